What follows belongs to an exercise in optimizing a design on an open flow for small area, a short achievable clock period and few clock cycles per item; a production flow would make more cautious choices. Only simulation tests tie the RTL to the original design; equivalence was not proved. Runs are listed by start time; runs that overlapped did not see each other's results, and the first one shown may already differ from the original design. Not every run is shown, and edits may drop behaviour that the tests do not exercise.

<file path="design/flow/design.v">
module opx_xalu (
    input  wire        clk,
    input  wire        rst,
    input  wire        in_valid,
    output wire        in_ready,
    input  wire [4:0]  in_op,
    input  wire [3:0]  in_fn,
    input  wire [31:0] in_a,
    input  wire [31:0] in_b,
    input  wire        in_c,
    output reg         out_valid,
    output reg  [63:0] out_res,
    output reg  [5:0]  out_fset,
    output reg  [5:0]  out_fmask,
    output reg         out_illegal
);
    localparam [5:0] F_Z = 6'h01, F_N = 6'h02, F_C = 6'h04, F_V = 6'h08,
                     F_S = 6'h10, F_DZ = 6'h20;
    localparam [5:0] F_ZN = F_Z | F_N, F_ZNCV = F_Z | F_N | F_C | F_V;
    localparam [4:0] OP_ADD = 5'h00, OP_ADDC = 5'h01, OP_SUB = 5'h02, OP_SUBC = 5'h03,
                     OP_ADDS = 5'h04, OP_SUBS = 5'h05, OP_AND = 5'h06, OP_OR = 5'h07,
                     OP_XOR = 5'h08, OP_ANDN = 5'h09, OP_SHL = 5'h0A, OP_SHR = 5'h0B,
                     OP_SAR = 5'h0C, OP_MIN = 5'h0D, OP_MAX = 5'h0E, OP_MINU = 5'h0F,
                     OP_MAXU = 5'h10, OP_MUL = 5'h11, OP_MULH = 5'h12, OP_MULQ = 5'h13,
                     OP_MULW = 5'h14, OP_DIV = 5'h15, OP_DIVS = 5'h16, OP_DIVU = 5'h17,
                     OP_REM = 5'h18, OP_REMU = 5'h19, OP_UNARY = 5'h1A, OP_CMP = 5'h1B,
                     OP_ADDI = 5'h1C, OP_LOGI = 5'h1D, OP_SHIFTI = 5'h1E, OP_CMPI = 5'h1F;
    localparam [31:0] IMAX = 32'h7FFF_FFFF, IMIN = 32'h8000_0000;
    reg        busy;
    reg [5:0]  cnt;
    reg [4:0]  d_op;
    reg [31:0] d_a;         
    reg [31:0] d_b;         
    reg [31:0] d_div;       
    reg [31:0] d_q;         
    reg [32:0] d_r;         
    reg        d_qneg;      
    reg        d_rneg;      
    assign in_ready = !busy;
    wire accept = in_valid && in_ready;
    wire is_div = (in_op >= OP_DIV) && (in_op <= OP_REMU);
    wire signed [31:0] sa = in_a;
    wire signed [31:0] sb = in_b;
    function [5:0] zn(input [31:0] r);
        zn = {4'b0, r[31], r == 32'd0};
    endfunction
    function [31:0] clz32(input [31:0] x);
        integer i;
        reg found;
        begin
            clz32 = 32'd0;
            found = 1'b0;
            for (i = 31; i >= 0; i = i - 1) begin
                if (!found && x[i]) found = 1'b1;
                else if (!found) clz32 = clz32 + 32'd1;
            end
        end
    endfunction
    function [31:0] popc32(input [31:0] x);
        integer i;
        begin
            popc32 = 32'd0;
            for (i = 0; i < 32; i = i + 1) popc32 = popc32 + {31'd0, x[i]};
        end
    endfunction
    wire [32:0] add_full  = {1'b0, in_a} + {1'b0, in_b};
    wire [32:0] addc_full = {1'b0, in_a} + {1'b0, in_b} + {32'd0, in_c};
    wire [32:0] sub_full  = {1'b0, in_a} - {1'b0, in_b};
    wire [32:0] subc_full = {1'b0, in_a} - {1'b0, in_b} - {32'd0, !in_c};
    wire signed [32:0] s_add = {sa[31], sa} + {sb[31], sb};
    wire signed [32:0] s_sub = {sa[31], sa} - {sb[31], sb};
    wire signed [63:0] prod = sa * sb;
    wire [63:0] prod_q = prod + 64'sh4000_0000;
    wire        sh_big = |in_b[31:5];
    wire [31:0] shl_r  = sh_big ? 32'd0 : (in_a << in_b[4:0]);
    wire [31:0] shr_r  = sh_big ? 32'd0 : (in_a >> in_b[4:0]);
    wire signed [31:0] sar_s = sa >>> in_b[4:0];
    wire [31:0] sar_r  = sh_big ? {32{in_a[31]}} : sar_s;
    reg [63:0] r_res;
    reg [5:0]  r_fset;
    reg [5:0]  r_fmask;
    reg        r_ill;
    reg [31:0] t;
    reg        holds;
    reg [32:0] rnd;
    always @* begin
        r_res   = 64'd0;
        r_fset  = 6'd0;
        r_fmask = 6'd0;
        r_ill   = 1'b0;
        t       = 32'd0;
        holds   = 1'b0;
        rnd     = 33'd0;
        case (in_op)
            OP_ADD, OP_ADDI: begin
                t = add_full[31:0];
                r_res = {32'd0, t};
                r_fset = zn(t) | (add_full[32] ? F_C : 6'd0)
                       | ((s_add[32] != s_add[31]) ? F_V : 6'd0);
                r_fmask = F_ZNCV;
            end
            OP_ADDC: begin
                t = addc_full[31:0];
                r_res = {32'd0, t};
                r_fset = zn(t) | (addc_full[32] ? F_C : 6'd0)
                       | ((in_a[31] == in_b[31] && t[31] != in_a[31]) ? F_V : 6'd0);
                r_fmask = F_ZNCV;
            end
            OP_SUB: begin
                t = sub_full[31:0];
                r_res = {32'd0, t};
                r_fset = zn(t) | (!sub_full[32] ? F_C : 6'd0)
                       | ((s_sub[32] != s_sub[31]) ? F_V : 6'd0);
                r_fmask = F_ZNCV;
            end
            OP_SUBC: begin
                t = subc_full[31:0];
                r_res = {32'd0, t};
                r_fset = zn(t) | (!subc_full[32] ? F_C : 6'd0)
                       | ((in_a[31] != in_b[31] && t[31] != in_a[31]) ? F_V : 6'd0);
                r_fmask = F_ZNCV;
            end
            OP_ADDS, OP_SUBS: begin
                if (in_op == OP_ADDS) t = s_add[31:0];
                else                  t = s_sub[31:0];
                if (in_op == OP_ADDS ? (s_add[32] != s_add[31]) : (s_sub[32] != s_sub[31])) begin
                    t = (in_op == OP_ADDS ? s_add[32] : s_sub[32]) ? IMIN : IMAX;
                    r_fset = zn(t) | F_S;
                    r_fmask = F_ZN | F_S;
                end else begin
                    r_fset = zn(t);
                    r_fmask = F_ZN;
                end
                r_res = {32'd0, t};
            end
            OP_AND, OP_OR, OP_XOR, OP_ANDN, OP_SHL, OP_SHR, OP_SAR: begin
                case (in_op)
                    OP_AND:  t = in_a & in_b;
                    OP_OR:   t = in_a | in_b;
                    OP_XOR:  t = in_a ^ in_b;
                    OP_ANDN: t = in_a & ~in_b;
                    OP_SHL:  t = shl_r;
                    OP_SHR:  t = shr_r;
                    default: t = sar_r;
                endcase
                r_res = {32'd0, t};
                r_fset = zn(t);
                r_fmask = F_ZN;
            end
            OP_LOGI: begin
                case (in_fn)
                    4'd0: t = in_a & in_b;
                    4'd1: t = in_a | in_b;
                    4'd2: t = in_a ^ in_b;
                    default: r_ill = 1'b1;
                endcase
                if (!r_ill) begin
                    r_res = {32'd0, t};
                    r_fset = zn(t);
                    r_fmask = F_ZN;
                end
            end
            OP_SHIFTI: begin
                case (in_fn)
                    4'd0: t = shl_r;
                    4'd1: t = shr_r;
                    4'd2: t = sar_r;
                    default: r_ill = 1'b1;
                endcase
                if (!r_ill) begin
                    r_res = {32'd0, t};
                    r_fset = zn(t);
                    r_fmask = F_ZN;
                end
            end
            OP_MIN:  r_res = {32'd0, (sa < sb) ? in_a : in_b};
            OP_MAX:  r_res = {32'd0, (sa > sb) ? in_a : in_b};
            OP_MINU: r_res = {32'd0, (in_a < in_b) ? in_a : in_b};
            OP_MAXU: r_res = {32'd0, (in_a > in_b) ? in_a : in_b};
            OP_MUL:  r_res = {32'd0, prod[31:0]};
            OP_MULH: r_res = {32'd0, prod[63:32]};
            OP_MULW: r_res = prod;
            OP_MULQ: begin
                if (in_a == IMIN && in_b == IMIN) begin
                    r_res = {32'd0, IMAX};
                    r_fset = F_S;
                    r_fmask = F_S;
                end else begin
                    r_res = {32'd0, prod_q[62:31]};
                end
            end
            OP_CMP, OP_CMPI: begin
                case (in_fn)
                    4'd0: holds = in_a == in_b;
                    4'd1: holds = in_a != in_b;
                    4'd2: holds = sa < sb;
                    4'd3: holds = sa <= sb;
                    4'd4: holds = in_a < in_b;
                    4'd5: holds = in_a <= in_b;
                    4'd6: holds = (in_a & in_b) != 32'd0;
                    default: r_ill = 1'b1;
                endcase
                if (!r_ill) begin
                    r_res = {64{holds}};
                    if (in_fn == 4'd6) begin
                        r_fset = zn(in_a & in_b);
                        r_fmask = F_ZN;
                    end else begin
                        r_fset = zn(sub_full[31:0]) | (!sub_full[32] ? F_C : 6'd0)
                               | ((s_sub[32] != s_sub[31]) ? F_V : 6'd0);
                        r_fmask = F_ZNCV;
                    end
                end
            end
            OP_UNARY: begin
                case (in_fn)
                    4'd0: begin  
                        t = 32'd0 - in_a;
                        r_fset = zn(t) | ((in_a == 32'd0) ? F_C : 6'd0)
                               | ((in_a == IMIN) ? F_V : 6'd0);
                        r_fmask = F_ZNCV;
                    end
                    4'd1, 4'd3: begin  
                        if (in_fn == 4'd1 || in_a[31]) t = 32'd0 - in_a;
                        else                            t = in_a;
                        if (in_a == IMIN) begin
                            if (in_fn == 4'd1 || in_a[31]) begin
                                t = IMAX;
                                r_fset = zn(t) | F_S;
                                r_fmask = F_ZN | F_S;
                            end
                        end else begin
                            r_fset = zn(t);
                            r_fmask = F_ZN;
                        end
                    end
                    4'd2: begin  
                        t = in_a[31] ? 32'd0 - in_a : in_a;
                        r_fset = zn(t) | ((in_a == IMIN) ? F_V : 6'd0);
                        r_fmask = F_ZN | F_V;
                    end
                    4'd4: begin  
                        t = ~in_a;
                        r_fset = zn(t);
                        r_fmask = F_ZN;
                    end
                    4'd5: t = clz32(in_a);
                    4'd6: t = {{24{in_a[7]}}, in_a[7:0]};
                    4'd7: t = {{16{in_a[15]}}, in_a[15:0]};
                    4'd8: t = {{8{in_a[23]}}, in_a[23:0]};
                    4'd9: begin  
                        rnd = {sa[31], sa} + 33'sh80;
                        if (!rnd[32] && rnd[31]) begin
                            t = 32'h7FFF_FF00;
                            r_fset = F_S;
                            r_fmask = F_S;
                        end else begin
                            t = {rnd[31:8], 8'h00};
                        end
                    end
                    4'd10: t = popc32(in_a);
                    default: r_ill = 1'b1;
                endcase
                r_res = {32'd0, t};
                if (r_ill) r_res = 64'd0;
            end
            default: ;   
        endcase
    end
    wire [32:0] d_shift = {d_r[31:0], d_q[31]};
    wire [32:0] d_trial = d_shift - {1'b0, d_div};
    wire        d_ge    = !d_trial[32];
    reg [31:0] dv_res;
    reg [5:0]  dv_fset;
    reg [5:0]  dv_fmask;
    reg [31:0] q_s, r_s;
    always @* begin
        dv_res   = 32'd0;
        dv_fset  = 6'd0;
        dv_fmask = 6'd0;
        q_s = d_qneg ? 32'd0 - d_q : d_q;
        r_s = d_rneg ? 32'd0 - d_r[31:0] : d_r[31:0];
        if (d_b == 32'd0) begin
            dv_fset  = F_DZ;
            dv_fmask = (d_op == OP_DIV) ? (F_DZ | F_V) : F_DZ;
            case (d_op)
                OP_DIVU:         dv_res = 32'hFFFF_FFFF;
                OP_REM, OP_REMU: dv_res = d_a;
                default:         dv_res = d_a[31] ? IMIN : IMAX;
            endcase
        end else begin
            case (d_op)
                OP_DIVU: dv_res = d_q;
                OP_REMU: dv_res = d_r[31:0];
                OP_REM:  dv_res = r_s;
                OP_DIV: begin
                    dv_fmask = F_V;
                    if (d_a == IMIN && d_b == 32'hFFFF_FFFF) begin
                        dv_res = IMIN;
                        dv_fset = F_V;
                    end else begin
                        dv_res = q_s;
                    end
                end
                default: begin  
                    if (d_a == IMIN && d_b == 32'hFFFF_FFFF) begin
                        dv_res = IMAX;
                        dv_fset = F_S;
                        dv_fmask = F_S;
                    end else begin
                        dv_res = q_s;
                    end
                end
            endcase
        end
    end
    wire signed_div = (in_op == OP_DIV) || (in_op == OP_DIVS) || (in_op == OP_REM);
    always @(posedge clk) begin
        if (rst) begin
            busy      <= 1'b0;
            cnt       <= 6'd0;
            out_valid <= 1'b0;
        end else begin
            out_valid <= 1'b0;
            if (busy) begin
                if (cnt != 6'd0) begin
                    d_r <= d_ge ? d_trial : d_shift;
                    d_q <= {d_q[30:0], d_ge};
                    cnt <= cnt - 6'd1;
                end else begin
                    busy      <= 1'b0;
                    out_valid <= 1'b1;
                end
            end else if (accept) begin
                if (is_div) begin
                    busy  <= 1'b1;
                    cnt   <= 6'd32;
                    d_op  <= in_op;
                    d_a   <= in_a;
                    d_b   <= in_b;
                    d_div <= (signed_div && in_b[31]) ? 32'd0 - in_b : in_b;
                    d_q   <= (signed_div && in_a[31]) ? 32'd0 - in_a : in_a;
                    d_r   <= 33'd0;
                    d_qneg <= signed_div && (in_a[31] != in_b[31]);
                    d_rneg <= signed_div && in_a[31];
                end else begin
                    out_valid <= 1'b1;
                end
            end
        end
    end
    always @(posedge clk) begin
        if (busy && cnt == 6'd0) begin
            out_res     <= {32'd0, dv_res};
            out_fset    <= dv_fset;
            out_fmask   <= dv_fmask;
            out_illegal <= 1'b0;
        end else if (accept && !is_div) begin
            out_res     <= r_res;
            out_fset    <= r_fset;
            out_fmask   <= r_fmask;
            out_illegal <= r_ill;
        end
    end
endmodule
</file>
<file path="design/flow/config.mk">
export PLATFORM = sky130hd
export DESIGN_NAME = opx_xalu
export DESIGN_NICKNAME = opx_xalu
export VERILOG_FILES = /design/flow/design.v
export SDC_FILE = /design/flow/constraint.sdc
export NUM_CORES = 4
export LEC_CHECK = 0
export CAP_MARGIN = 40
export CORE_MARGIN = 2
export CORE_UTILIZATION = 40
export PLACE_DENSITY = 0.6
export SLEW_MARGIN = 40
</file>
<file path="design/flow/constraint.sdc">
create_clock -name core_clock -period 27.0 [get_ports {clk}]
set_input_delay 5.4000 -clock core_clock [delete_from_list [all_inputs] [get_ports {clk}]]
set_output_delay 5.4000 -clock core_clock [all_outputs]
set_load 0.01 [all_outputs]
</file>
<file path="design/flow/run.sh">
#!/bin/bash
# synth_recipe.tcl (not shown) runs the flow's synth.tcl, then flattens the netlist and writes it again
# the make line also repeats each setting of config.mk as NAME=value (left out here)
make -C /OpenROAD-flow-scripts/flow DESIGN_CONFIG=/design/flow/config.mk WORK_HOME=/design/flow/orfs CLKGATE_MAP_FILE= SYNTH_SCRIPT=/design/flow/synth_recipe.tcl finish
</file>
==> results_dict.tcl, run 1 <==
set metrics [dict create \
    antenna_found_initial 79 \
    synth_xor_area_share_pct 6.21 \
    maxCapViolCount 0 \
    setup_viol_count_final 0 \
    drc_errors 0 \
    worstPathArrival_ns 25.70 \
    endpoint_kind "flip-flop" \
    synthMuxAreaShare_pct 2.43 \
    synth_top_area_cell "fa_1" \
    nFillCells 18377 \
    synth_area_um2 73400 \
    fin_util_pct 44.1 \
    routed_via_density 6.61 \
    relSlewSlack_pct 26.9 \
    synthDistinctLibCells 104 \
    wirelength_mm 472 \
    die_y_um 432 \
    clockBufferDepth 3 \
    row_count 157 \
    io_pins 156 \
    clock_latency_ns 0.62 \
    synth_comb_area_leader "adder cells" \
    syn_area_per_cell_um2 7.81 \
    drive_above_1_share_pct 8.43 \
    hp-class "flip-flop to flip-flop" \
    synth_cells 9396 \
    drt-pass1-iter-count 9 \
    synthArstFlopShare_pct 0 \
    yosysWarningCount 1 \
    areaGrowthSynthToFinish_pct 9.80 \
    synth-edff-count 208 \
    drv_slew 0 \
    fp.dieArea_um2 187000 \
    synth_most_common_cell "nand2_1" \
    synth.yosys.seq_area_share_pct 9.62 \
    crit_path_frequent_cell "ha_1" \
    dp.cells 11771 \
    antenna_left 0 \
    max_stage_delay_ns 0.52 \
    grt_setup_unrepaired "false" \
    fin_skew_ns 0.0303 \
    cts_buffers 25 \
    netlist.area_leader.share_pct 30.2 \
    hold_viol 0 \
    synthTopCellsByCount "nand2_1, inv_1, fa_1" \
    core_area_um2 183000 \
    grt_overflow_total 0 \
    syn_nets 10947 \
    gp_congestion 1.15 \
    ctsHoldBuffers 0 \
    ys.flop_type "edfxtp_1" \
    drtIter0Drc 11387 \
    fmax_mhz 39.4 \
    vias 78411 \
    path_clk_slew_ns 0.07 \
    htree_levels 1 \
    synthAdderAreaFrac_pct 36.5 \
    synth_compound_area_share_pct 16.1 \
    cp_max_fo 9 \
    wire_per_inst_um 39.8 \
    synthSimpleGateAreaFrac_pct 19.0 \
    tns_ns 0 \
    grt_pass1_wl_mm 640 \
    reg2regPathDepth 27 \
    max_slew.worst_pin.slew_ns 1.09 \
    worst_setup_path_start_kind "primary input" \
    whs_path_depth 2 \
    period_minus_slack_ns 25.35 \
    start_util_pct 40.2 \
    grt_use_total_pct 49.9 \
    required_ns 27.35 \
    cts_tree "done" \
    final_cells 11858 \
    clock_sinks 249 \
    grt_max_degree 76 \
    critical_path_class "primary input to flip-flop" \
    rrSetupSlack_ns 19.66 \
    dieWidth_um 432 \
    clockRootBuffer "clkbuf_16" \
    portBuffers 155 \
    ys_top_cells_by_area "fa_1, edfxtp_1, nand2_1, inv_1, ha_1" \
    ys_ff_latch 249 \
    finalNetCount 10967 \
    dpl.hpwl_mm 373 \
    grt_pass1_vias 76958 \
    min_period_over_period_pct 93.9 \
    cts_setup_buffers 0 \
    cts_resized 0 \
    outcome "complete, no violations" \
    worst_path_max_delay_cell "a2111oi_0" \
]
logic make-up (layout without fill, tap and decap cells):
kind of cell / count (synthesis) / after routing
AO/OA/AOI/OAI: 1864 / 1864
XOR/XNOR: 492 / 492
adder cells (fa/ha/maj): 1477 / 1477
buffers and inverters: 1977 / 2015
flip-flops: 249 / 249
multiplexers: 162 / 162
other: 0 / 39
AND/OR/NAND/NOR: 3175 / 3175
final cells by class:
cell class	count	area, µm²	share of cell area [%]
Timing Repair Buffer	599	4660	5.77
Antenna cell	39	97.6	0.121
Clock inverter	18	173	0.214
Multi-Input combinational cell	7170	59900	74.2
Clock buffer	27	633	0.785
Tap cell	2385	2980	3.70
Inverter	1371	5150	6.39
Sequential cell	249	7070	8.77
registers in the layout, summed over array words and instances (netlist names), 5 cells and up:
signal and count:
out_fset 6, d_div 32, out_res 64, d_q 32
d_b 31, cnt 6, d_a 32, d_r 32
d_op 5
per-layer routing:
layer	part of all wire, %	global-route usage [%]	vias to the layer above
met2	40	69.7	6257
met1	36	60.2	39205
li1	-	-	31084
met3	14	19.8	1827
met4	10	40.7	38
met5	0.056	0.208	-
path summary, 6_finish.rpt:
kind                     from          end
setup reg to reg       d_r[0]      d_r[12]
hold / removal    out_res[47]  out_res[47]
hold reg to reg   out_res[47]  out_res[47]
setup / recovery     in_a[30]   out_res[1]
cells in the final DEF (no fill, tap or decap), types with 208 or more instances in the layout:
| master | Yosys | final |
|---|---|---|
| inv_1 | 1362 | 1347 |
| xnor2_1 | 341 | 306 |
| nor2_1 | 869 | 856 |
| o21ai_0 | 506 | 498 |
| buf_4 | 2 | 430 |
| a21oi_1 | 506 | 499 |
| ha_1 | 365 | 364 |
| nand2_1 | 1400 | 1397 |
| edfxtp_1 | 208 | 208 |
| fa_1 | 1109 | 1109 |
through the flow:
step / area [µm²] / hold slack (ns) / worst slack, ns
after floorplan: 73400 / 0.463 / 1.29
after global placement: 79200 / 0.434 / 0.910
after detailed placement: 79600 / 0.437 / 1.20
after CTS: 80400 / 0.447 / 1.70
after global routing: 80500 / 0.461 / 0.195
final: 80600 / 0.446 / 1.65
worst max-delay path, delay by kind of cell:
family	cells	cell delay [ns]
compound gates	30	5.97
mux	20	3.77
buf+inv	5	0.61
fa+ha+maj	29	8.86
simple gates	15	1.05
Testbench counts, summed over its fixed seeds: cycles 26,799, ops 16,000.
Power of run 1 is left out: the tool's default activity adds up to more than one toggle a clock period on the data nets, which glitch-free logic cannot reach.
==> inputs of run 2 (changes only) <==
==> design/flow/design.v (replaced) <==
module opx_xalu (
    input  wire        clk,
    input  wire        rst,
    input  wire        in_valid,
    output wire        in_ready,
    input  wire [4:0]  in_op,
    input  wire [3:0]  in_fn,
    input  wire [31:0] in_a,
    input  wire [31:0] in_b,
    input  wire        in_c,
    output reg         out_valid,
    output reg  [63:0] out_res,
    output reg  [5:0]  out_fset,
    output reg  [5:0]  out_fmask,
    output reg         out_illegal
);
    localparam [5:0] F_Z = 6'h01, F_N = 6'h02, F_C = 6'h04, F_V = 6'h08,
                     F_S = 6'h10, F_DZ = 6'h20;
    localparam [5:0] F_ZN = F_Z | F_N, F_ZNCV = F_Z | F_N | F_C | F_V;
    localparam [4:0] OP_ADD = 5'h00, OP_ADDC = 5'h01, OP_SUB = 5'h02, OP_SUBC = 5'h03,
                     OP_ADDS = 5'h04, OP_SUBS = 5'h05, OP_AND = 5'h06, OP_OR = 5'h07,
                     OP_XOR = 5'h08, OP_ANDN = 5'h09, OP_SHL = 5'h0A, OP_SHR = 5'h0B,
                     OP_SAR = 5'h0C, OP_MIN = 5'h0D, OP_MAX = 5'h0E, OP_MINU = 5'h0F,
                     OP_MAXU = 5'h10, OP_MUL = 5'h11, OP_MULH = 5'h12, OP_MULQ = 5'h13,
                     OP_MULW = 5'h14, OP_DIV = 5'h15, OP_DIVS = 5'h16, OP_DIVU = 5'h17,
                     OP_REM = 5'h18, OP_REMU = 5'h19, OP_UNARY = 5'h1A, OP_CMP = 5'h1B,
                     OP_ADDI = 5'h1C, OP_LOGI = 5'h1D, OP_SHIFTI = 5'h1E, OP_CMPI = 5'h1F;
    localparam [31:0] IMAX = 32'h7FFF_FFFF, IMIN = 32'h8000_0000;
    reg        rdy;         
    reg        v1;
    reg [4:0]  op1;
    reg [3:0]  fn1;
    reg [31:0] a1;
    reg [31:0] b1;          
    reg        c1;
    reg        lng1;        
    reg        swp1;        
    reg        st;          
    reg        fin;         
    reg        al;          
    reg [5:0]  cnt;         
    reg        dz1, ovf1, qneg1, rneg1;
    reg        v2;
    reg [4:0]  op2;
    reg [3:0]  fn2;
    reg [31:0] t2;          
    reg        c2;          
    reg        o2;          
    reg [47:0] m2;          
    assign in_ready = rdy;
    wire in_fa = (in_a[31:15] == 17'h00000) | (in_a[31:15] == 17'h1FFFF);
    wire in_fb = (in_b[31:15] == 17'h00000) | (in_b[31:15] == 17'h1FFFF);
    wire in_mul = (in_op == OP_MUL) | (in_op == OP_MULH) | (in_op == OP_MULQ) | (in_op == OP_MULW);
    wire in_div = (in_op == OP_DIV) | (in_op == OP_DIVS) | (in_op == OP_DIVU) |
                  (in_op == OP_REM) | (in_op == OP_REMU);
    wire in_multi = in_div | (in_mul & !in_fa & !in_fb);
    localparam K_AX0 = 0, K_YB = 1, K_YA = 2, K_Y80 = 3, K_INV = 4, K_CIN = 5,
               K_TSUM = 6, K_TAND = 7, K_TOR = 8, K_TXOR = 9, K_TANDN = 10, K_TNOT = 11,
               K_TSHL = 12, K_TSHR = 13, K_SAR = 14, K_TMIN = 15, K_TMAX = 16, K_MMU = 17,
               K_TCLZ = 18, K_TPOP = 19, K_TSX8 = 20, K_TSX16 = 21, K_TSX24 = 22, K_TRND = 23,
               K_TMUL = 24, K_DIV = 25, K_SGN = 26, K_REM = 27, K_MULQ = 28, KW = 29;
    reg [KW-1:0] kd;
    always @* begin
        kd = {KW{1'b0}};
        case (in_op)
            OP_ADD, OP_ADDI, OP_ADDS: begin kd[K_YB] = 1'b1; kd[K_TSUM] = 1'b1; end
            OP_ADDC: begin kd[K_YB] = 1'b1; kd[K_CIN] = in_c; kd[K_TSUM] = 1'b1; end
            OP_SUB, OP_SUBS: begin kd[K_YB] = 1'b1; kd[K_INV] = 1'b1; kd[K_CIN] = 1'b1; kd[K_TSUM] = 1'b1; end
            OP_SUBC: begin kd[K_YB] = 1'b1; kd[K_INV] = 1'b1; kd[K_CIN] = in_c; kd[K_TSUM] = 1'b1; end
            OP_AND:  kd[K_TAND] = 1'b1;
            OP_OR:   kd[K_TOR] = 1'b1;
            OP_XOR:  kd[K_TXOR] = 1'b1;
            OP_ANDN: kd[K_TANDN] = 1'b1;
            OP_SHL:  kd[K_TSHL] = 1'b1;
            OP_SHR:  kd[K_TSHR] = 1'b1;
            OP_SAR:  begin kd[K_TSHR] = 1'b1; kd[K_SAR] = 1'b1; end
            OP_LOGI: begin
                kd[K_TAND] = (in_fn == 4'd0);
                kd[K_TOR]  = (in_fn == 4'd1);
                kd[K_TXOR] = (in_fn == 4'd2);
            end
            OP_SHIFTI: begin
                kd[K_TSHL] = (in_fn == 4'd0);
                kd[K_TSHR] = (in_fn == 4'd1) | (in_fn == 4'd2);
                kd[K_SAR]  = (in_fn == 4'd2);
            end
            OP_MIN, OP_MAX, OP_MINU, OP_MAXU: begin
                kd[K_YB] = 1'b1; kd[K_INV] = 1'b1; kd[K_CIN] = 1'b1;
                kd[K_TMIN] = in_op[0];
                kd[K_TMAX] = !in_op[0];
                kd[K_MMU]  = (in_op == OP_MINU) | (in_op == OP_MAXU);
            end
            OP_CMP, OP_CMPI: begin
                kd[K_YB] = 1'b1; kd[K_INV] = 1'b1; kd[K_CIN] = 1'b1;
                kd[K_TSUM] = (in_fn != 4'd6);
                kd[K_TAND] = (in_fn == 4'd6);
            end
            OP_MUL, OP_MULH, OP_MULW: kd[K_TMUL] = 1'b1;
            OP_MULQ: begin kd[K_TMUL] = 1'b1; kd[K_MULQ] = 1'b1; end
            OP_DIV, OP_DIVS, OP_REM: begin
                kd[K_AX0] = 1'b1; kd[K_YA] = 1'b1; kd[K_DIV] = 1'b1; kd[K_SGN] = 1'b1;
                kd[K_INV] = in_a[31]; kd[K_CIN] = in_a[31]; kd[K_TSUM] = 1'b1;
                kd[K_REM] = (in_op == OP_REM);
            end
            OP_DIVU, OP_REMU: begin
                kd[K_AX0] = 1'b1; kd[K_YA] = 1'b1; kd[K_DIV] = 1'b1; kd[K_TSUM] = 1'b1;
                kd[K_REM] = (in_op == OP_REMU);
            end
            OP_UNARY: begin
                case (in_fn)
                    4'd0, 4'd1: begin
                        kd[K_AX0] = 1'b1; kd[K_YA] = 1'b1; kd[K_INV] = 1'b1; kd[K_CIN] = 1'b1;
                        kd[K_TSUM] = 1'b1;
                    end
                    4'd2, 4'd3: begin
                        kd[K_AX0] = 1'b1; kd[K_YA] = 1'b1; kd[K_INV] = in_a[31]; kd[K_CIN] = in_a[31];
                        kd[K_TSUM] = 1'b1;
                    end
                    4'd4: kd[K_TNOT] = 1'b1;
                    4'd5: begin kd[K_AX0] = 1'b1; kd[K_YA] = 1'b1; kd[K_TCLZ] = 1'b1; end
                    4'd6: kd[K_TSX8] = 1'b1;
                    4'd7: kd[K_TSX16] = 1'b1;
                    4'd8: kd[K_TSX24] = 1'b1;
                    4'd9: begin kd[K_Y80] = 1'b1; kd[K_TRND] = 1'b1; end
                    4'd10: kd[K_TPOP] = 1'b1;
                    default: ;
                endcase
            end
            default: ;
        endcase
    end
    reg [KW-1:0] k;         
    wire is_div  = k[K_DIV];
    wire sgn_div = k[K_SGN];
    wire is_rem  = k[K_REM];
    wire div_setup = is_div & !st;
    wire [31:0] dv_r = t2;
    wire [31:0] dv_q = m2[31:0];
    wire [32:0] dv_t1 = {1'b0, dv_r} - {1'b0, b1};
    wire        dv_ge1 = !dv_t1[32];
    wire [31:0] dv_r1 = dv_ge1 ? dv_t1[31:0] : dv_r;
    wire [32:0] dv_t2 = {1'b0, dv_r1} - {2'b0, b1[31:1]};
    wire        dv_ge2 = !dv_t2[32];
    wire [31:0] dv_r2 = dv_ge2 ? dv_t2[31:0] : dv_r1;
    wire        dv_one = (cnt == 6'd1);
    wire [31:0] dv_rn = dv_one ? dv_r1 : dv_r2;
    wire [31:0] dv_qn = dv_one ? {dv_q[30:0], dv_ge1} : {dv_q[29:0], dv_ge1, dv_ge2};
    wire        dv_selr = is_rem | dz1;
    wire [31:0] dv_val = dv_selr ? dv_r : dv_q;
    wire        dv_neg = dv_selr ? rneg1 : qneg1;
    wire        dv_fin = is_div & st;
    wire [31:0] ax = k[K_AX0] ? 32'd0 : a1;
    wire [31:0] ay_p = ({32{k[K_YB]}} & b1) | ({32{k[K_YA]}} & a1) |
                       {24'd0, k[K_Y80], 7'd0};
    wire [31:0] ay = dv_fin ? (dv_val ^ {32{dv_neg}}) : (ay_p ^ {32{k[K_INV]}});
    wire        acin = dv_fin ? dv_neg : k[K_CIN];
    wire [32:0] sum  = {1'b0, ax} + {1'b0, ay} + {32'd0, acin};
    wire        s_c  = sum[32];
    wire        s_v  = (ax[31] == ay[31]) & (sum[31] != ax[31]);
    wire        lt_s = sum[31] ^ s_v;
    wire        lt_u = !s_c;
    function [5:0] clz32(input [31:0] x);
        reg [15:0] kv1;
        reg [15:0] kc1;
        reg [7:0]  kv2;
        reg [15:0] kc2;
        reg [3:0]  kv3;
        reg [11:0] kc3;
        reg [1:0]  kv4;
        reg [7:0]  kc4;
        integer i;
        begin
            for (i = 0; i < 16; i = i + 1) begin
                kv1[i] = x[2*i+1] | x[2*i];
                kc1[i] = !x[2*i+1];
            end
            for (i = 0; i < 8; i = i + 1) begin
                kv2[i] = kv1[2*i+1] | kv1[2*i];
                kc2[2*i +: 2] = kv1[2*i+1] ? {1'b0, kc1[2*i+1]} : {1'b1, kc1[2*i]};
            end
            for (i = 0; i < 4; i = i + 1) begin
                kv3[i] = kv2[2*i+1] | kv2[2*i];
                kc3[3*i +: 3] = kv2[2*i+1] ? {1'b0, kc2[4*i+2 +: 2]} : {1'b1, kc2[4*i +: 2]};
            end
            for (i = 0; i < 2; i = i + 1) begin
                kv4[i] = kv3[2*i+1] | kv3[2*i];
                kc4[4*i +: 4] = kv3[2*i+1] ? {1'b0, kc3[6*i+3 +: 3]} : {1'b1, kc3[6*i +: 3]};
            end
            if (kv4[1])      clz32 = {2'b00, kc4[7:4]};
            else if (kv4[0]) clz32 = {2'b01, kc4[3:0]};
            else             clz32 = 6'd32;
        end
    endfunction
    function [5:0] popc32(input [31:0] x);
        reg [31:0] p2;
        reg [23:0] p3;
        reg [15:0] p4;
        reg [9:0]  p5;
        integer i;
        begin
            for (i = 0; i < 16; i = i + 1) p2[2*i +: 2] = {1'b0, x[2*i]} + {1'b0, x[2*i+1]};
            for (i = 0; i < 8; i = i + 1)  p3[3*i +: 3] = {1'b0, p2[4*i +: 2]} + {1'b0, p2[4*i+2 +: 2]};
            for (i = 0; i < 4; i = i + 1)  p4[4*i +: 4] = {1'b0, p3[6*i +: 3]} + {1'b0, p3[6*i+3 +: 3]};
            for (i = 0; i < 2; i = i + 1)  p5[5*i +: 5] = {1'b0, p4[8*i +: 4]} + {1'b0, p4[8*i+4 +: 4]};
            popc32 = {1'b0, p5[4:0]} + {1'b0, p5[9:5]};
        end
    endfunction
    function [31:0] rev32(input [31:0] x);
        integer i;
        begin
            for (i = 0; i < 32; i = i + 1) rev32[i] = x[31 - i];
        end
    endfunction
    wire [31:0] nb   = (sgn_div & b1[31]) ? (32'd0 - b1) : b1;
    wire [5:0]  za   = clz32(sum[31:0]);       
    wire [5:0]  zb   = clz32(nb);
    wire [6:0]  sdif = {1'b0, zb} - {1'b0, za};
    wire        dzs  = (b1 == 32'd0);
    wire        dskip = dzs | sdif[6];         
    wire [4:0]  dsh  = sdif[4:0];
    wire [31:0] sh_in  = al ? rev32(b1) : (k[K_TSHL] ? rev32(a1) : a1);
    wire [4:0]  sh_amt = al ? cnt[4:0] : b1[4:0];
    wire        sh_fill = k[K_SAR] & a1[31];
    wire signed [32:0] sh_x = {sh_fill, sh_in};
    wire [32:0] sh_o   = sh_x >>> sh_amt;
    wire        sh_big = |b1[31:5];
    wire [31:0] sh_r   = sh_big ? {32{sh_fill}} : sh_o[31:0];
    wire [31:0] sh_l   = sh_big ? 32'd0 : rev32(sh_o[31:0]);
    wire [31:0] sh_ld  = rev32(sh_o[31:0]);
    wire [31:0] mx = swp1 ? b1 : a1;
    wire [31:0] my = swp1 ? a1 : b1;
    wire [16:0] my17 = st ? {my[31], my[31:16]} : (lng1 ? {1'b0, my[15:0]} : {my[15], my[15:0]});
    wire [31:0] madd = st ? m2[47:16] : {1'b0, k[K_MULQ], 30'd0};
    wire signed [31:0] mxs  = mx;
    wire signed [16:0] mys  = my17;
    wire signed [31:0] mas  = madd;
    wire signed [47:0] mres = mxs * mys + mas;
    wire        mq_sat = (a1 == IMIN) & (b1 == IMIN);
    wire [31:0] t1 = ({32{k[K_TSUM]}}  & sum[31:0]) |
                     ({32{k[K_TAND]}}  & (a1 & b1)) |
                     ({32{k[K_TOR]}}   & (a1 | b1)) |
                     ({32{k[K_TXOR]}}  & (a1 ^ b1)) |
                     ({32{k[K_TANDN]}} & (a1 & ~b1)) |
                     ({32{k[K_TNOT]}}  & ~a1) |
                     ({32{k[K_TSHL]}}  & sh_l) |
                     ({32{k[K_TSHR]}}  & sh_r) |
                     ({32{k[K_TMIN] & ((k[K_MMU] ? lt_u : lt_s))}} & a1) |
                     ({32{k[K_TMIN] & !((k[K_MMU] ? lt_u : lt_s))}} & b1) |
                     ({32{k[K_TMAX] & ((k[K_MMU] ? lt_u : lt_s))}} & b1) |
                     ({32{k[K_TMAX] & !((k[K_MMU] ? lt_u : lt_s))}} & a1) |
                     ({32{k[K_TCLZ]}}  & {26'd0, za}) |
                     ({32{k[K_TPOP]}}  & {26'd0, popc32(a1)}) |
                     ({32{k[K_TSX8]}}  & {{24{a1[7]}}, a1[7:0]}) |
                     ({32{k[K_TSX16]}} & {{16{a1[15]}}, a1[15:0]}) |
                     ({32{k[K_TSX24]}} & {{8{a1[23]}}, a1[23:0]}) |
                     ({32{k[K_TRND]}}  & {sum[31:8], 8'h00}) |
                     ({32{k[K_TMUL]}}  & {16'd0, m2[15:0]});
    always @(posedge clk) begin
        if (rst) begin
            rdy       <= 1'b1;
            v1        <= 1'b0;
            st        <= 1'b0;
            fin       <= 1'b0;
            al        <= 1'b0;
            v2        <= 1'b0;
            out_valid <= 1'b0;
        end else begin
            out_valid <= v2;
            v2 <= v1 & rdy;
            if (rdy) begin
                v1  <= in_valid;
                st  <= 1'b0;
                fin <= 1'b0;
                al  <= 1'b0;
                rdy <= !(in_valid & in_multi);
            end else if (is_div) begin
                st <= 1'b1;
                al <= !st & !dskip;
                if (!st) begin
                    fin <= dskip;
                    rdy <= dskip;
                end else if (al) begin
                    fin <= 1'b0;
                    rdy <= 1'b0;
                end else begin
                    fin <= (cnt <= 6'd2);
                    rdy <= (cnt <= 6'd2);
                end
            end else begin
                st  <= 1'b1;
                rdy <= 1'b1;
            end
        end
    end
    always @(posedge clk) begin
        if (rdy) begin
            op1  <= in_op;
            fn1  <= in_fn;
            a1   <= in_a;
            b1   <= in_b;
            c1   <= in_c;
            lng1 <= !in_fa & !in_fb;
            k    <= kd;
            swp1 <= in_fa & !in_fb;
        end else if (is_div) begin
            if (!st) begin
                b1    <= nb;                          
                cnt   <= {1'b0, dsh};
                dz1   <= dzs;
                ovf1  <= (a1 == IMIN) & (b1 == 32'hFFFF_FFFF);
                qneg1 <= sgn_div & (a1[31] ^ b1[31]);
                rneg1 <= sgn_div & a1[31];
            end else if (al) begin
                b1  <= sh_ld;                         
                cnt <= cnt + 6'd1;
            end else begin
                b1  <= {2'b00, b1[31:2]};
                cnt <= cnt - 6'd2;
            end
        end
    end
    always @(posedge clk) begin
        op2 <= op1;
        fn2 <= fn1;
        if (is_div & !st) begin
            t2 <= sum[31:0];                   
            m2 <= 48'd0;
        end else if (al) begin
            t2 <= t2;
            m2 <= m2;
        end else if (is_div & !fin) begin
            t2 <= dv_rn;
            m2 <= {16'd0, dv_qn};
        end else begin
            t2 <= t1;
            m2 <= mres;
        end
        if (is_div) begin
            c2 <= dz1;
            o2 <= ovf1;
        end else if (k[K_TMUL]) begin
            c2 <= st;
            o2 <= mq_sat;
        end else begin
            c2 <= s_c;
            o2 <= s_v;
        end
    end
    wire        z2 = (t2 == 32'd0);
    wire        n2 = t2[31];
    wire [63:0] prod = c2 ? {m2, t2[15:0]} : {{16{m2[47]}}, m2};
    reg [63:0] r_res;
    reg [5:0]  r_fs;        
    reg [5:0]  r_fm;
    reg        r_ill;
    reg        holds;
    always @* begin
        r_res = {32'd0, t2};
        r_fs  = {2'b00, o2, c2, n2, z2};
        r_fm  = 6'd0;
        r_ill = 1'b0;
        holds = 1'b0;
        case (op2)
            OP_ADD, OP_ADDI, OP_ADDC, OP_SUB, OP_SUBC: r_fm = F_ZNCV;
            OP_ADDS, OP_SUBS: begin
                if (o2) begin
                    r_res = {32'd0, n2 ? IMAX : IMIN};
                    r_fs  = {2'b01, 2'b00, !n2, 1'b0};
                    r_fm  = F_ZN | F_S;
                end else begin
                    r_fm  = F_ZN;
                end
            end
            OP_AND, OP_OR, OP_XOR, OP_ANDN, OP_SHL, OP_SHR, OP_SAR: r_fm = F_ZN;
            OP_LOGI, OP_SHIFTI: begin
                if (fn2[3:2] != 2'd0 || fn2[1:0] == 2'd3) begin
                    r_ill = 1'b1;
                    r_res = 64'd0;
                end else begin
                    r_fm = F_ZN;
                end
            end
            OP_MIN, OP_MAX, OP_MINU, OP_MAXU: ;
            OP_MUL:  r_res = {32'd0, prod[31:0]};
            OP_MULH: r_res = {32'd0, prod[63:32]};
            OP_MULW: r_res = prod;
            OP_MULQ: begin
                r_res = {32'd0, o2 ? IMAX : prod[62:31]};
                r_fs  = 6'h10;
                r_fm  = o2 ? F_S : 6'd0;
            end
            OP_DIV, OP_DIVS, OP_DIVU, OP_REM, OP_REMU: begin
                r_fs = {c2, 1'b1, o2, 3'b000};
                if (c2) begin
                    r_fm = (op2 == OP_DIV) ? (F_DZ | F_V) : F_DZ;
                    r_fs[3] = 1'b0;
                    case (op2)
                        OP_DIVU:         r_res = {32'd0, 32'hFFFF_FFFF};
                        OP_REM, OP_REMU: r_res = {32'd0, t2};
                        default:         r_res = {32'd0, n2 ? IMIN : IMAX};
                    endcase
                end else if (op2 == OP_DIV) begin
                    r_fm = F_V;
                end else if (op2 == OP_DIVS && o2) begin
                    r_res = {32'd0, IMAX};
                    r_fm = F_S;
                end
            end
            OP_CMP, OP_CMPI: begin
                case (fn2)
                    4'd0: holds = z2;
                    4'd1: holds = !z2;
                    4'd2: holds = n2 ^ o2;
                    4'd3: holds = (n2 ^ o2) | z2;
                    4'd4: holds = !c2;
                    4'd5: holds = !c2 | z2;
                    4'd6: holds = !z2;
                    default: r_ill = 1'b1;
                endcase
                r_res = {64{holds}};
                if (fn2 == 4'd6)  r_fm = F_ZN;
                else if (!r_ill) r_fm = F_ZNCV;
            end
            OP_UNARY: begin
                case (fn2)
                    4'd0: r_fm = F_ZNCV;
                    4'd1, 4'd3: begin  
                        if (o2) begin
                            r_res = {32'd0, IMAX};
                            r_fs  = 6'h10;
                            r_fm  = F_ZN | F_S;
                        end else begin
                            r_fm  = F_ZN;
                        end
                    end
                    4'd2: r_fm = F_ZN | F_V;
                    4'd4: r_fm = F_ZN;
                    4'd5, 4'd6, 4'd7, 4'd8, 4'd10: ;
                    4'd9: begin  
                        if (o2) begin
                            r_res = {32'd0, 32'h7FFF_FF00};
                            r_fs  = 6'h10;
                            r_fm  = F_S;
                        end
                    end
                    default: begin
                        r_ill = 1'b1;
                        r_res = 64'd0;
                    end
                endcase
            end
            default: ;
        endcase
    end
    always @(posedge clk) begin
        out_res     <= r_res;
        out_fset    <= r_fs & r_fm;
        out_fmask   <= r_fm;
        out_illegal <= r_ill;
    end
endmodule
==> design/flow/flow/run.sh (new file) <==
#!/bin/bash
set -o pipefail
bash standard.sh SETUP_SLACK_MARGIN=19 finish > flow_make.log 2>&1
==> design/flow/standard.sh (new file) <==
#!/bin/bash
# synth_recipe.tcl (not shown) runs the flow's synth.tcl, then flattens the netlist and writes it again
# the make line also repeats each setting of config.mk as NAME=value (left out here)
make -C /OpenROAD-flow-scripts/flow DESIGN_CONFIG=/design/flow/config.mk WORK_HOME=/design/flow/orfs CLKGATE_MAP_FILE= SYNTH_SCRIPT=/design/flow/synth_recipe.tcl "${@:-finish}"
removed: design/flow/run.sh
==> run 2 against run 1 <==
Against the previous run: register-to-register slack worse by 0.58 ns; fmax increased to 3.2 times the previous value; wire length fell by 48%; global-route usage is 14 points lower; non-clock buffer count down 143; critical path depth decreased by 72; die area shrank 31%; via count decreased by 35%; area after synthesis down 31%; critical endpoint is now m2[46]; largest cell class unchanged.
==> results_dict.tcl, run 2 <==
set metrics [dict create \
    synth_area_um2 50500 \
    synth_most_common_cell "nand2_1" \
    synth_top_area_cell "fa_1" \
    required_ns 27.50 \
    critical_path_class "flip-flop to flip-flop" \
    worstPathArrival_ns 8.42 \
    fmax_mhz 126 \
    drc_errors 0 \
    worst_setup_path_start_kind "flip-flop" \
    portBuffers 155 \
    synth-edff-count 145 \
    seqCellArea_um2 7210 \
    ys.flop_type "edfxtp_1" \
    antenna_left 0 \
    core_area_um2 125000 \
    gp_congestion 1.04 \
    wire_per_inst_um 30.4 \
    final_cells 8083 \
    clock_sinks 287 \
    nFillCells 12446 \
    fp.dieArea_um2 129000 \
    ys_ff_latch 287 \
    grt_use_total_pct 36.4 \
    setup_viol_count_final 0 \
    synthTopCellsByCount "nand2_1, inv_1, fa_1" \
    netlist.area_leader.share_pct 22.9 \
    min_to "op2[0]" \
    worst_path_max_delay_cell "fa_1" \
    htree_levels 2 \
    start_util_pct 40.2 \
    reg2regPathDepth 27 \
    synth_cells 6260 \
    yosysWarningCount 1 \
    synthDistinctLibCells 100 \
    min_period_over_period_pct 29.3 \
    cts_buffers 37 \
    ys_top_cells_by_area "fa_1, edfxtp_1, ha_1, nand2_1, inv_1" \
    drtIter0Drc 7033 \
    hp-class "flip-flop to flip-flop" \
    dieWidth_um 359 \
    hold_viol 0 \
    antenna_found_initial 25 \
    max_slew.worst_pin.slew_ns 1.07 \
    rrSetupSlack_ns 19.08 \
    vias 51119 \
    clock_latency_ns 0.62 \
    outcome "complete, no violations" \
    path_clk_slew_ns 0.07 \
    tns_ns 0 \
    maxCapViolCount 0 \
    syn_nets 7246 \
    wirelength_mm 246 \
    drt-pass1-iter-count 10 \
    synth.yosys.seq_area_share_pct 14.3 \
    synthArstFlopShare_pct 0 \
    grt_pass1_wl_mm 344 \
    layout_common_cells "nand2_1, inv_1, fa_1, nor2_1, a21oi_1" \
    final_common_cell "nand2_1" \
    period_minus_slack_ns 7.92 \
    r2r_end "m2[46]" \
    drive_above_1_share_pct 9.60 \
    reg.largest.list "out_res (64), m2 (48)" \
    endpoint_kind "flip-flop" \
    dpl.hpwl_mm 176 \
    relSlewSlack_pct 28.3 \
    grt_pass1_vias 48986 \
    drv_slew 0 \
    rr_startpoint "a1[26]" \
    grt_setup_unrepaired "false" \
    grt_max_degree 78 \
    fin_skew_ns 0.0365 \
    cp_max_fo 11 \
    grt_overflow_total 0 \
    syn_area_per_cell_um2 8.06 \
    finalNetCount 7373 \
    largest-register "out_res" \
    areaGrowthSynthToFinish_pct 14.1 \
    cts_tree "done" \
    largest_reg_flops 64 \
    io_pins 156 \
    max_stage_delay_ns 0.55 \
    die_y_um 359 \
    routed_via_density 6.32 \
    dp.cells 7878 \
    clockBufferDepth 3 \
    hold_start "op1[0]" \
    clockRootBuffer "clkbuf_16" \
    whs_path_depth 0 \
    row_count 130 \
    multiInputGateArea_um2 39500 \
]
run 2: area by class of cell:
cell class / count / share of cell area, %
sequential: 287 / 12.5
timing repair buffer: 456 / 7.51
tap: 1650 / 3.59
multi-input combinational: 4780 / 68.6
antenna: 17 / 0.0739
clock inverter: 27 / 0.498
inverter: 825 / 5.47
clock buffer: 41 / 1.71
run 2: metal layers:
metal / part of all wire, % / track usage (%)
met5: 0.073 / 0.592
met4: 8.7 / 24.8
met3: 12 / 10.4
met2: 42 / 54.5
met1: 37 / 45.3
run 2: worst max path at each step:
stage / slack (ns) / endpoint / cells after the start / start
finish: 19.08 / m2[46] / 27 / a1[26]
global placement: 17.11 / m2[46] / 30 / swp1
global route: 18.96 / m2[46] / 29 / swp1
CTS: 18.88 / m2[46] / 30 / swp1
detailed placement: 16.82 / m2[46] / 30 / swp1
floorplan: 19.00 / m2[46] / 31 / swp1
run 2: what timing repair did:
action,CTS,global route
gates resized for setup,54,95
hold buffers,0,0
cloned,8,12
pin swaps,5,15
endpoints found under the hold margin,0,0
endpoints found under the setup margin,52,33
setup buffers,34,64
run 2: cell families (layout without fill, tap and decap cells):
group | count (synthesis) | count (layout) | synth area share, %
adder cells (fa/ha/maj) | 909 | 909 | 31.1
buffers and inverters | 1205 | 1349 | 9.03
flip-flops | 287 | 287 | 14.3
XOR/XNOR | 236 | 236 | 4.10
other | 0 | 17 | 0
multiplexers | 221 | 229 | 4.96
AO/OA/AOI/OAI | 1569 | 1573 | 20.4
AND/OR/NAND/NOR | 1833 | 1833 | 16.1
run 2: through the flow:
step	hold WS (ns)	setup slack, ns	instance area (µm²)	utilization [%]
detailed placement	0.333	16.82	54200	43.3
floorplan	0.323	19.00	50500	-
global placement	0.327	17.11	54200	43.2
global route	0.365	18.96	57500	45.9
CTS	0.349	18.88	56300	44.9
finish	0.345	19.08	57600	45.9
run 2: worst max-delay path: cells and delay by family, from the launching register on:
kind,cells,cell delay [ns]
adder cells (fa/ha/maj),7,3.42
AO/OA/AOI/OAI,8,2.25
buffers and inverters,8,1.32
AND/OR/NAND/NOR,3,0.36
flip-flops,1,0.33
XOR/XNOR,1,0.10
Testbench counts for the RTL of run 2, summed over its fixed seeds: cycles 17,992, ops 16,000.
Power of run 2 is left out for the same reason.
==> inputs of run 3 (changes only) <==
--- a/design/flow/design.v
+++ b/design/flow/design.v
@@ -37,5 +37,4 @@
     reg        swp1;        
     reg        st;          
-    reg        fin;         
     reg        al;          
     reg [5:0]  cnt;         
@@ -47,6 +46,7 @@
     reg        c2;          
     reg        o2;          
+    reg        dn2;         
     reg [47:0] m2;          
-    assign in_ready = rdy;
+    reg [47:0] mc2;         
     wire in_fa = (in_a[31:15] == 17'h00000) | (in_a[31:15] == 17'h1FFFF);
     wire in_fb = (in_b[31:15] == 17'h00000) | (in_b[31:15] == 17'h1FFFF);
@@ -59,5 +59,6 @@
                K_TSHL = 12, K_TSHR = 13, K_SAR = 14, K_TMIN = 15, K_TMAX = 16, K_MMU = 17,
                K_TCLZ = 18, K_TPOP = 19, K_TSX8 = 20, K_TSX16 = 21, K_TSX24 = 22, K_TRND = 23,
-               K_TMUL = 24, K_DIV = 25, K_SGN = 26, K_REM = 27, K_MULQ = 28, KW = 29;
+               K_TMUL = 24, K_DIV = 25, K_SGN = 26, K_REM = 27, K_MULQ = 28, K_CC = 29,
+               K_SA = 30, KW = 31;
     reg [KW-1:0] kd;
     always @* begin
@@ -65,7 +66,7 @@
         case (in_op)
             OP_ADD, OP_ADDI, OP_ADDS: begin kd[K_YB] = 1'b1; kd[K_TSUM] = 1'b1; end
-            OP_ADDC: begin kd[K_YB] = 1'b1; kd[K_CIN] = in_c; kd[K_TSUM] = 1'b1; end
+            OP_ADDC: begin kd[K_YB] = 1'b1; kd[K_CC] = 1'b1; kd[K_TSUM] = 1'b1; end
             OP_SUB, OP_SUBS: begin kd[K_YB] = 1'b1; kd[K_INV] = 1'b1; kd[K_CIN] = 1'b1; kd[K_TSUM] = 1'b1; end
-            OP_SUBC: begin kd[K_YB] = 1'b1; kd[K_INV] = 1'b1; kd[K_CIN] = in_c; kd[K_TSUM] = 1'b1; end
+            OP_SUBC: begin kd[K_YB] = 1'b1; kd[K_INV] = 1'b1; kd[K_CC] = 1'b1; kd[K_TSUM] = 1'b1; end
             OP_AND:  kd[K_TAND] = 1'b1;
             OP_OR:   kd[K_TOR] = 1'b1;
@@ -100,5 +101,5 @@
             OP_DIV, OP_DIVS, OP_REM: begin
                 kd[K_AX0] = 1'b1; kd[K_YA] = 1'b1; kd[K_DIV] = 1'b1; kd[K_SGN] = 1'b1;
-                kd[K_INV] = in_a[31]; kd[K_CIN] = in_a[31]; kd[K_TSUM] = 1'b1;
+                kd[K_SA] = 1'b1; kd[K_TSUM] = 1'b1;
                 kd[K_REM] = (in_op == OP_REM);
             end
@@ -114,5 +115,5 @@
                     end
                     4'd2, 4'd3: begin
-                        kd[K_AX0] = 1'b1; kd[K_YA] = 1'b1; kd[K_INV] = in_a[31]; kd[K_CIN] = in_a[31];
+                        kd[K_AX0] = 1'b1; kd[K_YA] = 1'b1; kd[K_SA] = 1'b1;
                         kd[K_TSUM] = 1'b1;
                     end
@@ -146,13 +147,11 @@
     wire [31:0] dv_rn = dv_one ? dv_r1 : dv_r2;
     wire [31:0] dv_qn = dv_one ? {dv_q[30:0], dv_ge1} : {dv_q[29:0], dv_ge1, dv_ge2};
-    wire        dv_selr = is_rem | dz1;
-    wire [31:0] dv_val = dv_selr ? dv_r : dv_q;
-    wire        dv_neg = dv_selr ? rneg1 : qneg1;
-    wire        dv_fin = is_div & st;
+    wire        dv_neg = (is_rem | dz1) ? rneg1 : qneg1;
     wire [31:0] ax = k[K_AX0] ? 32'd0 : a1;
     wire [31:0] ay_p = ({32{k[K_YB]}} & b1) | ({32{k[K_YA]}} & a1) |
                        {24'd0, k[K_Y80], 7'd0};
-    wire [31:0] ay = dv_fin ? (dv_val ^ {32{dv_neg}}) : (ay_p ^ {32{k[K_INV]}});
-    wire        acin = dv_fin ? dv_neg : k[K_CIN];
+    wire        inv  = k[K_INV] | (k[K_SA] & a1[31]);
+    wire [31:0] ay = ay_p ^ {32{inv}};
+    wire        acin = k[K_CIN] | (k[K_CC] & c1) | (k[K_SA] & a1[31]);
     wire [32:0] sum  = {1'b0, ax} + {1'b0, ay} + {32'd0, acin};
     wire        s_c  = sum[32];
@@ -213,12 +212,13 @@
     endfunction
     wire [31:0] nb   = (sgn_div & b1[31]) ? (32'd0 - b1) : b1;
-    wire [5:0]  za   = clz32(sum[31:0]);       
-    wire [5:0]  zb   = clz32(nb);
+    wire [5:0]  za   = clz32(a1);
+    wire [5:0]  zu   = clz32(a1);                     
+    wire [5:0]  zb   = clz32(b1);
     wire [6:0]  sdif = {1'b0, zb} - {1'b0, za};
     wire        dzs  = (b1 == 32'd0);
-    wire        dskip = dzs | sdif[6];         
+    wire        dskip = dz1 | sdif[6];         
     wire [4:0]  dsh  = sdif[4:0];
     wire [31:0] sh_in  = al ? rev32(b1) : (k[K_TSHL] ? rev32(a1) : a1);
-    wire [4:0]  sh_amt = al ? cnt[4:0] : b1[4:0];
+    wire [4:0]  sh_amt = al ? dsh : b1[4:0];
     wire        sh_fill = k[K_SAR] & a1[31];
     wire signed [32:0] sh_x = {sh_fill, sh_in};
@@ -231,9 +231,40 @@
     wire [31:0] my = swp1 ? a1 : b1;
     wire [16:0] my17 = st ? {my[31], my[31:16]} : (lng1 ? {1'b0, my[15:0]} : {my[15], my[15:0]});
-    wire [31:0] madd = st ? m2[47:16] : {1'b0, k[K_MULQ], 30'd0};
-    wire signed [31:0] mxs  = mx;
-    wire signed [16:0] mys  = my17;
-    wire signed [31:0] mas  = madd;
-    wire signed [47:0] mres = mxs * mys + mas;
+    reg [431:0] pp;
+    reg [47:0] pneg;
+    reg        bo, bt, bn, ps;
+    reg [32:0] psel;
+    integer bi;
+    always @* begin
+        pneg = 48'd0;
+        for (bi = 0; bi < 9; bi = bi + 1) begin
+            bn = (bi == 8) ? my17[16] : my17[2*bi+1];
+            bo = my17[2*bi] ^ ((bi == 0) ? 1'b0 : my17[2*bi-1]);
+            bt = (bn & !my17[2*bi] & !((bi == 0) ? 1'b0 : my17[2*bi-1])) |
+                 (!bn & my17[2*bi] & ((bi == 0) ? 1'b0 : my17[2*bi-1]));
+            psel = ({33{bo}} & {mx[31], mx}) | ({33{bt}} & {mx, 1'b0});
+            psel = psel ^ {33{bn}};
+            ps = ((bo | bt) & mx[31]) ^ bn;
+            pp[48*bi +: 48] = ({15'd0, !ps, psel} << (2 * bi));
+            pneg[2*bi] = bn;
+        end
+        pneg[30] = k[K_MULQ] & !st;        
+    end
+    localparam [47:0] MCONST = 48'd0
+                             - 48'h0002_0000_0000 - 48'h0008_0000_0000 - 48'h0020_0000_0000
+                             - 48'h0080_0000_0000 - 48'h0200_0000_0000 - 48'h0800_0000_0000
+                             - 48'h2000_0000_0000 - 48'h8000_0000_0000;
+    function [95:0] csa(input [47:0] x, input [47:0] y, input [47:0] z);
+        csa = {((x & y) | (x & z) | (y & z)) << 1, x ^ y ^ z};
+    endfunction
+    wire [95:0] cs1a = csa(pp[47:0], pp[95:48], pp[143:96]);
+    wire [95:0] cs1b = csa(pp[191:144], pp[239:192], pp[287:240]);
+    wire [95:0] cs1c = csa(pp[335:288], pp[383:336], pp[431:384]);
+    wire [95:0] cs2a = csa(cs1a[47:0], cs1a[95:48], cs1b[47:0]);
+    wire [95:0] cs2b = csa(cs1b[95:48], cs1c[47:0], cs1c[95:48]);
+    wire [95:0] cs3a = csa(cs2a[47:0], cs2a[95:48], cs2b[47:0]);
+    wire [95:0] cs3b = csa(cs2b[95:48], pneg, MCONST);
+    wire [95:0] cs4  = csa(cs3a[47:0], cs3a[95:48], cs3b[47:0]);
+    wire [95:0] cs5  = csa(cs4[47:0], cs4[95:48], cs3b[95:48]);
     wire        mq_sat = (a1 == IMIN) & (b1 == IMIN);
     wire [31:0] t1 = ({32{k[K_TSUM]}}  & sum[31:0]) |
@@ -249,17 +280,27 @@
                      ({32{k[K_TMAX] & ((k[K_MMU] ? lt_u : lt_s))}} & b1) |
                      ({32{k[K_TMAX] & !((k[K_MMU] ? lt_u : lt_s))}} & a1) |
-                     ({32{k[K_TCLZ]}}  & {26'd0, za}) |
+                     ({32{k[K_TCLZ]}}  & {26'd0, zu}) |
                      ({32{k[K_TPOP]}}  & {26'd0, popc32(a1)}) |
                      ({32{k[K_TSX8]}}  & {{24{a1[7]}}, a1[7:0]}) |
                      ({32{k[K_TSX16]}} & {{16{a1[15]}}, a1[15:0]}) |
                      ({32{k[K_TSX24]}} & {{8{a1[23]}}, a1[23:0]}) |
-                     ({32{k[K_TRND]}}  & {sum[31:8], 8'h00}) |
-                     ({32{k[K_TMUL]}}  & {16'd0, m2[15:0]});
+                     ({32{k[K_TRND]}}  & {sum[31:8], 8'h00});
+    reg rdy_n;
+    always @* begin
+        if (rdy)
+            rdy_n = !(in_valid & in_multi);
+        else if (is_div)
+            rdy_n = (!st) ? 1'b0 : (al ? (dskip | (dsh <= 5'd1)) : (cnt <= 6'd4));
+        else
+            rdy_n = 1'b1;              
+    end
+    reg nrdy_o;             
+    assign in_ready = !nrdy_o;
     always @(posedge clk) begin
         if (rst) begin
             rdy       <= 1'b1;
+            nrdy_o    <= 1'b0;
             v1        <= 1'b0;
             st        <= 1'b0;
-            fin       <= 1'b0;
             al        <= 1'b0;
             v2        <= 1'b0;
@@ -268,26 +309,13 @@
             out_valid <= v2;
             v2 <= v1 & rdy;
+            rdy <= rdy_n;
+            nrdy_o <= !rdy_n;
             if (rdy) begin
                 v1  <= in_valid;
                 st  <= 1'b0;
-                fin <= 1'b0;
                 al  <= 1'b0;
-                rdy <= !(in_valid & in_multi);
-            end else if (is_div) begin
-                st <= 1'b1;
-                al <= !st & !dskip;
-                if (!st) begin
-                    fin <= dskip;
-                    rdy <= dskip;
-                end else if (al) begin
-                    fin <= 1'b0;
-                    rdy <= 1'b0;
-                end else begin
-                    fin <= (cnt <= 6'd2);
-                    rdy <= (cnt <= 6'd2);
-                end
             end else begin
                 st  <= 1'b1;
-                rdy <= 1'b1;
+                al  <= is_div & !st;
             end
         end
@@ -305,6 +333,6 @@
         end else if (is_div) begin
             if (!st) begin
+                a1    <= sum[31:0];                   
                 b1    <= nb;                          
-                cnt   <= {1'b0, dsh};
                 dz1   <= dzs;
                 ovf1  <= (a1 == IMIN) & (b1 == 32'hFFFF_FFFF);
@@ -312,6 +340,6 @@
                 rneg1 <= sgn_div & a1[31];
             end else if (al) begin
-                b1  <= sh_ld;                         
-                cnt <= cnt + 6'd1;
+                b1  <= dz1 ? 32'd0 : (dskip ? 32'hFFFF_FFFF : sh_ld);
+                cnt <= dskip ? 6'd1 : ({1'b0, dsh} + 6'd1);
             end else begin
                 b1  <= {2'b00, b1[31:2]};
@@ -323,17 +351,18 @@
         op2 <= op1;
         fn2 <= fn1;
-        if (is_div & !st) begin
-            t2 <= sum[31:0];                   
+        if (al) begin
+            t2 <= a1;                          
             m2 <= 48'd0;
-        end else if (al) begin
-            t2 <= t2;
-            m2 <= m2;
-        end else if (is_div & !fin) begin
+            mc2 <= cs5[95:48];
+        end else if (is_div) begin
             t2 <= dv_rn;
             m2 <= {16'd0, dv_qn};
+            mc2 <= cs5[95:48];
         end else begin
             t2 <= t1;
-            m2 <= mres;
+            m2 <= cs5[47:0];
+            mc2 <= cs5[95:48];
         end
+        dn2 <= dv_neg;
         if (is_div) begin
             c2 <= dz1;
@@ -349,5 +378,9 @@
     wire        z2 = (t2 == 32'd0);
     wire        n2 = t2[31];
-    wire [63:0] prod = c2 ? {m2, t2[15:0]} : {{16{m2[47]}}, m2};
+    wire [47:0] mlo  = c2 ? {{16{out_res[47]}}, out_res[47:16]} : 48'd0;
+    wire [47:0] mm   = m2 + mc2 + mlo;
+    wire [63:0] prod = c2 ? {mm, out_res[15:0]} : {{16{mm[47]}}, mm};
+    wire [31:0] dvv  = ((op2 == OP_REM) | (op2 == OP_REMU) | c2) ? t2 : m2[31:0];
+    wire [31:0] dres = dn2 ? (32'd0 - dvv) : dvv;
     reg [63:0] r_res;
     reg [5:0]  r_fs;        
@@ -391,4 +424,5 @@
             end
             OP_DIV, OP_DIVS, OP_DIVU, OP_REM, OP_REMU: begin
+                r_res = {32'd0, dres};
                 r_fs = {c2, 1'b1, o2, 3'b000};
                 if (c2) begin
@@ -397,6 +431,6 @@
                     case (op2)
                         OP_DIVU:         r_res = {32'd0, 32'hFFFF_FFFF};
-                        OP_REM, OP_REMU: r_res = {32'd0, t2};
-                        default:         r_res = {32'd0, n2 ? IMIN : IMAX};
+                        OP_REM, OP_REMU: r_res = {32'd0, dres};
+                        default:         r_res = {32'd0, dres[31] ? IMIN : IMAX};
                     endcase
                 end else if (op2 == OP_DIV) begin
@@ -452,4 +486,5 @@
             default: ;
         endcase
+        if (!v2) r_res = prod;
     end
     always @(posedge clk) begin
==> design/flow/flow/run.sh (replaced) <==
#!/bin/bash
set -o pipefail
bash standard.sh SETUP_SLACK_MARGIN=20.5 "BUFFER_PORTS_ARGS=-buffer_cell sky130_fd_sc_hd__buf_4" finish > flow_make.log 2>&1
--- a/design/flow/config.mk
+++ b/design/flow/config.mk
@@ -6,7 +6,8 @@
 export NUM_CORES = 4
 export LEC_CHECK = 0
+export ABC_AREA = 1
 export CAP_MARGIN = 40
 export CORE_MARGIN = 2
-export CORE_UTILIZATION = 40
-export PLACE_DENSITY = 0.6
+export CORE_UTILIZATION = 50
+export PLACE_DENSITY = 0.65
 export SLEW_MARGIN = 40
==> run 3 against run 2 <==
Against the previous run: fmax up 20%; register-to-register slack improved by 1.5 ns; cell count increased by 9.3%; global-route usage increased by 13 points; non-clock buffer count is 48 lower; highest routed layer unchanged.
==> results_dict.tcl, run 3 <==
set metrics [dict create \
    drc_errors 0 \
    place_ws_ns 19.68 \
    core_area_um2 98000 \
    netlist.area_leader.share_pct 12.3 \
    synth.yosys.seq_area_share_pct 16.0 \
    final_cells 8838 \
    synth_comb_area_leader "simple AND/OR/NAND/NOR gates" \
    reg.largest.list "out_res (64), m2 (48), mc2 (44)" \
    drive_above_1_share_pct 9.47 \
    setup_viol_count_final 0 \
    layout_common_cells "nand2_1, inv_1, nor2_1, o21ai_0, nand3_1" \
    multiInputGateArea_um2 36300 \
    cts_buffers 44 \
    syn_area_per_cell_um2 6.63 \
    synthAdderAreaFrac_pct 20.8 \
    grt_overflow_total 0 \
    worst_path_max_delay_cell "dfxtp_4" \
    routed_via_density 6.52 \
    synth_area_um2 49200 \
    grt_use_total_pct 49.8 \
    grt_setup_unrepaired "true" \
    grt_pass1_wl_mm 369 \
    finalWorstSetupSlack_ns 20.42 \
    period_minus_slack_ns 6.58 \
    finalNetCount 8220 \
    dieWidth_um 318 \
    drt-pass1-iter-count 12 \
    syn_nets 8142 \
    worst_setup_path_start_kind "flip-flop" \
    synthDistinctLibCells 68 \
    synth_xor_area_share_pct 7.19 \
    synthArstFlopShare_pct 0 \
    largest-register "out_res" \
    portBuffers 155 \
    max_stage_delay_ns 0.39 \
    tns_ns 0 \
    nFillCells 9819 \
    fmax_mhz 152 \
    wirelength_mm 260 \
    synth_compound_area_share_pct 18.9 \
    max_slew.worst_pin.slew_ns 0.981 \
    antenna_found_initial 22 \
    hp-class "flip-flop to flip-flop" \
    cp_top_family "flip-flops" \
    crit_buf_inv 1 \
    clockRootBuffer "clkbuf_16" \
    required_ns 21.60 \
    worstPathArrival_ns 1.18 \
    maxCapViolCount 0 \
    cts_tree "done" \
    synthSimpleGateAreaFrac_pct 26.2 \
    grt_pass1_vias 53034 \
    io_pins 156 \
    largest_reg_flops 64 \
    hold_viol 0 \
    start_util_pct 50.2 \
    yosysWarningCount 1 \
    path_cells "buf_6" \
    drtIter0Drc 8467 \
    relSlewSlack_pct 34.6 \
    path_clk_slew_ns 0.07 \
    ys_top_cells_by_area "nand2_1, fa_1, dfxtp_1, ha_1, inv_1" \
    synth_most_common_cell "nand2_1" \
    outcome "complete, no violations" \
    synth_cells 7427 \
    synth_top_area_cell "nand2_1" \
    seqCellArea_um2 8010 \
    drv_slew 0 \
    clockBufferDepth 3 \
    wire_per_inst_um 29.5 \
    fin_hold_ws_ns 0.341 \
    vias 57632 \
    synthMuxAreaShare_pct 0.206 \
    ys_ff_latch 335 \
    cp_max_fo 2 \
    final_common_cell "nand2_1" \
    ctsHoldBuffers 0 \
    dpl.hpwl_mm 197 \
    grt_max_degree 101 \
    areaGrowthSynthToFinish_pct 11.3 \
    clock_latency_ns 0.68 \
    endpoint_kind "output pin" \
    synth-edff-count 116 \
    antenna_left 0 \
    die_y_um 318 \
    htree_levels 2 \
    ys.flop_type "dfxtp_1" \
    critical_path_class "flip-flop to output pin" \
    gp_congestion 1.20 \
    synthTopCellsByCount "nand2_1, inv_1, nor2_1" \
    min_period_over_period_pct 24.4 \
    fp.dieArea_um2 101000 \
    row_count 115 \
    dp.cells 8652 \
    clock_sinks 335 \
    fin_skew_ns 0.0487 \
]
[run 3: changes by cell type after synthesis, sizes merged, moves of 165 or more]
cell	change
nand3	+467
fa	-278
o21ai	+165
xor2	+307
nand2	+770
o22ai	+263
[run 3: what timing repair did]
action                                  CTS  global route
pin swaps                                 0             5
cloned                                    1             1
endpoints found under the setup margin  153           171
endpoints found under the hold margin     0             0
setup buffers                            39            50
gates resized for setup                 139           115
[run 3: metal layers]
| layer | GRT usage [%] | routed length, µm |
|---|---|---|
| met2 | 71.8 | 105000 |
| met1 | 59.1 | 91000 |
| met3 | 17.5 | 35500 |
| met4 | 42.7 | 28400 |
| met5 | 0 | 197 |
[run 3: cells by family (layout without fill, tap and decap cells)]
| logic type | Yosys count | after routing |
|---|---|---|
| xor gates and xnor gates | 404 | 404 |
| buffers and inverters | 1385 | 1496 |
| muxes | 10 | 10 |
| DFF | 335 | 335 |
| AOI/OAI and AO/OA | 1593 | 1593 |
| adders and majority gates | 638 | 638 |
| other | 0 | 12 |
| and+or+nand+nor | 3062 | 3063 |
[run 3: stage by stage]
step,utilization [%],area (µm²)
2_1_floorplan,-,49200
3_3_place_gp,52.8,51800
3_5_place_dp,52.9,51800
4_1_cts,55.1,53900
5_1_grt,55.9,54800
6_report,55.9,54800
[run 3: path summary, 6_finish.rpt]
check | slack [ns] | to | cells past startpoint | from
max | 20.42 | out_res[21] | 1 | out_res[21]
min | 0.34 | op2[1] | 0 | op1[1]
max reg2reg | 20.54 | b1[23] | 21 | a1[20]
min reg2reg | 0.34 | op2[1] | 0 | op1[1]
[run 3: final cells by class]
class | count | share of cell area (%)
clock inverter | 26 | 0.420
multi-input combinational | 5708 | 66.3
sequential | 335 | 14.6
timing repair inverter | 1 | 0.0137
tap | 1287 | 2.94
timing repair buffer | 408 | 6.37
antenna | 12 | 0.0548
clock buffer | 54 | 2.21
inverter | 1007 | 7.05
Testbench counts for the RTL of run 3, summed over its fixed seeds: cycles 17,971, ops 16,000.
Power of run 3 is left out for the same reason.
==> inputs of run 4 (changes only) <==
--- a/design/flow/design.v
+++ b/design/flow/design.v
@@ -37,5 +37,4 @@
     reg        swp1;        
     reg        st;          
-    reg        al;          
     reg [5:0]  cnt;         
     reg        dz1, ovf1, qneg1, rneg1;
@@ -212,13 +211,14 @@
     endfunction
     wire [31:0] nb   = (sgn_div & b1[31]) ? (32'd0 - b1) : b1;
-    wire [5:0]  za   = clz32(a1);
+    wire        sa   = sgn_div & a1[31];
+    wire [5:0]  za   = clz32(a1 ^ {32{sa}});
     wire [5:0]  zu   = clz32(a1);                     
-    wire [5:0]  zb   = clz32(b1);
-    wire [6:0]  sdif = {1'b0, zb} - {1'b0, za};
+    wire [5:0]  zb   = clz32(nb);
+    wire [6:0]  sdif = {1'b0, zb} - {1'b0, za} + {6'd0, sa};
     wire        dzs  = (b1 == 32'd0);
-    wire        dskip = dz1 | sdif[6];         
+    wire        dskip = dzs | sdif[6];         
     wire [4:0]  dsh  = sdif[4:0];
-    wire [31:0] sh_in  = al ? rev32(b1) : (k[K_TSHL] ? rev32(a1) : a1);
-    wire [4:0]  sh_amt = al ? dsh : b1[4:0];
+    wire [31:0] sh_in  = div_setup ? rev32(nb) : (k[K_TSHL] ? rev32(a1) : a1);
+    wire [4:0]  sh_amt = div_setup ? dsh : b1[4:0];
     wire        sh_fill = k[K_SAR] & a1[31];
     wire signed [32:0] sh_x = {sh_fill, sh_in};
@@ -291,5 +291,5 @@
             rdy_n = !(in_valid & in_multi);
         else if (is_div)
-            rdy_n = (!st) ? 1'b0 : (al ? (dskip | (dsh <= 5'd1)) : (cnt <= 6'd4));
+            rdy_n = (!st) ? (dskip | (dsh <= 5'd1)) : (cnt <= 6'd4);
         else
             rdy_n = 1'b1;              
@@ -303,5 +303,4 @@
             v1        <= 1'b0;
             st        <= 1'b0;
-            al        <= 1'b0;
             v2        <= 1'b0;
             out_valid <= 1'b0;
@@ -314,8 +313,6 @@
                 v1  <= in_valid;
                 st  <= 1'b0;
-                al  <= 1'b0;
             end else begin
                 st  <= 1'b1;
-                al  <= is_div & !st;
             end
         end
@@ -333,13 +330,10 @@
         end else if (is_div) begin
             if (!st) begin
-                a1    <= sum[31:0];                   
-                b1    <= nb;                          
+                b1    <= dzs ? 32'd0 : (dskip ? 32'hFFFF_FFFF : sh_ld);
+                cnt   <= dskip ? 6'd1 : ({1'b0, dsh} + 6'd1);
                 dz1   <= dzs;
                 ovf1  <= (a1 == IMIN) & (b1 == 32'hFFFF_FFFF);
                 qneg1 <= sgn_div & (a1[31] ^ b1[31]);
                 rneg1 <= sgn_div & a1[31];
-            end else if (al) begin
-                b1  <= dz1 ? 32'd0 : (dskip ? 32'hFFFF_FFFF : sh_ld);
-                cnt <= dskip ? 6'd1 : ({1'b0, dsh} + 6'd1);
             end else begin
                 b1  <= {2'b00, b1[31:2]};
@@ -351,6 +345,6 @@
         op2 <= op1;
         fn2 <= fn1;
-        if (al) begin
-            t2 <= a1;                          
+        if (div_setup) begin
+            t2 <= sum[31:0];                   
             m2 <= 48'd0;
             mc2 <= cs5[95:48];
==> run 4 against run 3 <==
Against the previous run: die area shrank 0.13%; wire length up 1.7%; cell count is 1.2% lower; sequential share of layout area is 0.14 points lower; final area rose by 0.24%; sequential cell count shrank 1; largest cell class unchanged; highest routed layer unchanged; synthesized cell count fell by 1.3%; still clean; hold slack got worse by 0.0035 ns; worst setup slack worse by 0.21 ns; first-iteration DRC count rose by 15%; clock skew fell by 0.0015 ns; critical path depth up 9.
==> results_dict.tcl, run 4 <==
set metrics [dict create \
    synthArstFlopShare_pct 0 \
    worst_setup_path_start_kind "primary input" \
    fmax_mhz 147 \
    final_common_cell "nand2_1" \
    endpoint_kind "flip-flop" \
    largest-register "out_res" \
    synthSimpleGateAreaFrac_pct 26.2 \
    critical_path_class "primary input to flip-flop" \
    synthMuxAreaShare_pct 0.0636 \
    netlist.area_leader.share_pct 12.2 \
    clockRootBuffer "clkbuf_16" \
    tns_ns 0 \
    crit_path_frequent_cell "nand2_1" \
    antenna_found_initial 15 \
    layout_common_cells "nand2_1, inv_1, nand3_1, nor2_1, o21ai_0" \
    worst_path_max_delay_cell "nand4_1" \
    min_to "op2[1]" \
    routed_via_density 6.63 \
    synth_xor_area_share_pct 7.20 \
    clock_sinks 334 \
    synth_compound_area_share_pct 19.1 \
    areaGrowthSynthToFinish_pct 11.8 \
    clock_latency_ns 0.66 \
    setup_viol_count_final 0 \
    fp.dieArea_um2 101000 \
    clockBufferDepth 3 \
    drive_above_1_share_pct 10.1 \
    synth-edff-count 116 \
    period_minus_slack_ns 6.78 \
    synth_most_common_cell "nand2_1" \
    required_ns 27.54 \
    rr_startpoint "b1[3]" \
    synth_area_um2 49100 \
    row_count 115 \
    die_y_um 318 \
    cp_top_family "simple AND/OR/NAND/NOR gates" \
    dieWidth_um 318 \
    syn_area_per_cell_um2 6.70 \
    largest_reg_flops 64 \
    min_period_over_period_pct 25.1 \
    portBuffers 155 \
    htree_levels 2 \
    start_util_pct 50.2 \
    synthTopCellsByCount "nand2_1, inv_1, nand3_1" \
    outcome "complete, no violations" \
    synth_comb_area_leader "simple AND/OR/NAND/NOR gates" \
    ys_top_cells_by_area "fa_1, nand2_1, dfxtp_1, ha_1, edfxtp_1" \
    drt-pass1-iter-count 14 \
    synthDistinctLibCells 77 \
    drv_slew 0 \
    synthAdderAreaFrac_pct 21.0 \
    drc_errors 0 \
    gp_congestion 1.15 \
    path_clk_slew_ns 0.06 \
    synth_cells 7332 \
    cts_tree "done" \
    cts_buffers 43 \
    reg2regPathDepth 33 \
    hold_start "op1[1]" \
    grt_setup_unrepaired "true" \
    worstPathArrival_ns 7.33 \
    io_pins 156 \
    hp-class "flip-flop to flip-flop" \
    synth.yosys.seq_area_share_pct 16.0 \
    cp_max_fo 3 \
    r2r_end "t2[19]" \
    wire_per_inst_um 30.3 \
    crit_buf_inv 2 \
    grt_overflow_total 0 \
    dpl.hpwl_mm 201 \
    rrSetupSlack_ns 20.62 \
    grt_max_degree 76 \
    core_area_um2 97800 \
    grt_use_total_pct 50.2 \
    wirelength_mm 265 \
    finalNetCount 8127 \
    drtIter0Drc 9741 \
    relSlewSlack_pct 35.1 \
    syn_nets 8053 \
    vias 57952 \
    ys.flop_type "dfxtp_1" \
    grt_pass1_vias 52313 \
    max_slew.worst_pin.slew_ns 0.964 \
    fin_skew_ns 0.0471 \
    yosysWarningCount 1 \
    synth_top_area_cell "fa_1" \
    hold_viol 0 \
    startpoint "in_b[30]" \
    path_cells "buf_8 > nand4_1 > nor4_2 > nand2_1 > o21ai_4 > nor2_4 > o2111ai_2 > nand2_1 > inv_2 > nor2_2" \
    antenna_left 0 \
    maxCapViolCount 0 \
    reg.largest.list "out_res (64), m2 (48), mc2 (44)" \
    grt_pass1_wl_mm 370 \
    ys_ff_latch 334 \
    whs_path_depth 0 \
    max_stage_delay_ns 0.57 \
]
-- run 4: worst max path at each step --
stage	to	slack, ns	cells past startpoint
floorplan	k[5]	20.18	11
global placement	nrdy_o	18.25	9
detailed placement	nrdy_o	19.13	10
CTS	in_ready	20.39	2
global route	rdy	20.25	11
finish	nrdy_o	20.22	10
-- run 4: layer usage --
metal | routed length, µm | part of all wire, % | global-route usage (%)
met1 | 96600 | 36 | 64.3
met2 | 101000 | 38 | 68.2
met3 | 41900 | 16 | 18.9
met4 | 25100 | 9.5 | 37.3
met5 | 337 | 0.13 | 0.567
-- run 4: area by class of cell --
class                   instances  area (µm²)
well taps                    1287        1610
diodes                          9        22.5
fillers                      9648       42900
multi-input cells            5665       36700
flip-flops and latches        334        7950
inverters                     965        3720
repair buffers                397        3500
clock buffers                  59        1230
clock inverters                19         211
-- run 4: per-stage QoR --
stage          util [%]  instance area [µm²]  instances  hold slack [ns]  setup WS (ns)
2_1_floorplan         -                49200       7332            0.323          20.18
3_3_place_gp       52.8                51700       8559            0.324          18.25
3_5_place_dp       52.9                51800       8565            0.328          19.13
4_1_cts            55.2                54000       8673            0.338          20.39
5_1_grt            56.1                54900       8726            0.340          20.25
6_report           56.1                54900       8735            0.338          20.22
-- run 4: kinds of logic (layout without fill, tap and decap cells) --
kind of cell    after synthesis  after routing
mux                           3              3
buf+inv                    1335           1440
flops                       334            334
simple gates               3032           3034
compound gates             1580           1580
fa+ha+maj                   644            644
other cells                   0              9
xor+xnor                    404            404
-- run 4: repair_timing --
action                     in CTS  in global routing
cloned                          0                  6
setup endpoints to repair     198                151
hold buffers                    0                  0
pin swaps                       6                 14
gates resized for setup       170                125
setup buffers                  30                 45
-- run 4: worst reg2reg max path, delay by kind of cell, from the launching register on --
family | cells | cell delay, ns
AND/OR/NAND/NOR | 13 | 1.67
AO/OA/AOI/OAI | 11 | 2.29
buffers and inverters | 6 | 1.12
adder cells (fa/ha/maj) | 3 | 0.80
flip-flops | 1 | 0.36
Testbench counts for the RTL of run 4, summed over its fixed seeds: cycles 17,662, ops 16,000.
Power of run 4 is left out for the same reason.
==> inputs of run 5 (changes only) <==
==> design/flow/flow/run.sh (replaced) <==
#!/bin/bash
set -o pipefail
bash standard.sh SETUP_SLACK_MARGIN=20.2 "BUFFER_PORTS_ARGS=-buffer_cell sky130_fd_sc_hd__buf_4" finish > flow_make.log 2>&1
==> run 5 against run 4 <==
Against the previous run: still clean; area after synthesis unchanged; synthesized cell count unchanged; core utilization down 0.64 points; non-clock buffer count down 24; final area down 1.1%; global-route usage up 1.5 points; hold slack better by 0.0026 ns; clock-buffer cell count down 10; clock skew down 0.0022 ns; via count up 0.23%; register-to-register slack worse by 0.44 ns; highest routed layer unchanged.
==> results_dict.tcl, run 5 <==
set metrics [dict create \
    relSlewSlack_pct 33.3 \
    drc_errors 0 \
    cts_buffers 44 \
    hold_viol 0 \
    synthDistinctLibCells 77 \
    reg.largest.list "out_res (64), m2 (48), mc2 (44)" \
    io_pins 156 \
    clock_latency_ns 0.70 \
    die_y_um 318 \
    fin_skew_ns 0.0449 \
    grtUsageMet3_pct 20.7 \
    dp.cells 8569 \
    synthTopCellsByCount "nand2_1, inv_1, nand3_1" \
    syn_area_per_cell_um2 6.70 \
    clockBufferDepth 3 \
    ys_top_cells_by_area "fa_1, nand2_1, dfxtp_1, ha_1, edfxtp_1" \
    core_area_um2 97800 \
    yosysWarningCount 1 \
    grt_max_degree 74 \
    drt-pass1-iter-count 10 \
    grt_overflow_total 0 \
    fmax_mhz 146 \
    required_ns 27.38 \
    worstPathArrival_ns 7.21 \
    synth_cells 7332 \
    routed_via_density 6.66 \
    synth_most_common_cell "nand2_1" \
    period_minus_slack_ns 6.84 \
    setup_viol_count_final 0 \
    fin_hold_ws_ns 0.340 \
    vias 58085 \
    endpoint_kind "flip-flop" \
    grt_pass1_vias 52873 \
    largest-register "out_res" \
    critical_path_class "primary input to flip-flop" \
    ctsHoldBuffers 0 \
    drv_slew 0 \
    grt_setup_unrepaired "true" \
    hp-class "flip-flop to flip-flop" \
    netlist.area_leader.share_pct 12.2 \
    worst_setup_path_start_kind "primary input" \
    final_cells 8717 \
    finalNetCount 8104 \
    dpl.hpwl_mm 207 \
    synth_top_area_cell "fa_1" \
    synth_area_um2 49100 \
    met1_usage_pct 65.0 \
    ys.flop_type "dfxtp_1" \
    largest_reg_flops 64 \
    drtIter0Drc 10056 \
    portBuffers 155 \
    outcome "complete, no violations" \
    clockRootBuffer "clkbuf_16" \
    nFillCells 9657 \
    gp_congestion 1.12 \
    max_slew.worst_pin.slew_ns 0.996 \
    min_period_over_period_pct 25.3 \
    row_count 115 \
    dieWidth_um 318 \
    synth-edff-count 116 \
    path_clk_slew_ns 0.06 \
    tns_ns 0 \
    synth.yosys.seq_area_share_pct 16.0 \
    fp.dieArea_um2 101000 \
    layout_common_cells "nand2_1, inv_1, nand3_1, nor2_1, o21ai_0" \
    grt_pass1_wl_mm 379 \
    start_util_pct 50.2 \
    drive_above_1_share_pct 8.88 \
    htree_levels 2 \
    antenna_found_initial 20 \
    cp_max_fo 7 \
    final_common_cell "nand2_1" \
    grt_use_met2_pct 71.7 \
    grt_busiest_layer "met2" \
    cts_tree "done" \
    areaGrowthSynthToFinish_pct 10.5 \
    maxCapViolCount 0 \
    wirelength_mm 272 \
    grt_use_total_pct 51.7 \
    antenna_left 0 \
    syn_nets 8053 \
    clock_sinks 334 \
    synthArstFlopShare_pct 0 \
    ys_ff_latch 334 \
    wire_per_inst_um 31.2 \
]
[run 5: cell count changes in the layout (fill, tap and decap cells not counted), sizes merged]
cell / change
diode: +3
clkinvlp: -3
bufinv: +3
clkinv: +10
clkbuf: -11
buf: -23
inv: +3
[run 5: logic make-up (layout without fill, tap and decap cells)]
family / after synthesis / count (layout) / synth area share [%]
compound gates: 1580 / 1580 / 19.1
xor+xnor: 404 / 404 / 7.20
flops: 334 / 334 / 16.0
fa+ha+maj: 644 / 644 / 21.0
mux: 3 / 3 / 0.0636
buf+inv: 1335 / 1419 / 10.5
simple gates: 3032 / 3034 / 26.2
other cells: 0 / 12 / 0
[run 5: worst max-delay path, cell delays in order]
cell and delay, ns:
buf_4 0.14, inv_1 0.07, nor2_1 0.04, inv_1 0.10, nor2_1 0.05, inv_1 0.10, nor2_1 0.05, a31oi_1 0.33
nand2_1 0.41, nand3_1 0.29, nand2_1 0.22
[run 5: per-layer routing]
layer  vias to the layer above  routed length, µm
li1                      24642                  -
met1                     27138              97900
met2                      4940             105000
met3                      1345              43000
met4                        20              25700
met5                         -                161
[run 5: cell type report]
cell class	count	area (µm²)	share of cell area, %
Clock buffer	49	1170	2.16
Tap cell	1287	1610	2.97
Sequential cell	334	7860	14.5
Timing Repair Buffer	373	2970	5.47
Clock inverter	32	373	0.687
Multi-Input combinational cell	5665	36600	67.4
Antenna cell	12	30.0	0.0553
Inverter	965	3680	6.77
[run 5: timing repair]
| item | in CTS | in global routing |
|---|---|---|
| gates cloned | 1 | 4 |
| gates resized for setup | 47 | 76 |
| setup buffers | 11 | 35 |
| endpoints found under the setup margin | 140 | 107 |
| pin swaps | 1 | 8 |
[run 5: final timing paths]
kind / endpoint / from / cells past startpoint / slack, ns
max: k[30] / in_op[3] / 11 / 20.16
min: op2[3] / op1[3] / 0 / 0.34
max reg2reg: b1[0] / b1[0] / 30 / 20.18
min reg2reg: op2[3] / op1[3] / 0 / 0.34
[run 5: through the flow]
step | utilization (%) | instance area (µm²) | worst slack [ns]
2_1_floorplan | - | 49200 | 20.14
5_1_grt | 55.5 | 54300 | 20.07
6_report | 55.5 | 54300 | 20.16
4_1_cts | 54.8 | 53600 | 20.21
3_3_place_gp | 52.9 | 51700 | 18.15
3_5_place_dp | 52.9 | 51800 | 18.45
Power of run 5 is left out for the same reason.
==> inputs of run 6 (changes only) <==
--- a/design/flow/design.v
+++ b/design/flow/design.v
@@ -27,5 +27,6 @@
                      OP_ADDI = 5'h1C, OP_LOGI = 5'h1D, OP_SHIFTI = 5'h1E, OP_CMPI = 5'h1F;
     localparam [31:0] IMAX = 32'h7FFF_FFFF, IMIN = 32'h8000_0000;
-    reg        rdy;         
+    reg        nrdy;        
+    wire       rdy = !nrdy;
     reg        v1;
     reg [4:0]  op1;
@@ -295,10 +296,10 @@
             rdy_n = 1'b1;              
     end
-    reg nrdy_o;             
-    assign in_ready = !nrdy_o;
+    reg rdy_o;              
+    assign in_ready = rdy_o;
     always @(posedge clk) begin
         if (rst) begin
-            rdy       <= 1'b1;
-            nrdy_o    <= 1'b0;
+            nrdy      <= 1'b0;
+            rdy_o     <= 1'b1;
             v1        <= 1'b0;
             st        <= 1'b0;
@@ -308,6 +309,6 @@
             out_valid <= v2;
             v2 <= v1 & rdy;
-            rdy <= rdy_n;
-            nrdy_o <= !rdy_n;
+            nrdy <= !rdy_n;
+            rdy_o <= rdy_n;
             if (rdy) begin
                 v1  <= in_valid;
==> design/flow/flow/run.sh (replaced) <==
#!/bin/bash
set -o pipefail
bash standard.sh SETUP_SLACK_MARGIN=20.5 "BUFFER_PORTS_ARGS=-buffer_cell sky130_fd_sc_hd__buf_4" finish > flow_make.log 2>&1
==> run 6 against run 5 <==
Against the previous run: cell count decreased by 0.16%; global-route usage decreased by 3.8 points; largest cell class unchanged; still clean on timing, DRC and antenna; via count is 2.9% lower.
==> results_dict.tcl, run 6 <==
set metrics [dict create \
    synth_most_common_cell "nand2_1" \
    drt-pass1-iter-count 14 \
    cp_top_family "flip-flops" \
    max_slew.worst_pin.slew_ns 0.932 \
    cp_max_fo 2 \
    path_clk_slew_ns 0.06 \
    drc_errors 0 \
    fin_skew_ns 0.0411 \
    grt_use_total_pct 47.8 \
    syn_area_per_cell_um2 6.72 \
    max_stage_delay_ns 0.39 \
    vias 56402 \
    clockBufferDepth 3 \
    row_count 114 \
    grt_pass1_vias 50927 \
    crit_buf_inv 1 \
    wirelength_mm 249 \
    synth_area_um2 48900 \
    portBuffers 155 \
    antenna_left 0 \
    maxCapViolCount 0 \
    path_cells "buf_6" \
    areaGrowthSynthToFinish_pct 12.5 \
    dpl.hpwl_mm 188 \
    drv_slew 0 \
    drtIter0Drc 9793 \
    fp.dieArea_um2 100000 \
    ys.flop_type "dfxtp_1" \
    cts_buffers 45 \
    worst_setup_path_start_kind "flip-flop" \
    synth-edff-count 116 \
    finalNetCount 8107 \
    cts_tree "done" \
    synth_cells 7281 \
    largest-register "out_res" \
    outcome "complete, no violations" \
    synth_top_area_cell "fa_1" \
    antenna_found_initial 11 \
    htree_levels 2 \
    synth.yosys.seq_area_share_pct 16.0 \
    endpoint_kind "output pin" \
    worst_path_max_delay_cell "dfxtp_4" \
    grt_max_degree 74 \
    synthArstFlopShare_pct 0 \
    yosysWarningCount 1 \
    ys_top_cells_by_area "fa_1, nand2_1, dfxtp_1, ha_1, edfxtp_1" \
    synthDistinctLibCells 75 \
    reg.largest.list "out_res (64), m2 (48), mc2 (44)" \
    io_pins 156 \
    drive_above_1_share_pct 10.7 \
    gp_congestion 1.16 \
    grt_pass1_wl_mm 350 \
    tns_ns 0 \
    relSlewSlack_pct 37.8 \
    ctsHoldBuffers 0 \
    critical_path_class "flip-flop to output pin" \
    setup_viol_count_final 0 \
    synthTopCellsByCount "nand2_1, inv_1, nand3_1" \
    clock_latency_ns 0.68 \
    core_area_um2 96900 \
    fmax_mhz 152 \
    wire_per_inst_um 28.6 \
    grt_setup_unrepaired "true" \
    grt_overflow_total 0 \
    clockRootBuffer "clkbuf_16" \
    final_common_cell "nand2_1" \
    clock_sinks 334 \
    netlist.area_leader.share_pct 12.2 \
    hp-class "flip-flop to flip-flop" \
    hold_viol 0 \
    period_minus_slack_ns 6.57 \
    largest_reg_flops 64 \
    start_util_pct 50.5 \
    layout_common_cells "nand2_1, inv_1, nand3_1, nor2_1, o21ai_0" \
    dieWidth_um 317 \
    min_period_over_period_pct 24.3 \
    routed_via_density 6.48 \
    required_ns 21.60 \
    worstPathArrival_ns 1.17 \
    ys_ff_latch 334 \
    die_y_um 317 \
    syn_nets 8002 \
]
==> run 6: per-layer routing <==
metal | vias up | track usage [%] | share of wire (%) | wire length, µm
met5 | - | 0.994 | 0.10 | 256
met4 | 12 | 28.7 | 7.7 | 19200
met3 | 967 | 18.1 | 16 | 39400
met2 | 4470 | 65.6 | 39 | 96100
met1 | 26410 | 63.2 | 38 | 93600
li1 | 24543 | - | - | -
==> run 6: area by class of cell <==
class                   count  area [µm²]
fillers                  9679       41800
multi-input cells        5608       36400
flip-flops and latches    334        7990
inverters                 970        3780
repair buffers            423        3710
well taps                1276        1600
clock buffers              53        1170
clock inverters            28         407
repair inverters            4        27.5
diodes                      7        17.5
==> run 6: path summary, 6_finish.rpt <==
path | slack [ns] | from | endpoint | cells past startpoint
max reg2reg | 20.59 | a1[0] | t2[24] | 26
min | 0.34 | op1[1] | op2[1] | 0
min reg2reg | 0.34 | op1[1] | op2[1] | 0
max | 20.43 | out_res[23] | out_res[23] | 1
==> run 6: through the flow <==
step	setup slack, ns	cell area (µm²)	hold slack [ns]	cells	utilization (%)
5_1_grt	20.42	55100	0.345	8697	56.8
4_1_cts	20.41	53900	0.341	8608	55.7
6_report	20.43	55100	0.342	8703	56.9
2_1_floorplan	20.41	49000	0.323	7281	-
3_3_place_gp	19.23	51300	0.324	8472	53.0
3_5_place_dp	19.17	51400	0.327	8477	53.1
==> run 6: what timing repair did <==
action                                  4_1_cts  5_1_grt
endpoints found under the setup margin      223      197
resized for setup                           203      120
setup buffers                                46       79
gates cloned                                  4        5
pin swaps                                     4        8
==> run 6: kinds of logic (layout without fill, tap and decap cells) <==
logic type	after synthesis	in the layout	share of synthesized area [%]
xor+xnor	428	428	7.66
compound gates	1543	1544	18.5
other cells	0	7	0
mux	4	4	0.0844
fa+ha+maj	644	644	21.1
buf+inv	1342	1478	10.6
flops	334	334	16.0
simple gates	2986	2988	26.0
Testbench counts for the RTL of run 6, summed over its fixed seeds: cycles 17,662, ops 16,000.
Power of run 6 is not shown: the default activity estimate is doubtful for this run.

-- port drivers added, routing unchanged --
Ports are ideal in the flow. The routed layouts listed here were re-timed in OpenROAD.
Step 1, drivers: a clkbuf_16 drives clk and a buf_2 each remaining input, both assumed.
Step 2 adds t to the input delays and takes it off the output delays; t is the mean of the earliest and latest rising clock arrival at the registers after step 1. Input paths then give back, and output paths get back, about the clock's delay inside the block.
Slacks: ideal / step 1 / step 2; pairs: ideal / step 1.
| run | t (ns) | setup WS [ns] | latest minus earliest clock arrival (ns) |
|---|---|---|---|
| run 1 | 0.667 | 1.647 / 1.484 / 0.817 | 0.039 / 0.038 |
| run 2 | 0.668 | 19.083 / 19.083 / 19.083 | 0.037 / 0.036 |
| run 3 | 0.740 | 20.425 / 20.342 / 19.844 | 0.048 / 0.049 |
| run 4 | 0.717 | 20.216 / 20.197 / 19.480 | 0.052 / 0.052 |
| run 5 | 0.752 | 20.164 / 20.181 / 19.429 | 0.045 / 0.045 |
| run 6 | 0.742 | 20.430 / 20.344 / 19.853 | 0.045 / 0.045 |
After both steps every run listed still meets setup and hold. The setup slack of run 1, which loses most, moves by -0.163 ns with the drivers and by -0.830 ns with both steps.
